This is an optimization exercise on Yosys and OpenROAD, whose aim is small area, a short achievable clock period and few clock cycles per item, not a production implementation. At most, simulation tests tie the RTL to the original design; equivalence was not proved. The runs stand in the order in which they began. Some may have run side by side, so a run need not build on the results above it, and the first need not be the original design. The series may have gaps, and a smaller design here may also do less where the tests do not look. The RTL of run 2 was laid out without a check of its function.

### flow/run.sh
#!/bin/bash
# synth_recipe.tcl (not shown) runs the flow's synth.tcl, then flattens the netlist and writes it again
# the make line also repeats each setting of config.mk as NAME=value (left out here)
make -C /OpenROAD-flow-scripts/flow DESIGN_CONFIG=/design/flow/config.mk WORK_HOME=/design/flow/orfs CLKGATE_MAP_FILE= SYNTH_SCRIPT=/design/flow/synth_recipe.tcl finish
### flow/config.mk
export PLATFORM = sky130hd
export DESIGN_NAME = cip_aes_core
export DESIGN_NICKNAME = cip_aes_core
export VERILOG_FILES = /design/flow/design.v
export SDC_FILE = /design/flow/constraint.sdc
export NUM_CORES = 4
export LEC_CHECK = 0
export CAP_MARGIN = 20
export CORE_MARGIN = 2
export CORE_UTILIZATION = 25
export PLACE_DENSITY = 0.32
export SLEW_MARGIN = 20
### flow/constraint.sdc
create_clock -name core_clock -period 8.0 [get_ports {clk}]
set_input_delay 1.6000 -clock core_clock [delete_from_list [all_inputs] [get_ports {clk}]]
set_output_delay 1.6000 -clock core_clock [all_outputs]
set_load 0.01 [all_outputs]
### flow/design.v
module aes_sbox (
    input  wire [7:0] a,
    output wire [7:0] s
);
    function [3:0] gf4_mul;
        input [3:0] p;
        input [3:0] r;
        reg   [6:0] m;
        begin
            m = ({7{r[0]}} & {3'b0, p})      ^ ({7{r[1]}} & {2'b0, p, 1'b0}) ^
                ({7{r[2]}} & {1'b0, p, 2'b0}) ^ ({7{r[3]}} & {p, 3'b0});
            gf4_mul = m[3:0] ^ {m[6:4], 1'b0} ^ {1'b0, m[6:4]};
        end
    endfunction
    function [3:0] gf4_inv;
        input [3:0] p;
        begin
            case (p)
                4'h0: gf4_inv = 4'h0;
                4'h1: gf4_inv = 4'h1;
                4'h2: gf4_inv = 4'h9;
                4'h3: gf4_inv = 4'he;
                4'h4: gf4_inv = 4'hd;
                4'h5: gf4_inv = 4'hb;
                4'h6: gf4_inv = 4'h7;
                4'h7: gf4_inv = 4'h6;
                4'h8: gf4_inv = 4'hf;
                4'h9: gf4_inv = 4'h2;
                4'ha: gf4_inv = 4'hc;
                4'hb: gf4_inv = 4'h5;
                4'hc: gf4_inv = 4'ha;
                4'hd: gf4_inv = 4'h4;
                4'he: gf4_inv = 4'h3;
                4'hf: gf4_inv = 4'h8;
                default: gf4_inv = 4'h0;
            endcase
        end
    endfunction
    wire [7:0] t;
    assign t[0] = a[0] ^ a[5] ^ a[7];
    assign t[1] = a[2];
    assign t[2] = a[2] ^ a[3] ^ a[4] ^ a[5] ^ a[6] ^ a[7];
    assign t[3] = a[3] ^ a[4];
    assign t[4] = a[4] ^ a[5] ^ a[6];
    assign t[5] = a[1] ^ a[4] ^ a[6] ^ a[7];
    assign t[6] = a[2] ^ a[3] ^ a[5] ^ a[7];
    assign t[7] = a[5] ^ a[7];
    wire [3:0] h = t[7:4];
    wire [3:0] l = t[3:0];
    wire [3:0] d = gf4_mul(gf4_mul(h, h), 4'h8) ^ gf4_mul(h, l) ^ gf4_mul(l, l);
    wire [3:0] di = gf4_inv(d);
    wire [7:0] q = {gf4_mul(h, di), gf4_mul(h ^ l, di)};
    assign s[0] = ~(q[0] ^ q[2] ^ q[6]);
    assign s[1] = ~(q[0] ^ q[1] ^ q[2] ^ q[3] ^ q[4] ^ q[5]);
    assign s[2] = q[0] ^ q[3] ^ q[5] ^ q[6];
    assign s[3] = q[0] ^ q[2] ^ q[5];
    assign s[4] = q[0] ^ q[1] ^ q[3] ^ q[4] ^ q[5];
    assign s[5] = ~(q[1] ^ q[2] ^ q[3] ^ q[5] ^ q[6] ^ q[7]);
    assign s[6] = ~(q[4] ^ q[6] ^ q[7]);
    assign s[7] = q[1] ^ q[2];
endmodule
module cip_aes_core (
    input  wire         clk,
    input  wire         rst,       
    input  wire         start,     
    input  wire         key_256,   
    input  wire [255:0] key,
    input  wire [127:0] din,
    output wire         ready,
    output reg          done,      
    output wire [127:0] dout
);
    reg         busy;
    reg         mode256;
    reg  [3:0]  round;    
    reg  [7:0]  rcon;
    reg [127:0] state;
    reg [127:0] kp;       
    reg [127:0] kc;       
    assign ready = !busy;
    assign dout  = state;
    wire [3:0] last_round = mode256 ? 4'd14 : 4'd10;
    wire       is_last    = (round == last_round);
    wire        rot_step = mode256 ? round[0] : 1'b1;    
    wire [127:0] kbase   = mode256 ? kp : kc;
    wire [31:0]  klast   = kc[31:0];
    wire [31:0]  krot    = rot_step ? {klast[23:0], klast[31:24]} : klast;
    wire [31:0]  ksub;
    aes_sbox u_ks0 (.a(krot[31:24]), .s(ksub[31:24]));
    aes_sbox u_ks1 (.a(krot[23:16]), .s(ksub[23:16]));
    aes_sbox u_ks2 (.a(krot[15:8]),  .s(ksub[15:8]));
    aes_sbox u_ks3 (.a(krot[7:0]),   .s(ksub[7:0]));
    wire [31:0] kf = ksub ^ (rot_step ? {rcon, 24'h0} : 32'h0);
    wire [31:0] w0 = kbase[127:96] ^ kf;
    wire [31:0] w1 = kbase[95:64]  ^ w0;
    wire [31:0] w2 = kbase[63:32]  ^ w1;
    wire [31:0] w3 = kbase[31:0]   ^ w2;
    wire [127:0] knext = {w0, w1, w2, w3};
    wire [127:0] round_key = mode256 ? kc : knext;
    wire [127:0] sb;
    genvar gi;
    generate
        for (gi = 0; gi < 16; gi = gi + 1) begin : g_sbox
            aes_sbox u_sb (.a(state[127-8*gi -: 8]), .s(sb[127-8*gi -: 8]));
        end
    endgenerate
    wire [127:0] sr;
    generate
        for (gi = 0; gi < 16; gi = gi + 1) begin : g_sr
            localparam integer R = gi % 4;
            localparam integer C = gi / 4;
            localparam integer SRC = R + 4 * ((C + R) % 4);
            assign sr[127-8*gi -: 8] = sb[127-8*SRC -: 8];
        end
    endgenerate
    function [7:0] xtime;
        input [7:0] b;
        xtime = {b[6:0], 1'b0} ^ (b[7] ? 8'h1b : 8'h00);
    endfunction
    function [31:0] mix_column;
        input [31:0] c;
        reg [7:0] a0, a1, a2, a3;
        begin
            a0 = c[31:24]; a1 = c[23:16]; a2 = c[15:8]; a3 = c[7:0];
            mix_column[31:24] = xtime(a0) ^ (xtime(a1) ^ a1) ^ a2 ^ a3;
            mix_column[23:16] = a0 ^ xtime(a1) ^ (xtime(a2) ^ a2) ^ a3;
            mix_column[15:8]  = a0 ^ a1 ^ xtime(a2) ^ (xtime(a3) ^ a3);
            mix_column[7:0]   = (xtime(a0) ^ a0) ^ a1 ^ a2 ^ xtime(a3);
        end
    endfunction
    wire [127:0] mc = {mix_column(sr[127:96]), mix_column(sr[95:64]),
                       mix_column(sr[63:32]),  mix_column(sr[31:0])};
    wire [127:0] round_out = (is_last ? sr : mc) ^ round_key;
    always @(posedge clk) begin
        if (rst) begin
            busy <= 1'b0;
            done <= 1'b0;
        end else begin
            done <= 1'b0;
            if (busy) begin
                if (is_last) begin
                    busy <= 1'b0;
                    done <= 1'b1;
                end
            end else if (start) begin
                busy <= 1'b1;
            end
        end
    end
    always @(posedge clk) begin
        if (busy) begin
            state <= round_out;
            kp    <= kc;
            kc    <= knext;
            round <= round + 4'd1;
            if (rot_step)
                rcon <= xtime(rcon);
        end else if (start) begin
            state   <= din ^ key[255:128];
            mode256 <= key_256;
            kp      <= key[255:128];
            kc      <= key_256 ? key[127:0] : key[255:128];
            round   <= 4'd1;
            rcon    <= 8'h01;
        end
    end
endmodule
==> results_dict.tcl, run 1 <==
set metrics [dict create \
    start_util 0.252 \
    remaining_drc_errors 0 \
    core_area_um2 263000 \
    cts_hold_buf 0 \
    place_inst 11700 \
    synthArstFlopShare 0 \
    layout_commonest_cell "xnor2_1" \
    synthesis.area_um2 66200 \
    clkSlewWorstSetupHoldPaths_ps 60 \
    viasPerCell 4.79 \
    first_pass_iters 5 \
    route.detailed.wl_per_inst_um 27.1 \
    root_buffer "clkbuf_16" \
    slowest_delay_ps 580 \
    r2r-start "kc[26]$_DFFE_PP_" \
    syn_avg_cell_area_um2 8.97 \
    cp_max_fo 6 \
    rr_worst_depth 28 \
    grt_use_total 0.230 \
    cp_slowest_cell "edfxtp_1" \
    ioPinCount 518 \
    rr_endpoint "state[29]$_DFFE_PP_" \
    h-tree-depth 2 \
    worstPathRequired_ps 8430 \
    cts.path.max_buffers 3 \
    critical_path_arrival_ps 8100 \
    drt_iter0_drc 3969 \
    syn_nets 7985 \
    ys_ff_latch 399 \
    stdcell_count 11800 \
    maxCapViolCount 0 \
    routabilityCongestion 0.926 \
    dieArea_um2 269000 \
    grt_pass1_wl_mm 443 \
    worst_pin_slew_ps 1150 \
    crit_type "reg2reg" \
    rrSetupSlack_ps 330 \
    synthDistinctLibCells 122 \
    numCtsBuffers 61 \
    hold_end "rcon[5]$_SDFFCE_PN0P_" \
    drive_gt1_frac 0.145 \
    setup_violations 0 \
    startpoint_type "flip-flop" \
    hold_start "rcon[4]$_SDFFCE_PN0P_" \
    period_needed_ps 7670 \
    crit_top_cell "xnor2_1" \
    portBuffers 517 \
    grt_pass1_vias 56100 \
    outcome "complete, no violations" \
    netlist.area_leader.share 0.184 \
    dieWidth_um 519 \
    vias 56500 \
    ant_nets 0 \
    synth_top_cell_by_area "xnor2_1" \
    rows 188 \
    hpwl_mm 265 \
    hold_viol 0 \
    clk_latency_ps 740 \
    grt_overflow 0 \
    syn_to_final_growth_pct 23.3 \
    final_cell_mix "1371 x xnor2_1, 778 x nand2_1, 671 x xor2_1" \
    synth_edf_count 397 \
    clock-sinks 399 \
    cts_tree "done" \
    hold_class "reg2reg" \
    endpoint_kind "flip-flop" \
    wl_mm 320 \
    ys_seq_area_frac 0.181 \
    fin_nets 8844 \
    grt_antenna_before_repair 25 \
    ys_warn_count 2 \
    grt_max_degree 156 \
    fmax_ghz 0.130 \
    drv_slew 0 \
    synth_top_cells_by_area "xnor2_1 18%, edfxtp_1 18%, xor2_1 9.0%" \
    slew_headroom 0.235 \
    synth_flop_cell "edfxtp_1" \
    period_share 0.959 \
    fin_skew_ps 33.5 \
    syn_inst 7384 \
    die_h_um 519 \
    hold_depth 1 \
]
## cell usage after synthesis (109+ instances only)
cell type	number
nor2_1	458
a21oi_1	305
inv_1	165
xnor2_1	1388
o21ai_0	348
buf_2	111
xor2_1	679
clkbuf_1	211
ha_1	213
nand2_1	778
edfxtp_1	397
nand3_1	109
mux2i_1	382
xnor3_1	237
mux2_2	170
## worst max path at each step
stage,start,to,slack [ps],cells past startpoint
final,kc[26]$_DFFE_PP_,state[29]$_DFFE_PP_,330,28
after global routing,state[61]$_DFFE_PP_,state[43]$_DFFE_PP_,-5,29
after CTS,state[109]$_DFFE_PP_,state[61]$_DFFE_PP_,1,27
after detailed placement,state[93]$_DFFE_PP_,state[74]$_DFFE_PP_,-20,24
after global placement,state[90]$_DFFE_PP_,state[75]$_DFFE_PP_,-1010,23
after floorplan,start,kc[0]$_DFFE_PP_,10,2
## logic make-up (layout without fill, tap and decap cells)
logic type | after synthesis | after routing | synth area share
XOR/XNOR | 2438 | 2438 | 0.394
AND/OR/NAND/NOR | 1892 | 1892 | 0.131
AO/OA/AOI/OAI | 1238 | 1238 | 0.117
buffers and inverters | 597 | 1504 | 0.0387
multiplexers | 577 | 577 | 0.0934
flip-flops | 399 | 399 | 0.181
adder cells (fa/ha/maj) | 243 | 243 | 0.0448
other | 0 | 5 | 0
## stage by stage
stage	hold slack (ps)	worst slack (ps)	utilization	TNS (ps)	area, um^2
2_1_floorplan	568	14.2	-	0	66200
3_3_place_gp	594	-1010	0.301	-1080	79100
3_5_place_dp	590	-24.7	0.301	-26.8	79100
4_1_cts	606	1.47	0.309	0	81200
5_1_grt	642	-5.28	0.310	-5.28	81700
6_report	603	330	0.311	0	81700
## timing repair
action	4_1_cts	5_1_grt
pin swaps	0	9
endpoints found under the setup margin	2	48
hold endpoints to repair	0	0
setup buffers	0	24
gates resized for setup	3	45
## area by class of cell
type                       count  area (um^2)
multi-input combinational   6388        52000
timing repair buffer        1196        10500
inverter                     197          761
clock inverter                41          438
fill                       27900       181000
antenna                        5         12.5
sequential                   399        12000
tap                         3515         4400
clock buffer                  70         1580
## flip-flops by register name, indices dropped and copies added, names as in the netlist
| signal | count |
|---|---|
| busy | 1 |
| kp | 128 |
| kc | 128 |
| rcon | 8 |
| round | 4 |
| state | 128 |
| mode256 | 1 |
| done | 1 |
## metal layers
layer	share of wire	global-route usage	wire length, um	vias up
met1	0.47	0.317	149000	27900
met3	0.038	0.0231	12300	199
met5	0.000075	0	24	-
li1	-	-	-	27200
met4	0.032	0.0622	10200	4
met2	0.46	0.380	148000	1265
## worst max-delay path: cells and delay by family (launching register included)
family | cells | cell delay [ps]
flip-flops | 1 | 580
AND/OR/NAND/NOR | 3 | 580
XOR/XNOR | 14 | 4300
buffers and inverters | 5 | 700
AO/OA/AOI/OAI | 3 | 420
adder cells (fa/ha/maj) | 2 | 500
multiplexers | 1 | 250
Testbench counts, summed over its fixed seeds: cycles 41,668, blocks 3,200.
Power of run 1 is not shown: default switching activity piles up to over one toggle a cycle in this logic, so the estimate is an artifact.
==> run 2, diff against run 1 <==
==> flow/design.v (replaced) <==
module aes_sbox_top (
    input  wire [7:0]  a,
    output wire [17:0] m
);
    wire U0 = a[7], U1 = a[6], U2 = a[5], U3 = a[4];
    wire U4 = a[3], U5 = a[2], U6 = a[1], U7 = a[0];
    wire T1  = U0 ^ U3;
    wire T2  = U0 ^ U5;
    wire T3  = U0 ^ U6;
    wire T4  = U3 ^ U5;
    wire T5  = U4 ^ U6;
    wire T6  = T1 ^ T5;
    wire T7  = U1 ^ U2;
    wire T8  = U7 ^ T6;
    wire T9  = U7 ^ T7;
    wire T10 = T6 ^ T7;
    wire T11 = U1 ^ U5;
    wire T12 = U2 ^ U5;
    wire T13 = T3 ^ T4;
    wire T14 = T6 ^ T11;
    wire T15 = T5 ^ T11;
    wire T16 = T5 ^ T12;
    wire T17 = T9 ^ T16;
    wire T18 = U3 ^ U7;
    wire T19 = T7 ^ T18;
    wire T20 = T1 ^ T19;
    wire T21 = U6 ^ U7;
    wire T22 = T7 ^ T21;
    wire T23 = T2 ^ T22;
    wire T24 = T2 ^ T10;
    wire T25 = T20 ^ T17;
    wire T26 = T3 ^ T16;
    wire T27 = T1 ^ T12;
    wire D   = U7;
    wire M1  = T13 & T6;
    wire M2  = T23 & T8;
    wire M3  = T14 ^ M1;
    wire M4  = T19 & D;
    wire M5  = M4 ^ M1;
    wire M6  = T3 & T16;
    wire M7  = T22 & T9;
    wire M8  = T26 ^ M6;
    wire M9  = T20 & T17;
    wire M10 = M9 ^ M6;
    wire M11 = T1 & T15;
    wire M12 = T4 & T27;
    wire M13 = M12 ^ M11;
    wire M14 = T2 & T10;
    wire M15 = M14 ^ M11;
    wire M16 = M3 ^ M2;
    wire M17 = M5 ^ T24;
    wire M18 = M8 ^ M7;
    wire M19 = M10 ^ M15;
    wire M20 = M16 ^ M13;
    wire M21 = M17 ^ M15;
    wire M22 = M18 ^ M13;
    wire M23 = M19 ^ T25;
    wire M24 = M22 ^ M23;
    wire M25 = M22 & M20;
    wire M26 = M21 ^ M25;
    wire M27 = M20 ^ M21;
    wire M28 = M23 ^ M25;
    wire M29 = M28 & M27;
    wire M30 = M26 & M24;
    wire M31 = M20 & M23;
    wire M32 = M27 & M31;
    wire M33 = M27 ^ M25;
    wire M34 = M21 & M22;
    wire M35 = M24 & M34;
    wire M36 = M24 ^ M25;
    wire M37 = M21 ^ M29;
    wire M38 = M32 ^ M33;
    wire M39 = M23 ^ M30;
    wire M40 = M35 ^ M36;
    wire M41 = M38 ^ M40;
    wire M42 = M37 ^ M39;
    wire M43 = M37 ^ M38;
    wire M44 = M39 ^ M40;
    wire M45 = M42 ^ M41;
    wire M46 = M44 & T6;
    wire M47 = M40 & T8;
    wire M48 = M39 & D;
    wire M49 = M43 & T16;
    wire M50 = M38 & T9;
    wire M51 = M37 & T17;
    wire M52 = M42 & T15;
    wire M53 = M45 & T27;
    wire M54 = M41 & T10;
    wire M55 = M44 & T13;
    wire M56 = M40 & T23;
    wire M57 = M39 & T19;
    wire M58 = M43 & T3;
    wire M59 = M38 & T22;
    wire M60 = M37 & T20;
    wire M61 = M42 & T1;
    wire M62 = M45 & T4;
    wire M63 = M41 & T2;
    assign m = {M46, M47, M48, M49, M50, M51, M52, M53, M54, M55, M56, M57, M58, M59, M60, M61, M62, M63};
endmodule
module aes_sbox_bot (
    input  wire [17:0] m,
    output wire [7:0]  s
);
    wire M46, M47, M48, M49, M50, M51, M52, M53, M54, M55, M56, M57, M58, M59, M60, M61, M62, M63;
    assign {M46, M47, M48, M49, M50, M51, M52, M53, M54, M55, M56, M57, M58, M59, M60, M61, M62, M63} = m;
    wire L0  = M61 ^ M62;
    wire L1  = M50 ^ M56;
    wire L2  = M46 ^ M48;
    wire L3  = M47 ^ M55;
    wire L4  = M54 ^ M58;
    wire L5  = M49 ^ M61;
    wire L6  = M62 ^ L5;
    wire L7  = M46 ^ L3;
    wire L8  = M51 ^ M59;
    wire L9  = M52 ^ M53;
    wire L10 = M53 ^ L4;
    wire L11 = M60 ^ L2;
    wire L12 = M48 ^ M51;
    wire L13 = M50 ^ L0;
    wire L14 = M52 ^ M61;
    wire L15 = M55 ^ L1;
    wire L16 = M56 ^ L0;
    wire L17 = M57 ^ L1;
    wire L18 = M58 ^ L8;
    wire L19 = M63 ^ L4;
    wire L20 = L0 ^ L1;
    wire L21 = L1 ^ L7;
    wire L22 = L3 ^ L12;
    wire L23 = L18 ^ L2;
    wire L24 = L15 ^ L9;
    wire L25 = L6 ^ L10;
    wire L26 = L7 ^ L9;
    wire L27 = L8 ^ L10;
    wire L28 = L11 ^ L14;
    wire L29 = L11 ^ L17;
    assign s[7] = L6 ^ L24;
    assign s[6] = ~(L16 ^ L26);
    assign s[5] = ~(L19 ^ L28);
    assign s[4] = L6 ^ L21;
    assign s[3] = L20 ^ L22;
    assign s[2] = L25 ^ L29;
    assign s[1] = ~(L13 ^ L27);
    assign s[0] = ~(L6 ^ L23);
endmodule
module aes_sbox (
    input  wire [7:0] a,
    output wire [7:0] s
);
    wire [17:0] m;
    aes_sbox_top u_top (.a(a), .m(m));
    aes_sbox_bot u_bot (.m(m), .s(s));
endmodule
module cip_aes_core (
    input  wire         clk,
    input  wire         rst,       
    input  wire         start,     
    input  wire         key_256,   
    input  wire [255:0] key,
    input  wire [127:0] din,
    output wire         ready,
    output reg          done,      
    output wire [127:0] dout
);
    reg          va, vb;           
    reg          ma, mb;           
    reg  [3:0]   ra, rb;           
    reg  [127:0] sa;               
    reg  [127:0] kpa;              
    reg  [127:0] kca;              
    reg  [31:0]  kwa;              
    reg  [287:0] sb;               
    reg  [127:0] kxb;              
    reg  [127:0] kcb;              
    reg  [71:0]  kwb;              
    reg  [127:0] q;                
    reg  [4:0]   lim;              
    assign dout = q;
    function [7:0] xtime;
        input [7:0] b;
        xtime = {b[6:0], 1'b0} ^ (b[7] ? 8'h1b : 8'h00);
    endfunction
    function [31:0] mix_column;
        input [31:0] c;
        reg [7:0] a0, a1, a2, a3;
        begin
            a0 = c[31:24]; a1 = c[23:16]; a2 = c[15:8]; a3 = c[7:0];
            mix_column[31:24] = xtime(a0) ^ (xtime(a1) ^ a1) ^ a2 ^ a3;
            mix_column[23:16] = a0 ^ xtime(a1) ^ (xtime(a2) ^ a2) ^ a3;
            mix_column[15:8]  = a0 ^ a1 ^ xtime(a2) ^ (xtime(a3) ^ a3);
            mix_column[7:0]   = (xtime(a0) ^ a0) ^ a1 ^ a2 ^ xtime(a3);
        end
    endfunction
    function [7:0] rcon;
        input       m256;
        input [3:0] r;
        reg   [3:0] i;
        begin
            i = m256 ? {1'b0, r[3:1]} : r - 4'd1;    
            case (i)
                4'd0: rcon = 8'h01;
                4'd1: rcon = 8'h02;
                4'd2: rcon = 8'h04;
                4'd3: rcon = 8'h08;
                4'd4: rcon = 8'h10;
                4'd5: rcon = 8'h20;
                4'd6: rcon = 8'h40;
                4'd7: rcon = 8'h80;
                4'd8: rcon = 8'h1b;
                4'd9: rcon = 8'h36;
                default: rcon = 8'h00;
            endcase
            if (m256 && !r[0]) rcon = 8'h00;
        end
    endfunction
    wire [287:0] sa_m;
    wire [71:0]  kw_m;
    genvar gi;
    generate
        for (gi = 0; gi < 16; gi = gi + 1) begin : g_sa
            aes_sbox_top u_s (.a(sa[127-8*gi -: 8]), .m(sa_m[287-18*gi -: 18]));
        end
        for (gi = 0; gi < 4; gi = gi + 1) begin : g_ka
            aes_sbox_top u_k (.a(kwa[31-8*gi -: 8]), .m(kw_m[71-18*gi -: 18]));
        end
    endgenerate
    wire [31:0]  rcw  = {rcon(ma, ra), 24'h0};
    wire [31:0]  p0   = kpa[127:96] ^ rcw;
    wire [31:0]  p1   = p0 ^ kpa[95:64];
    wire [31:0]  p2   = p1 ^ kpa[63:32];
    wire [31:0]  p3   = p2 ^ kpa[31:0];
    always @(posedge clk) begin
        sb  <= sa_m;
        kwb <= kw_m;
        kxb <= {p0, p1, p2, p3};
        kcb <= kca;
        mb  <= ma;
        rb  <= ra;
    end
    wire [127:0] sbo;
    wire [31:0]  ksub;
    generate
        for (gi = 0; gi < 16; gi = gi + 1) begin : g_sb
            aes_sbox_bot u_s (.m(sb[287-18*gi -: 18]), .s(sbo[127-8*gi -: 8]));
        end
        for (gi = 0; gi < 4; gi = gi + 1) begin : g_kb
            aes_sbox_bot u_k (.m(kwb[71-18*gi -: 18]), .s(ksub[31-8*gi -: 8]));
        end
    endgenerate
    wire [127:0] sr;
    generate
        for (gi = 0; gi < 16; gi = gi + 1) begin : g_sr
            localparam integer R = gi % 4;
            localparam integer C = gi / 4;
            localparam integer SRC = R + 4 * ((C + R) % 4);
            assign sr[127-8*gi -: 8] = sbo[127-8*SRC -: 8];
        end
    endgenerate
    wire [127:0] mc = {mix_column(sr[127:96]), mix_column(sr[95:64]),
                       mix_column(sr[63:32]),  mix_column(sr[31:0])};
    wire [127:0] knext = kxb ^ {4{ksub}};
    wire [127:0] rk    = mb ? kcb : knext;    
    wire         last  = (rb == (mb ? 4'd14 : 4'd10));
    wire         fin   = vb && last;
    wire         rotn  = !mb || !rb[0];
    wire [31:0]  kwn   = rotn ? {knext[23:0], knext[31:24]} : knext[31:0];
    wire         free  = !vb || last;
    assign ready = free && (lim <= 5'd20);
    wire         acc   = start && ready;
    always @(posedge clk) begin
        q <= sr ^ rk;
        if (free) begin
            sa  <= din ^ key[255:128];
            kpa <= key[255:128];
            kca <= key[127:0];
            kwa <= key_256 ? {key[23:0], key[31:24]} : {key[151:128], key[159:152]};
            ma  <= key_256;
            ra  <= 4'd1;
        end else begin
            sa  <= mc ^ rk;
            kpa <= rk;
            kca <= knext;
            kwa <= kwn;
            ma  <= mb;
            ra  <= rb + 4'd1;
        end
    end
    always @(posedge clk) begin
        if (rst) begin
            va   <= 1'b0;
            vb   <= 1'b0;
            done <= 1'b0;
            lim  <= 5'd0;
        end else begin
            vb   <= va;
            va   <= free ? acc : vb;
            done <= fin;
            if (acc)
                lim <= key_256 ? 5'd28 : 5'd20;
            else if (lim != 5'd0)
                lim <= lim - 5'd1;
        end
    end
endmodule
==> results_dict.tcl, run 2 <==
set metrics [dict create \
    grt_overflow 0 \
    synth_flop_cell "dfxtp_1" \
    portBuffers 517 \
    h-tree-depth 4 \
    netlist.area_leader.share 0.362 \
    place_inst 10200 \
    final_cell_area_um2 79600 \
    remaining_drc_errors 0 \
    period_needed_ps 4600 \
    finalSetupTns_ps 0 \
    period_share 0.575 \
    largest_register_ffs 288 \
    pre_cts_ws_ps 3950 \
    yosys.area_share.simple 0.0988 \
    synthesis.area_um2 65200 \
    fin_skew_ps 35.4 \
    hpwl_mm 224 \
    routabilityCongestion 0.847 \
    stdcell_count 10500 \
    grt_max_degree 187 \
    crit_type "reg2out" \
    syn_inst 6496 \
    wl_mm 275 \
    synth_edf_count 0 \
    syn_nets 6929 \
    start_util 0.251 \
    top_register "sb" \
    ys_ff_latch 1178 \
    synth-compound-area-share 0.0733 \
    slew_headroom 0.206 \
    drt_iter0_drc 2878 \
    numCtsBuffers 156 \
    die_h_um 515 \
    syn_to_final_growth_pct 22.0 \
    drv_slew 0 \
    outcome "complete, no violations" \
    clkSlewWorstSetupHoldPaths_ps 60 \
    synthAdderAreaFrac 0.0109 \
    synth_comb_area_leader "XOR/XNOR gates" \
    worstPathRequired_ps 6400 \
    vias 45300 \
    dieArea_um2 265000 \
    grt_use_total 0.203 \
    hold_viol 0 \
    first_pass_iters 5 \
    dieWidth_um 515 \
    cts.path.max_buffers 3 \
    final_cell_mix "1188 x xnor2_1, 1177 x dfxtp_1, 858 x xor2_1" \
    synth.cells.most_frequent "1200 x xnor2_1, 1178 x dfxtp_1, 863 x xor2_1" \
    endpoint_kind "primary output" \
    place_area_um2 74200 \
    route.detailed.wl_per_inst_um 26.1 \
    clk_latency_ps 830 \
    root_buffer "clkbuf_16" \
    ant_nets 0 \
    yosysMostFrequentCell "xnor2_1" \
    synth-xor-area-share 0.409 \
    layout_commonest_cell "xnor2_1" \
    worst_slack_ps 3400 \
    grt_pass1_wl_mm 377 \
    ys_warn_count 1 \
    grt_setup_unrepaired "false" \
    cts_hold_buf 0 \
    cts_tree "done" \
    cp_max_fo 37 \
    maxCapViolCount 0 \
    startpoint_type "flip-flop" \
    drive_gt1_frac 0.0872 \
    hold_class "reg2reg" \
    synth.area.mux_share 0.0232 \
    cts-resized-gates 0 \
    synthArstFlopShare 0 \
    rows 187 \
    postCtsSetupBuffers 0 \
    setup_violations 0 \
    synth_top_cell_by_area "dfxtp_1" \
    worst_pin_slew_ps 1190 \
    critical_path_arrival_ps 3000 \
    grt_antenna_before_repair 14 \
    ys_seq_area_frac 0.362 \
    ioPinCount 518 \
    viasPerCell 4.31 \
    fin_nets 7412 \
    syn_avg_cell_area_um2 10.0 \
    fill_cells 26900 \
    fmax_ghz 0.217 \
    core_area_um2 259000 \
    synthDistinctLibCells 71 \
    grt_pass1_vias 46800 \
    clock-sinks 1178 \
    synth_top_cells_by_area "dfxtp_1 36%, xnor2_1 16%, xor2_1 12%" \
]
==> run 2: layout make-up <==
class / instances / area, um^2 / share of cell area
clock inverters: 62 / 778 / 0.00978
well taps: 3402 / 4260 / 0.0535
inverters: 69 / 264 / 0.00332
multi-input cells: 4972 / 40300 / 0.506
diodes: 11 / 27.5 / 0.000346
clock buffers: 219 / 4540 / 0.0571
flip-flops and latches: 1178 / 23600 / 0.296
repair buffers: 602 / 5860 / 0.0736
==> run 2: kinds of logic after synthesis <==
logic type               Yosys count
buffers and inverters            346
AO/OA/AOI/OAI                    794
flip-flops                      1178
XOR/XNOR                        2470
adder cells (fa/ha/maj)           59
AND/OR/NAND/NOR                 1501
multiplexers                     148
==> run 2: final timing paths <==
path | start | endpoint | slack, ps | depth (start not counted)
setup / recovery | rb[0]$_DFF_P_ | ready | 3400 | 6
setup reg to reg | sa[49]$_DFF_P_ | sb[108]$_DFF_P_ | 3850 | 10
hold reg to reg | kca[63]$_DFF_P_ | kcb[63]$_DFF_P_ | 310 | 0
hold / removal | kca[63]$_DFF_P_ | kcb[63]$_DFF_P_ | 310 | 0
==> run 2: critical path, cell delays in order (launching register included) <==
cell and delay, ps:
dfxtp_1 400, inv_1 100, ha_1 200, nand3_1 180, and2_4 600, a21oi_1 150
clkdlybuf4s50_1 520
==> run 2: routing by layer <==
metal	routed length, um	GRT usage	up-vias	share of wire
met1	136000	0.289	21900	0.49
met5	0	0	-	0
met2	124000	0.326	961	0.45
li1	-	-	22200	-
met4	5830	0.0458	0	0.021
met3	9290	0.0248	222	0.034
==> run 2: metrics by stage <==
step,utilization,hold WS (ps)
after CTS,0.307,309
after detailed placement,0.286,312
after global placement,0.286,310
final,0.307,312
after global routing,0.307,310
after floorplan,-,310
Power of run 2 is left out for the same reason.
==> run 3, diff against run 2 <==
--- a/flow/design.v
+++ b/flow/design.v
@@ -174,6 +174,8 @@
     reg  [71:0]  kwb;              
     reg  [127:0] q;                
     reg  [4:0]   lim;              
+    reg          free;             
+    reg          rdy;              
     assign dout = q;
     function [7:0] xtime;
         input [7:0] b;
@@ -263,9 +265,10 @@
     wire         fin   = vb && last;
     wire         rotn  = !mb || !rb[0];
     wire [31:0]  kwn   = rotn ? {knext[23:0], knext[31:24]} : knext[31:0];
-    wire         free  = !vb || last;
-    assign ready = free && (lim <= 5'd20);
-    wire         acc   = start && ready;
+    wire         lasta = (ra == (ma ? 4'd14 : 4'd10));
+    wire         freen = !va || lasta;
+    assign ready = rdy;
+    wire         acc   = start && rdy;
     always @(posedge clk) begin
         q <= sr ^ rk;
         if (free) begin
@@ -290,7 +293,11 @@
             vb   <= 1'b0;
             done <= 1'b0;
             lim  <= 5'd0;
+            free <= 1'b1;
+            rdy  <= 1'b1;
         end else begin
+            free <= freen;
+            rdy  <= freen && (acc ? !key_256 : (lim <= 5'd21));
             vb   <= va;
             va   <= free ? acc : vb;
             done <= fin;
--- a/flow/config.mk
+++ b/flow/config.mk
@@ -7,6 +7,7 @@
 export LEC_CHECK = 0
 export CAP_MARGIN = 20
 export CORE_MARGIN = 2
-export CORE_UTILIZATION = 25
-export PLACE_DENSITY = 0.32
+export CORE_UTILIZATION = 45
+export PLACE_DENSITY = 0.6
+export SETUP_SLACK_MARGIN = 4.5
 export SLEW_MARGIN = 20
==> results_dict.tcl, run 3 <==
set metrics [dict create \
    outcome "complete, no violations" \
    drv_slew 0 \
    synth_edf_count 0 \
    layout_commonest_cell "xnor2_1" \
    route.detailed.wl_per_inst_um 25.0 \
    synthArstFlopShare 0 \
    worst_pin_slew_ps 1110 \
    cp_max_fo 4 \
    clk_latency_ps 810 \
    ys_warn_count 1 \
    setup_violations 0 \
    slew_headroom 0.257 \
    synthesis.area_um2 66500 \
    fin_nets 7183 \
    ant_nets 0 \
    rows 141 \
    rr_endpoint "sa[72]$_DFF_P_" \
    core_area_um2 147000 \
    remaining_drc_errors 0 \
    viasPerCell 5.17 \
    numCtsBuffers 138 \
    worstSetupEndpoint "sa[72]$_DFF_P_" \
    rr_worst_depth 8 \
    top_register "sb" \
    grt_pass1_wl_mm 311 \
    finalSetupTns_ps 0 \
    period_share 0.436 \
    root_buffer "clkbuf_16" \
    met2_length_mm 99.7 \
    yosys.area_share.simple 0.0821 \
    start_util 0.452 \
    die_h_um 388 \
    grt_use_total 0.285 \
    yosysMostFrequentCell "xnor2_1" \
    wl_mm 220 \
    r2r-start "kwb[23]$_DFF_P_" \
    cts_tree "done" \
    topRoutingLayerUsed "met5" \
    cts_hold_buf 0 \
    hpwl_mm 176 \
    vias 45400 \
    syn_to_final_growth_pct 18.7 \
    crit_type "reg2reg" \
    syn_avg_cell_area_um2 10.6 \
    period_needed_ps 3490 \
    ys_seq_area_frac 0.355 \
    synthDistinctLibCells 68 \
    syn_nets 6722 \
    worstPathRequired_ps 8710 \
    syn_inst 6287 \
    largest_register_ffs 288 \
    startpoint_type "flip-flop" \
    h-tree-depth 4 \
    grt_pass1_vias 44800 \
    synth_top_cell_by_area "dfxtp_1" \
    synth.cells.most_frequent "1270 x xnor2_1, 1180 x dfxtp_1, 657 x xor2_1" \
    grt_setup_unrepaired "true" \
    rrSetupSlack_ps 4510 \
    synth.area.mux_share 0.0488 \
    cp-startpoint "kwb[23]$_DFF_P_" \
    synth-compound-area-share 0.0657 \
    clock-sinks 1180 \
    grt_overflow 0 \
    dieWidth_um 388 \
    cts.path.max_buffers 3 \
    first_pass_iters 6 \
    ioPinCount 518 \
    synth_comb_area_leader "XOR/XNOR gates" \
    grt_antenna_before_repair 11 \
    synthAdderAreaFrac 0.0100 \
    drive_gt1_frac 0.106 \
    fmax_ghz 0.287 \
    synth-xor-area-share 0.414 \
    hold_class "reg2reg" \
    grt_max_degree 154 \
    drt_iter0_drc 3552 \
    wl_met3_mm 13.1 \
    netlist.area_leader.share 0.355 \
    dieArea_um2 151000 \
    fill_cells 13000 \
    fin_skew_ps 32.4 \
    synth_top_cells_by_area "dfxtp_1 36%, xnor2_1 17%, xnor3_1 9.0%" \
    ys_ff_latch 1180 \
    portBuffers 517 \
    critical_path_arrival_ps 4200 \
    wl_met1_mm 99.1 \
    synth_flop_cell "dfxtp_1" \
    maxCapViolCount 0 \
    final_cell_mix "1216 x xnor2_1, 1143 x dfxtp_1, 626 x xor2_1" \
    clkSlewWorstSetupHoldPaths_ps 60 \
    endpoint_kind "flip-flop" \
    routabilityCongestion 0.961 \
    hold_viol 0 \
]
-- run 3: changes by cell type after synthesis, sizes merged, moves of 24 or more --
| cell | delta |
|---|---|
| nand2 | -413 |
| xor2 | -227 |
| o21ai | -144 |
| nor2 | +128 |
| mux2 | +91 |
| xnor3 | +82 |
| mux2i | +72 |
| xnor2 | +65 |
| a21oi | +58 |
| inv | +33 |
| clkbuf | -24 |
-- run 3: cells by family after synthesis --
group,count (synthesis)
AOI/OAI and AO/OA,723
xor gates and xnor gates,2413
adders and majority gates,54
buffers and inverters,361
DFF,1180
muxes,311
and+or+nand+nor,1245
-- run 3: worst max-delay path, cell delays in order (launching register included) --
cell and delay (ps):
dfxtp_1 340, xnor3_1 410, xnor2_1 450, xor2_2 770, xor2_1 720, mux2i_1 280
xnor2_1 210, nor2_1 50, a21oi_1 170
-- run 3: how the worst min path moves through the flow --
stage,start,end,slack [ps],cells past startpoint
after floorplan,kca[0]$_DFF_P_,kcb[0]$_DFF_P_,310,0
after global routing,kca[70]$_DFF_P_,kcb[70]$_DFF_P_,320,0
after global placement,kca[16]$_DFF_P_,kcb[16]$_DFF_P_,310,0
final,kca[87]$_DFF_P_,kcb[87]$_DFF_P_,310,0
after detailed placement,kca[108]$_DFF_P_,kcb[108]$_DFF_P_,310,0
after CTS,kca[87]$_DFF_P_,kcb[87]$_DFF_P_,310,0
-- run 3: layout make-up --
type	count	area [um^2]	share of cell area
Sequential cell	1180	23700	0.300
Tap cell	1930	2410	0.0306
Timing Repair Buffer	580	5700	0.0723
Multi-Input combinational cell	4746	42000	0.532
Inverter	102	383	0.00485
Antenna cell	2	5.00	0.0000634
Clock buffer	188	3970	0.0503
Clock inverter	63	800	0.0101
-- run 3: through the flow --
stage | area (um^2) | setup WS (ps) | hold WS (ps) | instances | util
after detailed placement | 73300 | 4020 | 312 | 8511 | 0.497
after CTS | 78200 | 4480 | 307 | 8762 | 0.531
after global placement | 73300 | 3980 | 309 | 8511 | 0.497
final | 79000 | 4510 | 310 | 8791 | 0.536
after global routing | 78900 | 4430 | 316 | 8790 | 0.536
after floorplan | 66500 | 4860 | 310 | 6287 | -
-- run 3: what timing repair did --
item / CTS / global route
gates resized for setup: 35 / 93
setup buffers: 0 / 27
pin swaps: 0 / 5
endpoints found under the setup margin: 169 / 276
-- run 3: routing by layer --
metal / vias to the layer above / global-route usage
met1: 22000 / 0.393
met3: 291 / 0.0465
li1: 21700 / -
met4: 4 / 0.103
met2: 1412 / 0.449
met5: - / 0
Testbench counts for the RTL of run 3, summed over its fixed seeds: cycles 39,710, blocks 3,200.
Power of run 3 is left out for the same reason.
==> run 4, diff against run 3 <==
--- a/flow/config.mk
+++ b/flow/config.mk
@@ -7,7 +7,7 @@
 export LEC_CHECK = 0
 export CAP_MARGIN = 20
 export CORE_MARGIN = 2
-export CORE_UTILIZATION = 45
-export PLACE_DENSITY = 0.6
-export SETUP_SLACK_MARGIN = 4.5
+export CORE_UTILIZATION = 25
+export PLACE_DENSITY = 0.32
+export SETUP_SLACK_MARGIN = 5
 export SLEW_MARGIN = 20
==> results_dict.tcl, run 4 <==
set metrics [dict create \
    outcome "complete, no violations" \
    cts_tree "done" \
    place_area_um2 75600 \
    grtUsageMet2 0.328 \
    synthArstFlopShare 0 \
    grt_use_total 0.206 \
    regArea_um2 24100 \
    netlist.area_leader.share 0.355 \
    top_register "sb" \
    worst_pin_slew_ps 1030 \
    portBuffers 517 \
    remaining_drc_errors 0 \
    grt_max_degree 127 \
    slew_headroom 0.308 \
    fin_nets 7638 \
    synth_flop_cell "dfxtp_1" \
    synth_top_cell_by_area "dfxtp_1" \
    hold_viol 0 \
    period_needed_ps 3040 \
    drive_gt1_frac 0.282 \
    grt_pass1_wl_mm 388 \
    synth_edf_count 0 \
    grt_pass1_vias 47500 \
    routabilityCongestion 0.853 \
    grt_busiest_layer "met2" \
    drt_iter0_drc 2397 \
    ys_ff_latch 1180 \
    viasPerCell 4.32 \
    grt_setup_unrepaired "true" \
    syn_avg_cell_area_um2 10.6 \
    worstPathRequired_ps 8700 \
    hold_class "reg2reg" \
    ant_nets 0 \
    fill_cells 26700 \
    worst_slack_ps 4960 \
    dieWidth_um 520 \
    cts.path.max_buffers 3 \
    rows 189 \
    numCtsBuffers 154 \
    largest_register_ffs 288 \
    multiInputGateArea_um2 48100 \
    ys_warn_count 1 \
    met3_usage 0.0237 \
    final_cell_area_um2 90900 \
    root_buffer "clkbuf_16" \
    start_util 0.251 \
    critical_path_arrival_ps 3740 \
    die_h_um 520 \
    clk_latency_ps 810 \
    setup_violations 0 \
    synth.cells.most_frequent "1270 x xnor2_1, 1180 x dfxtp_1, 657 x xor2_1" \
    final_cell_mix "1007 x dfxtp_1, 964 x xnor2_1, 561 x nor2_1" \
    stdcell_count 10900 \
    clock-sinks 1180 \
    cp_max_fo 7 \
    grt_overflow 0 \
    wl_mm 287 \
    grt_antenna_before_repair 29 \
    period_share 0.380 \
    layout_commonest_cell "dfxtp_1" \
    core_area_um2 265000 \
    dieArea_um2 270000 \
    fin_skew_ps 39.2 \
    ioPinCount 518 \
    maxCapViolCount 0 \
    cts_hold_buf 0 \
    crit_type "reg2reg" \
    startpoint_type "flip-flop" \
    hpwl_mm 230 \
    fmax_ghz 0.329 \
    clkSlewWorstSetupHoldPaths_ps 60 \
    drv_slew 0 \
    pre_cts_ws_ps 3980 \
    syn_to_final_growth_pct 36.7 \
    synthesis.area_um2 66500 \
    first_pass_iters 6 \
    syn_inst 6287 \
    syn_nets 6722 \
    finalSetupTns_ps 0 \
    synth_top_cells_by_area "dfxtp_1 36%, xnor2_1 17%, xnor3_1 9.0%" \
    met1_usage 0.297 \
    vias 46900 \
    h-tree-depth 4 \
    route.detailed.wl_per_inst_um 26.4 \
    place_inst 10200 \
    synthDistinctLibCells 68 \
    endpoint_kind "flip-flop" \
    ys_seq_area_frac 0.355 \
    yosysMostFrequentCell "xnor2_1" \
]
## run 4: cell counts after synthesis
No cell type changed its count.
## run 4: path summary, 6_finish.rpt
path                      to  slack (ps)  cells past startpoint             from
max          kwb[38]$_DFF_P_        4960                     11  kwa[16]$_DFF_P_
max reg2reg  kwb[38]$_DFF_P_        4960                     11  kwa[16]$_DFF_P_
min reg2reg  kcb[94]$_DFF_P_         310                      0  kca[94]$_DFF_P_
min          kcb[94]$_DFF_P_         310                      0  kca[94]$_DFF_P_
## run 4: logic make-up (layout without fill, tap and decap cells)
group | after synthesis | count (layout) | synth area share
other | 0 | 14 | 0
AOI/OAI and AO/OA | 723 | 723 | 0.0657
buffers and inverters | 361 | 1379 | 0.0242
adders and majority gates | 54 | 54 | 0.0100
xor gates and xnor gates | 2413 | 2422 | 0.414
DFF | 1180 | 1180 | 0.355
muxes | 311 | 311 | 0.0488
and+or+nand+nor | 1245 | 1245 | 0.0821
## run 4: worst max-delay path, stage by stage (launching register included)
cell     delay [ps]
dfxtp_4         340
xnor3_2         510
buf_6           180
xnor2_4         180
ha_4            230
xnor2_2         140
xnor3_2         500
buf_6           130
buf_6            90
nor2_4           30
a311o_1         350
nor3_2          270
## run 4: timing repair
| action | CTS | global route |
|---|---|---|
| setup endpoints to repair | 721 | 448 |
| gates cloned | 3 | 6 |
| setup buffers | 194 | 222 |
| pin swaps | 106 | 222 |
| hold endpoints to repair | 0 | 0 |
| gates resized for setup | 1203 | 567 |
## run 4: cell type report
type | instances | area share
clock inverter | 42 | 0.00592
antenna | 14 | 0.000385
clock buffer | 225 | 0.0505
multi-input combinational | 4755 | 0.529
sequential | 1180 | 0.265
inverter | 102 | 0.00421
timing repair buffer | 1010 | 0.0967
tap | 3533 | 0.0486
## run 4: layer usage
| metal | vias to the layer above | share of wire |
|---|---|---|
| met3 | 240 | 0.034 |
| met2 | 942 | 0.45 |
| li1 | 22600 | - |
| met4 | 8 | 0.021 |
| met5 | - | 0.00016 |
| met1 | 23100 | 0.49 |
## run 4: metrics by stage
stage | hold WS (ps) | util
after detailed placement | 312 | 0.285
after global placement | 310 | 0.285
final | 309 | 0.343
after CTS | 320 | 0.324
after global routing | 325 | 0.343
after floorplan | 310 | -
Power of run 4 is left out for the same reason.
==> run 5, diff against run 4 <==
--- a/flow/config.mk
+++ b/flow/config.mk
@@ -7,7 +7,7 @@
 export LEC_CHECK = 0
 export CAP_MARGIN = 20
 export CORE_MARGIN = 2
-export CORE_UTILIZATION = 25
-export PLACE_DENSITY = 0.32
+export CORE_UTILIZATION = 45
+export PLACE_DENSITY = 0.6
 export SETUP_SLACK_MARGIN = 5
 export SLEW_MARGIN = 20
==> results_dict.tcl, run 5 <==
set metrics [dict create \
    outcome "complete, no violations" \
    yosysMostFrequentCell "xnor2_1" \
    dieWidth_um 388 \
    maxCapViolCount 0 \
    ys_ff_latch 1180 \
    drv_slew 0 \
    ys_warn_count 1 \
    cts_tree "done" \
    root_buffer "clkbuf_16" \
    cp_slowest_cell "xnor3_2" \
    core_area_um2 147000 \
    synth_edf_count 0 \
    synthDistinctLibCells 68 \
    finalSetupTns_ps 0 \
    cts_hold_buf 0 \
    setup_violations 0 \
    remaining_drc_errors 0 \
    syn_inst 6287 \
    path_buf_inv 0 \
    place_inst 8515 \
    fmax_ghz 0.322 \
    numCtsBuffers 134 \
    synth.area.mux_share 0.0488 \
    synth-xor-area-share 0.414 \
    hold_class "reg2reg" \
    multiInputGateArea_um2 46300 \
    critical_path_arrival_ps 3790 \
    synth_flop_cell "dfxtp_1" \
    synth-compound-area-share 0.0657 \
    hold_viol 0 \
    synth_top_cells_by_area "dfxtp_1 36%, xnor2_1 17%, xnor3_1 9.0%" \
    cts.path.max_buffers 3 \
    first_pass_iters 6 \
    endpoint_kind "flip-flop" \
    rows 141 \
    grt_overflow 0 \
    synth.cells.most_frequent "1270 x xnor2_1, 1180 x dfxtp_1, 657 x xor2_1" \
    final_cell_mix "1019 x dfxtp_1, 1013 x xnor2_1, 581 x nor2_1" \
    drive_gt1_frac 0.226 \
    syn_avg_cell_area_um2 10.6 \
    slew_headroom 0.293 \
    period_needed_ps 3110 \
    clk_latency_ps 790 \
    wl_mm 228 \
    postLayoutCoreUtil 0.581 \
    period_share 0.389 \
    regArea_um2 24000 \
    crit_type "reg2reg" \
    grt_max_degree 164 \
    synthAdderAreaFrac 0.0100 \
    grt_setup_unrepaired "true" \
    grt_pass1_vias 46300 \
    vias 47600 \
    cp_max_fo 7 \
    syn_nets 6722 \
    fin_skew_ps 26.5 \
    start_util 0.452 \
    grt_pass1_wl_mm 319 \
    hpwl_mm 178 \
    netlist.area_leader.share 0.355 \
    grt_antenna_before_repair 6 \
    largest_register_ffs 288 \
    layout_commonest_cell "dfxtp_1" \
    grt_use_total 0.291 \
    clkSlewWorstSetupHoldPaths_ps 60 \
    portBuffers 517 \
    synthesis.area_um2 66500 \
    yosys.area_share.simple 0.0821 \
    startpoint_type "flip-flop" \
    drt_iter0_drc 4121 \
    dieArea_um2 151000 \
    ant_nets 0 \
    worst_pin_slew_ps 1060 \
    routabilityCongestion 0.979 \
    h-tree-depth 4 \
    slowest_delay_ps 550 \
    syn_to_final_growth_pct 28.6 \
    synth_comb_area_leader "XOR/XNOR gates" \
    fill_cells 12300 \
    stdcell_count 9077 \
    worstPathRequired_ps 8680 \
    route.detailed.wl_per_inst_um 25.1 \
    critPathTopFamily "XOR/XNOR gates" \
    ioPinCount 518 \
    synth_top_cell_by_area "dfxtp_1" \
    synthArstFlopShare 0 \
    die_h_um 388 \
    viasPerCell 5.25 \
    fin_nets 7475 \
    top_register "sb" \
    path_cells "xnor3_2 -> and2_1 -> nor2_1 -> ha_1 -> xnor2_1 -> xnor3_2 -> and2_1 -> a311o_1 -> nor3_2" \
    ys_seq_area_frac 0.355 \
    clock-sinks 1180 \
]
==> run 5: cell counts after synthesis <==
Identical to the previous run, type by type.
==> run 5: cells by family after synthesis <==
group / after synthesis
and+or+nand+nor: 1245
xor gates and xnor gates: 2413
buffers and inverters: 361
adders and majority gates: 54
AOI/OAI and AO/OA: 723
muxes: 311
DFF: 1180
==> run 5: timing repair <==
action	CTS	global route
setup buffers	149	162
pin swaps	70	143
cloned	2	6
resized for setup	740	481
endpoints found under the setup margin	661	448
==> run 5: stage by stage <==
stage          hold WS (ps)  setup slack (ps)  cell area [um^2]
6_report                317              4890             85500
5_1_grt                 327              4800             85500
4_1_cts                 323              4890             81200
3_5_place_dp            312              3900             73300
3_3_place_gp            310              3940             73300
2_1_floorplan           310              5040             66500
==> run 5: path summary, 6_finish.rpt <==
path | slack (ps) | depth (start not counted) | startpoint | end
worst max-delay path | 4890 | 9 | kwa[5]$_DFF_P_ | kwb[2]$_DFF_P_
worst min-delay path | 320 | 0 | kca[85]$_DFF_P_ | kcb[85]$_DFF_P_
worst max register to register | 4890 | 9 | kwa[5]$_DFF_P_ | kwb[2]$_DFF_P_
worst min register to register | 320 | 0 | kca[85]$_DFF_P_ | kcb[85]$_DFF_P_
==> run 5: worst register-to-register path, delay by kind of cell (launching register included) <==
| kind | cells | cell delay [ps] |
|---|---|---|
| compound gates | 1 | 320 |
| xor+xnor | 3 | 1280 |
| simple gates | 4 | 780 |
| fa+ha+maj | 1 | 260 |
| flops | 1 | 390 |
==> run 5: final cells by class <==
class                           instances  share of cell area
Multi-Input combinational cell       4754               0.541
Antenna cell                            3           0.0000878
Timing Repair Buffer                  868              0.0929
Clock buffer                          188              0.0458
Clock inverter                         52             0.00691
Inverter                              102             0.00448
Sequential cell                      1180               0.280
Tap cell                             1930              0.0282
==> run 5: routing by layer <==
layer | share of wire | up-vias | global-route usage
met5 | 0.00012 | - | 0
met4 | 0.042 | 4 | 0.113
met3 | 0.063 | 357 | 0.0414
li1 | - | 22300 | -
met2 | 0.46 | 1718 | 0.460
met1 | 0.44 | 23300 | 0.403
Power of run 5 is left out for the same reason.
==> run 6, diff against run 5 <==
--- a/flow/design.v
+++ b/flow/design.v
@@ -183,13 +183,14 @@
     endfunction
     function [31:0] mix_column;
         input [31:0] c;
-        reg [7:0] a0, a1, a2, a3;
+        reg [7:0] a0, a1, a2, a3, b0, b1, b2, b3;
         begin
             a0 = c[31:24]; a1 = c[23:16]; a2 = c[15:8]; a3 = c[7:0];
-            mix_column[31:24] = xtime(a0) ^ (xtime(a1) ^ a1) ^ a2 ^ a3;
-            mix_column[23:16] = a0 ^ xtime(a1) ^ (xtime(a2) ^ a2) ^ a3;
-            mix_column[15:8]  = a0 ^ a1 ^ xtime(a2) ^ (xtime(a3) ^ a3);
-            mix_column[7:0]   = (xtime(a0) ^ a0) ^ a1 ^ a2 ^ xtime(a3);
+            b0 = a0 ^ a1; b1 = a1 ^ a2; b2 = a2 ^ a3; b3 = a3 ^ a0;
+            mix_column[31:24] = a1 ^ b2 ^ xtime(b0);
+            mix_column[23:16] = a2 ^ b3 ^ xtime(b1);
+            mix_column[15:8]  = a3 ^ b0 ^ xtime(b2);
+            mix_column[7:0]   = a0 ^ b1 ^ xtime(b3);
         end
     endfunction
     function [7:0] rcon;
@@ -268,19 +269,18 @@
     wire         lasta = (ra == (ma ? 4'd14 : 4'd10));
     wire         freen = !va || lasta;
     assign ready = rdy;
+    wire [127:0] kpn   = free ? key[255:128] : rk;
     wire         acc   = start && rdy;
     always @(posedge clk) begin
         q <= sr ^ rk;
+        sa  <= (free ? din : mc) ^ kpn;
+        kpa <= kpn;
         if (free) begin
-            sa  <= din ^ key[255:128];
-            kpa <= key[255:128];
             kca <= key[127:0];
             kwa <= key_256 ? {key[23:0], key[31:24]} : {key[151:128], key[159:152]};
             ma  <= key_256;
             ra  <= 4'd1;
         end else begin
-            sa  <= mc ^ rk;
-            kpa <= rk;
             kca <= knext;
             kwa <= kwn;
             ma  <= mb;
--- a/flow/config.mk
+++ b/flow/config.mk
@@ -8,6 +8,7 @@
 export CAP_MARGIN = 20
 export CORE_MARGIN = 2
 export CORE_UTILIZATION = 45
+export CTS_CLUSTER_SIZE = 30
 export PLACE_DENSITY = 0.6
 export SETUP_SLACK_MARGIN = 5
 export SLEW_MARGIN = 20
==> results_dict.tcl, run 6 <==
set metrics [dict create \
    top_register "sb" \
    ys_ff_latch 1180 \
    portBuffers 517 \
    synthDistinctLibCells 63 \
    maxCapViolCount 0 \
    synth-xor-area-share 0.388 \
    drive_gt1_frac 0.264 \
    clkSlewWorstSetupHoldPaths_ps 60 \
    synth_flop_cell "dfxtp_1" \
    ant_nets 0 \
    grt_setup_unrepaired "true" \
    drv_slew 0 \
    synth_top_cells_by_area "dfxtp_1 37%, xnor2_1 17%, xor2_1 10%" \
    start_util 0.452 \
    cts_tree "done" \
    cts.path.max_buffers 3 \
    critical_path_arrival_ps 3720 \
    worstPathRequired_ps 8630 \
    synth.area.mux_share 0.0492 \
    route.detailed.wl_per_inst_um 25.6 \
    h-tree-depth 4 \
    die_h_um 381 \
    syn_inst 6224 \
    synth-compound-area-share 0.0754 \
    root_buffer "clkbuf_16" \
    yosysMostFrequentCell "xnor2_1" \
    hpwl_mm 180 \
    crit_type "reg2reg" \
    grt_antenna_before_repair 13 \
    remaining_drc_errors 0 \
    finalSetupTns_ps 0 \
    synth_top_cell_by_area "dfxtp_1" \
    fin_nets 7547 \
    worst_slack_ps 4910 \
    cp_max_fo 5 \
    grt_pass1_vias 46100 \
    period_share 0.386 \
    synthArstFlopShare 0 \
    startpoint_type "flip-flop" \
    synthesis.area_um2 63900 \
    grt_use_total 0.308 \
    clk_latency_ps 800 \
    syn_nets 6659 \
    synthAdderAreaFrac 0.00937 \
    syn_to_final_growth_pct 34.6 \
    vias 47700 \
    drt_iter0_drc 4053 \
    synth_edf_count 0 \
    largest_register_ffs 288 \
    hold_viol 0 \
    ioPinCount 518 \
    wl_mm 234 \
    grt_pass1_wl_mm 323 \
    worst_pin_slew_ps 1230 \
    netlist.area_leader.share 0.370 \
    core_area_um2 141000 \
    synth_comb_area_leader "XOR/XNOR gates" \
    topRoutingLayerUsed "met5" \
    ys_warn_count 1 \
    fin_skew_ps 27.1 \
    grt_overflow 0 \
    synth.cells.most_frequent "1236 x xnor2_1, 1180 x dfxtp_1, 727 x xor2_1" \
    outcome "complete, no violations" \
    dieWidth_um 381 \
    routabilityCongestion 0.972 \
    final_cell_mix "1015 x dfxtp_1, 892 x xnor2_1, 599 x xor2_1" \
    wl_met1_mm 99.7 \
    period_needed_ps 3090 \
    endpoint_kind "flip-flop" \
    setup_violations 0 \
    fmax_ghz 0.324 \
    first_pass_iters 6 \
    grt_max_degree 158 \
    syn_avg_cell_area_um2 10.3 \
    slew_headroom 0.179 \
    layout_commonest_cell "dfxtp_1" \
    dieArea_um2 145000 \
    clock-sinks 1180 \
    viasPerCell 5.24 \
    wl_met3_mm 15.1 \
    cts_hold_buf 0 \
    rows 138 \
    pre_cts_ws_ps 3940 \
    met2_length_mm 109 \
    hold_class "reg2reg" \
    yosys.area_share.simple 0.0851 \
    ys_seq_area_frac 0.370 \
    numCtsBuffers 135 \
]
==> run 6: cell count changes after synthesis, sizes merged, moves of 60 or more <==
cell	before	now
nand2	276	432
nor2	601	463
xnor2	1373	1269
o21ai	244	343
a21oi	224	143
xor2	677	737
==> run 6: metrics by stage <==
step | utilization | std cells | hold WS (ps) | cell area (um^2)
3_3_place_gp | 0.503 | 8402 | 310 | 71000
4_1_cts | 0.572 | 8842 | 324 | 80800
3_5_place_dp | 0.503 | 8403 | 312 | 71000
5_1_grt | 0.608 | 9108 | 328 | 85900
6_report | 0.609 | 9115 | 321 | 86000
2_1_floorplan | - | 6224 | 310 | 64000
==> run 6: kinds of logic (layout without fill, tap and decap cells) <==
group,Yosys count,in the layout
fa+ha+maj,48,48
mux,296,296
flops,1180,1180
simple gates,1243,1243
other cells,0,7
compound gates,787,787
xor+xnor,2306,2318
buf+inv,364,1346
==> run 6: worst paths after layout <==
path,from,endpoint,slack (ps),cells after the start
setup / recovery,kwb[7]$_DFF_P_,sa[68]$_DFF_P_,4910,8
hold / removal,kca[85]$_DFF_P_,kcb[85]$_DFF_P_,320,0
setup reg to reg,kwb[7]$_DFF_P_,sa[68]$_DFF_P_,4910,8
hold reg to reg,kca[85]$_DFF_P_,kcb[85]$_DFF_P_,320,0
==> run 6: cell type report <==
cell class              instances  area [um^2]
diodes                          7         17.5
multi-input cells            4692        45400
clock inverters                60          838
clock buffers                 183         3820
inverters                      84          315
flip-flops and latches       1180        24000
repair buffers               1019         9190
well taps                    1890         2360
fillers                     11800        55300
==> run 6: repair_timing <==
action / CTS / global route
gates cloned: 9 / 3
endpoints found under the setup margin: 711 / 463
pin swaps: 125 / 247
hold endpoints to repair: 0 / 0
setup buffers: 187 / 263
gates resized for setup: 1001 / 545
==> run 6: metal layers <==
metal | track usage | vias up
met2 | 0.497 | 1753
met1 | 0.410 | 23300
li1 | - | 22300
met4 | 0.119 | 4
met5 | 0 | -
met3 | 0.0546 | 358
==> run 6: critical path, cell delays in order (launching register included) <==
cell and delay, ps:
dfxtp_1 440, xor3_1 480, xor3_4 690, xnor2_1 280
nor2_1 60, a21oi_1 350, and2_1 190, nor3_1 50
a21oi_2 360
Testbench counts for the RTL of run 6, summed over its fixed seeds: cycles 39,710, blocks 3,200.
Power of run 6 is left out for the same reason.
==> run 7, diff against run 6 <==
==> flow/flow/run.sh (new file) <==
#!/bin/bash
# Layout flow: the standard flow, with the port buffers made of the
# smallest buffer cell and timing repair aimed 0.3 ns further.
# Each tool's output is logged here.
set -o pipefail
bash standard.sh "BUFFER_PORTS_ARGS=-buffer_cell sky130_fd_sc_hd__buf_1" SETUP_SLACK_MARGIN=5.3 finish > standard.log 2>&1
==> flow/standard.sh (new file) <==
#!/bin/bash
# synth_recipe.tcl (not shown) runs the flow's synth.tcl, then flattens the netlist and writes it again
# the make line also repeats each setting of config.mk as NAME=value (left out here)
make -C /OpenROAD-flow-scripts/flow DESIGN_CONFIG=/design/flow/config.mk WORK_HOME=/design/flow/orfs CLKGATE_MAP_FILE= SYNTH_SCRIPT=/design/flow/synth_recipe.tcl "${@:-finish}"
removed: flow/run.sh
==> results_dict.tcl, run 7 <==
set metrics [dict create \
    critPathTopFamily "XOR/XNOR gates" \
    yosysMostFrequentCell "xnor2_1" \
    grt_setup_unrepaired "true" \
    portBuffers 517 \
    cp_max_fo 7 \
    viasPerCell 5.42 \
    period_needed_ps 2970 \
    synth.cells.most_frequent "1236 x xnor2_1, 1180 x dfxtp_1, 727 x xor2_1" \
    top_register "sb" \
    fin_skew_ps 38.1 \
    cp_slowest_cell "xnor2_1" \
    final_cell_mix "904 x dfxtp_1, 872 x buf_4, 717 x xnor2_1" \
    synth_top_cell_by_area "dfxtp_1" \
    drive_gt1_frac 0.458 \
    startpoint_type "flip-flop" \
    synth_edf_count 0 \
    critical_path_arrival_ps 3610 \
    route.detailed.wl_per_inst_um 26.7 \
    ys_ff_latch 1180 \
    clk_latency_ps 800 \
    vias 52600 \
    ys_warn_count 1 \
    first_pass_iters 6 \
    synthDistinctLibCells 63 \
    path_buf_inv 1 \
    drv_slew 0 \
    cts_tree "done" \
    remaining_drc_errors 0 \
    fill_cells 9662 \
    numCtsBuffers 135 \
    fin_nets 8139 \
    syn_avg_cell_area_um2 10.3 \
    synth_flop_cell "dfxtp_1" \
    dieArea_um2 145000 \
    synthesis.area_um2 63900 \
    largest_register_ffs 288 \
    cts_hold_buf 0 \
    crit_type "reg2reg" \
    hold_class "reg2reg" \
    syn_nets 6659 \
    grt_max_degree 116 \
    start_util 0.452 \
    hpwl_mm 180 \
    hold_viol 0 \
    grt_pass1_wl_mm 344 \
    ioPinCount 518 \
    routabilityCongestion 0.969 \
    h-tree-depth 4 \
    grt_use_total 0.326 \
    ys_seq_area_frac 0.370 \
    dieWidth_um 381 \
    root_buffer "clkbuf_16" \
    grt_antenna_before_repair 9 \
    finalSetupTns_ps 0 \
    grt_overflow 0 \
    endpoint_kind "flip-flop" \
    worstPathRequired_ps 8640 \
    synth_top_cells_by_area "dfxtp_1 37%, xnor2_1 17%, xor2_1 10%" \
    worst_pin_slew_ps 1340 \
    slowest_delay_ps 450 \
    path_cells "xnor2_4 -> buf_4 -> xnor2_1 -> nor2_2 -> xnor2_4 -> xor2_4 -> nand2_1 -> o211ai_1 -> nor2_1" \
    die_h_um 381 \
    wl_mm 260 \
    setup_violations 0 \
    netlist.area_leader.share 0.370 \
    cts.path.max_buffers 3 \
    drt_iter0_drc 4494 \
    grt_pass1_vias 50400 \
    maxCapViolCount 0 \
    syn_inst 6224 \
    period_share 0.371 \
    ant_nets 0 \
    synthArstFlopShare 0 \
    layout_commonest_cell "dfxtp_1" \
    syn_to_final_growth_pct 53.0 \
    clock-sinks 1180 \
    rows 138 \
    clkSlewWorstSetupHoldPaths_ps 70 \
    outcome "complete, no violations" \
    fmax_ghz 0.337 \
    slew_headroom 0.104 \
    core_area_um2 141000 \
    crit_top_cell "xnor2_4" \
]
[run 7: metrics by stage]
stage / std cells / util / hold slack, ps / instance area, um^2 / worst slack, ps
finish: 9708 / 0.692 / 309 / 97700 / 5030
global route: 9703 / 0.692 / 313 / 97700 / 4920
CTS: 9301 / 0.623 / 314 / 87900 / 5080
detailed placement: 8415 / 0.487 / 312 / 68700 / 4060
global placement: 8413 / 0.487 / 310 / 68700 / 3410
floorplan: 6224 / - / 310 / 65500 / 5220
[run 7: logic make-up (layout without fill, tap and decap cells)]
family / after synthesis / in the layout / share of synthesized area
other: 0 / 5 / 0
AND/OR/NAND/NOR: 1243 / 1243 / 0.0851
multiplexers: 296 / 296 / 0.0492
XOR/XNOR: 2306 / 2324 / 0.388
adder cells (fa/ha/maj): 48 / 48 / 0.00937
buffers and inverters: 364 / 1935 / 0.0231
AO/OA/AOI/OAI: 787 / 787 / 0.0754
flip-flops: 1180 / 1180 / 0.370
[run 7: path summary, 6_finish.rpt]
check                  start              end  slack, ps  depth (start not counted)
max          sa[115]$_DFF_P_  sb[262]$_DFF_P_       5030                          9
min          kca[71]$_DFF_P_  kcb[71]$_DFF_P_        310                          0
max reg2reg  sa[115]$_DFF_P_  sb[262]$_DFF_P_       5030                          9
min reg2reg  kca[71]$_DFF_P_  kcb[71]$_DFF_P_        310                          0
[run 7: layout make-up]
type / instances / area [um^2] / share of cell area
flip-flops and latches: 1180 / 24300 / 0.249
diodes: 5 / 12.5 / 0.000128
repair buffers: 1605 / 12100 / 0.123
inverters: 84 / 319 / 0.00326
well taps: 1890 / 2360 / 0.0242
clock buffers: 189 / 3960 / 0.0406
multi-input cells: 4698 / 53900 / 0.552
clock inverters: 57 / 759 / 0.00777
[run 7: routing by layer]
layer,GRT usage,part of all wire
met5,0,0.00019
met4,0.163,0.066
met3,0.0574,0.079
met2,0.520,0.46
met1,0.426,0.39
[run 7: timing repair]
action	in CTS	in global routing
pin swaps	534	669
endpoints found under the setup margin	835	635
setup buffers	618	402
gates resized for setup	1899	1135
cloned	22	0
[run 7: worst register-to-register path, stage by stage (launching register included)]
cell and delay (ps):
dfxtp_2 360, xnor2_4 160, buf_4 160, xnor2_1 450
nor2_2 200, xnor2_4 450, xor2_4 380, nand2_1 210
o211ai_1 310, nor2_1 120
Power of run 7 is left out for the same reason.
==> run 8, diff against run 7 <==
==> flow/flow/run.sh (replaced) <==
#!/bin/bash
# Layout flow: the standard flow, with the port buffers made of the
# smallest buffer cell. Each tool's output is logged here.
set -o pipefail
bash standard.sh "BUFFER_PORTS_ARGS=-buffer_cell sky130_fd_sc_hd__buf_1" finish > standard.log 2>&1
==> results_dict.tcl, run 8 <==
set metrics [dict create \
    outcome "complete, no violations" \
    endpoint_kind "flip-flop" \
    grt_pass1_vias 45900 \
    synthDistinctLibCells 63 \
    synthArstFlopShare 0 \
    ys_warn_count 1 \
    cts.path.max_buffers 3 \
    hold_end "kcb[23]$_DFF_P_" \
    synth_edf_count 0 \
    synth_flop_cell "dfxtp_1" \
    cp_max_fo 4 \
    period_share 0.376 \
    drive_gt1_frac 0.253 \
    syn_nets 6659 \
    root_buffer "clkbuf_16" \
    regArea_um2 24000 \
    cts_hold_buf 0 \
    syn_avg_cell_area_um2 10.3 \
    fill_cells 12000 \
    clk_latency_ps 790 \
    cp_slowest_cell "xor3_1" \
    fin_nets 7500 \
    clock-sinks 1180 \
    final_cell_mix "1026 x dfxtp_1, 892 x xnor2_1, 599 x xor2_1" \
    synth_top_cells_by_area "dfxtp_1 37%, xnor2_1 17%, xor2_1 10%" \
    synth_top_cell_by_area "dfxtp_1" \
    hold_start "kca[23]$_DFF_P_" \
    remaining_drc_errors 0 \
    slew_headroom 0.172 \
    layout_commonest_cell "dfxtp_1" \
    cts_tree "done" \
    drt_iter0_drc 3936 \
    maxCapViolCount 0 \
    slowest_delay_ps 500 \
    die_h_um 381 \
    worstPathRequired_ps 8670 \
    syn_inst 6224 \
    first_pass_iters 6 \
    worst_pin_slew_ps 1240 \
    fmax_ghz 0.333 \
    vias 48000 \
    core_area_um2 141000 \
    grt_pass1_wl_mm 320 \
    finalSetupTns_ps 0 \
    ioPinCount 518 \
    grt_setup_unrepaired "true" \
    rows 138 \
    startpoint_type "flip-flop" \
    grt_max_degree 161 \
    hold_ws_ps 295 \
    critical_path_arrival_ps 3680 \
    rrSetupSlack_ps 4990 \
    h-tree-depth 4 \
    largest_register_ffs 288 \
    routabilityCongestion 0.954 \
    ant_nets 0 \
    dieArea_um2 145000 \
    grt_overflow 0 \
    dieWidth_um 381 \
    hold_viol 0 \
    period_needed_ps 3010 \
    grt_use_total 0.306 \
    top_register "sb" \
    fin_skew_ps 40.8 \
    hold_class "reg2reg" \
    crit_type "reg2reg" \
    hold_depth 0 \
    r2r-start "sb[125]$_DFF_P_" \
    crit_top_cell "xnor2_1" \
    synthesis.area_um2 63900 \
    netlist.area_leader.share 0.370 \
    setup_violations 0 \
    ys_ff_latch 1180 \
    ys_seq_area_frac 0.370 \
    synth.cells.most_frequent "1236 x xnor2_1, 1180 x dfxtp_1, 727 x xor2_1" \
    drv_slew 0 \
    rr_worst_depth 8 \
    syn_to_final_growth_pct 29.2 \
    grt_antenna_before_repair 17 \
    wl_mm 233 \
    portBuffers 517 \
    rr_endpoint "sa[74]$_DFF_P_" \
    hpwl_mm 179 \
    path_cells "xor3_1 -> xnor3_1 -> xnor2_4 -> buf_4 -> xnor2_1 -> xnor2_1 -> mux2i_2 -> xnor2_2" \
    viasPerCell 5.30 \
    route.detailed.wl_per_inst_um 25.7 \
    numCtsBuffers 134 \
    clkSlewWorstSetupHoldPaths_ps 70 \
    start_util 0.452 \
    multiInputGateArea_um2 45500 \
    yosysMostFrequentCell "xnor2_1" \
]
run 8: cell type report:
cell class,count,share of cell area
Inverter,84,0.00382
Timing Repair Buffer,966,0.0679
Multi-Input combinational cell,4699,0.552
Clock inverter,54,0.00867
Antenna cell,4,0.000121
Tap cell,1890,0.0287
Clock buffer,188,0.0479
Sequential cell,1180,0.291
run 8: what timing repair did:
item,in CTS,in global routing
gates cloned,13,6
endpoints found under the hold margin,0,0
gates resized for setup,642,568
setup buffers,171,217
endpoints found under the setup margin,552,464
pin swaps,122,226
run 8: cells by family (layout without fill, tap and decap cells):
family	Yosys count	count (layout)	synth area share
xor gates and xnor gates	2306	2325	0.388
and+or+nand+nor	1243	1243	0.0851
DFF	1180	1180	0.370
AOI/OAI and AO/OA	787	787	0.0754
buffers and inverters	364	1292	0.0231
muxes	296	296	0.0492
adders and majority gates	48	48	0.00937
other	0	4	0
run 8: per-stage QoR:
step / util / setup slack (ps) / cell area, um^2 / cells
6_report: 0.584 / 4990 / 82500 / 9065
3_3_place_gp: 0.480 / 3580 / 67800 / 8412
3_5_place_dp: 0.480 / 3930 / 67800 / 8412
5_1_grt: 0.584 / 4850 / 82500 / 9061
4_1_cts: 0.548 / 4860 / 77400 / 8838
2_1_floorplan: - / 5010 / 64000 / 6224
run 8: worst max path at each step:
stage                          from               to  slack (ps)  cells past startpoint
CTS                 kwb[23]$_DFF_P_   sa[72]$_DFF_P_        4860                      7
floorplan                   key_256  kwa[10]$_DFF_P_        5010                      5
global route             ma$_DFF_P_  kxb[25]$_DFF_P_        4850                      9
finish              sb[125]$_DFF_P_   sa[74]$_DFF_P_        4990                      8
detailed placement   sa[19]$_DFF_P_   sb[43]$_DFF_P_        3930                     11
global placement     kwb[2]$_DFF_P_    sa[1]$_DFF_P_        3580                      8
run 8: critical path: cells and delay by family (launching register included):
kind / cells / cell delay [ps]
buf+inv: 1 / 180
mux: 1 / 220
flops: 1 / 410
xor+xnor: 6 / 2100
run 8: routing by layer:
metal | track usage | wire [um] | up-vias
met2 | 0.485 | 107000 | 1947
li1 | - | - | 22300
met1 | 0.411 | 98900 | 23400
met5 | 0 | 43 | -
met4 | 0.138 | 11700 | 6
met3 | 0.0490 | 15800 | 364
Power of run 8 is left out for the same reason.
==> run 9, diff against run 8 <==
--- a/flow/config.mk
+++ b/flow/config.mk
@@ -8,6 +8,7 @@
 export CAP_MARGIN = 20
 export CORE_MARGIN = 2
 export CORE_UTILIZATION = 45
+export CTS_BUF_LIST = sky130_fd_sc_hd__clkbuf_4 sky130_fd_sc_hd__clkbuf_8
 export CTS_CLUSTER_SIZE = 30
 export PLACE_DENSITY = 0.6
 export SETUP_SLACK_MARGIN = 5
==> results_dict.tcl, run 9 <==
set metrics [dict create \
    outcome "complete, no violations" \
    rows 138 \
    synthDistinctLibCells 63 \
    hold_end "kcb[106]$_DFF_P_" \
    hpwl_mm 179 \
    hold_class "reg2reg" \
    hold_start "kca[106]$_DFF_P_" \
    rrSetupSlack_ps 4960 \
    path_buf_inv 1 \
    grt_pass1_vias 46700 \
    top_register "sb" \
    endpoint_kind "primary output" \
    first_pass_iters 5 \
    synthArstFlopShare 0 \
    rr_worst_depth 7 \
    numCtsBuffers 198 \
    drive_gt1_frac 0.296 \
    maxCapViolCount 0 \
    syn_avg_cell_area_um2 10.3 \
    dieWidth_um 381 \
    grt_max_degree 161 \
    crit_type "reg2out" \
    grt_overflow 0 \
    path_cells "buf_6" \
    layout_commonest_cell "dfxtp_1" \
    syn_to_final_growth_pct 29.8 \
    largest_register_ffs 288 \
    netlist.area_leader.share 0.370 \
    syn_nets 6659 \
    fmax_ghz 0.327 \
    cp_max_fo 1 \
    route.detailed.wl_per_inst_um 25.4 \
    start_util 0.452 \
    clkSlewWorstSetupHoldPaths_ps 60 \
    worst_pin_slew_ps 1220 \
    drt_iter0_drc 3877 \
    synth_top_cells_by_area "dfxtp_1 37%, xnor2_1 17%, xor2_1 10%" \
    startpoint_type "flip-flop" \
    wl_met3_mm 15.9 \
    ant_nets 0 \
    grt_pass1_wl_mm 321 \
    synthesis.area_um2 63900 \
    synth_edf_count 0 \
    r2r-start "sb[230]$_DFF_P_" \
    period_needed_ps 3050 \
    yosysMostFrequentCell "xnor2_1" \
    viasPerCell 5.27 \
    dieArea_um2 145000 \
    critical_path_arrival_ps 1450 \
    wl_met1_mm 98.7 \
    h-tree-depth 4 \
    rr_endpoint "sa[74]$_DFF_P_" \
    core_area_um2 141000 \
    grt_use_total 0.306 \
    critPathTopFamily "flip-flops" \
    fin_nets 7548 \
    hold_viol 0 \
    fill_cells 12000 \
    grt_antenna_before_repair 21 \
    setup_violations 0 \
    worstPathRequired_ps 6400 \
    met2_length_mm 107 \
    wl_mm 233 \
    hold_depth 0 \
    period_share 0.382 \
    ys_seq_area_frac 0.370 \
    drv_slew 0 \
    vias 48300 \
    cts_tree "done" \
    synth_flop_cell "dfxtp_1" \
    cts.path.max_buffers 3 \
    regArea_um2 24100 \
    cp-startpoint "q[33]$_DFF_P_" \
    synth_top_cell_by_area "dfxtp_1" \
    clk_latency_ps 980 \
    final_cell_mix "940 x dfxtp_1, 890 x xnor2_1, 600 x xor2_1" \
    root_buffer "clkbuf_8" \
    syn_inst 6224 \
    routabilityCongestion 0.954 \
    fin_skew_ps 65.4 \
    ys_warn_count 1 \
    finalSetupTns_ps 0 \
    portBuffers 517 \
    clock-sinks 1180 \
    remaining_drc_errors 0 \
    cts_hold_buf 0 \
    slowest_delay_ps 370 \
    ioPinCount 518 \
    die_h_um 381 \
    multiInputGateArea_um2 45500 \
    grt_setup_unrepaired "true" \
    ys_ff_latch 1180 \
    cp_slowest_cell "dfxtp_2" \
    slew_headroom 0.185 \
    synth.cells.most_frequent "1236 x xnor2_1, 1180 x dfxtp_1, 727 x xor2_1" \
    topRoutingLayerUsed "met5" \
]
==> run 9: routing by layer <==
metal  track usage  vias up
met2         0.486     1939
met4         0.140       10
met1         0.410    23500
met5             0        -
met3        0.0504      426
li1              -    22400
==> run 9: logic make-up (layout without fill, tap and decap cells) <==
group,count (synthesis),count (layout),synth area share
AOI/OAI and AO/OA,787,787,0.0754
xor gates and xnor gates,2306,2322,0.388
adders and majority gates,48,48,0.00937
buffers and inverters,364,1398,0.0231
DFF,1180,1180,0.370
muxes,296,296,0.0492
other,0,6,0
and+or+nand+nor,1243,1243,0.0851
==> run 9: worst max-delay path by stage <==
stage	end	slack (ps)	depth (start not counted)
after floorplan	kwa[10]$_DFF_P_	5010	5
after global placement	sa[1]$_DFF_P_	3580	8
after detailed placement	sb[43]$_DFF_P_	3930	11
after CTS	sa[59]$_DFF_P_	4830	7
after global routing	sb[12]$_DFF_P_	4860	8
final	dout[33]	4950	1
==> run 9: cell type report <==
type	instances	area share
clock inverter	57	0.00693
inverter	84	0.00380
tap	1890	0.0285
multi-input combinational	4696	0.548
antenna	6	0.000181
sequential	1180	0.291
clock buffer	304	0.0465
timing repair buffer	953	0.0745
==> run 9: repair_timing <==
item | in CTS | in global routing
cloned | 12 | 4
setup buffers | 179 | 196
resized for setup | 870 | 644
pin swaps | 127 | 214
setup endpoints to repair | 691 | 581
==> run 9: stage by stage <==
stage | worst slack [ps] | util | instance area, um^2 | instances | hold slack, ps
after global placement | 3580 | 0.480 | 67800 | 8412 | 310
final | 4950 | 0.587 | 82900 | 9170 | 279
after detailed placement | 3930 | 0.480 | 67800 | 8412 | 312
after floorplan | 5010 | - | 64000 | 6224 | 310
after global routing | 4860 | 0.587 | 82900 | 9165 | 290
after CTS | 4830 | 0.550 | 77700 | 8964 | 276
Power of run 9 is left out for the same reason.
==> run 10, diff against run 9 <==
--- a/flow/config.mk
+++ b/flow/config.mk
@@ -8,8 +8,8 @@
 export CAP_MARGIN = 20
 export CORE_MARGIN = 2
 export CORE_UTILIZATION = 45
-export CTS_BUF_LIST = sky130_fd_sc_hd__clkbuf_4 sky130_fd_sc_hd__clkbuf_8
 export CTS_CLUSTER_SIZE = 30
 export PLACE_DENSITY = 0.6
 export SETUP_SLACK_MARGIN = 5
 export SLEW_MARGIN = 20
+export TNS_END_PERCENT = 20
==> results_dict.tcl, run 10 <==
set metrics [dict create \
    fin_nets 7342 \
    critical_path_arrival_ps 3940 \
    route.detailed.wl_per_inst_um 25.6 \
    crit_type "reg2reg" \
    numCtsBuffers 135 \
    hold_viol 0 \
    core_area_um2 141000 \
    synth.area.mux_share 0.0492 \
    synthAdderAreaFrac 0.00937 \
    synthesis.area_um2 63900 \
    synth_flop_cell "dfxtp_1" \
    clk_latency_ps 790 \
    syn_inst 6224 \
    synth_top_cells_by_area "dfxtp_1 37%, xnor2_1 17%, xor2_1 10%" \
    layout_commonest_cell "dfxtp_1" \
    slowest_delay_ps 950 \
    dieArea_um2 145000 \
    ys_seq_area_frac 0.370 \
    cts_tree "done" \
    wl_mm 228 \
    largest_register_ffs 288 \
    rows 138 \
    portBuffers 517 \
    synth_top_cell_by_area "dfxtp_1" \
    slew_headroom 0.133 \
    r2r-start "mb$_DFF_P_" \
    ys_warn_count 1 \
    drive_gt1_frac 0.187 \
    synth.cells.most_frequent "1236 x xnor2_1, 1180 x dfxtp_1, 727 x xor2_1" \
    viasPerCell 5.27 \
    grt_use_total 0.302 \
    h-tree-depth 4 \
    rr_endpoint "sa[6]$_DFF_P_" \
    cp_slowest_cell "o21ai_0" \
    rrSetupSlack_ps 4650 \
    netlist.area_leader.share 0.370 \
    grt_overflow 0 \
    cp-startpoint "mb$_DFF_P_" \
    cts.path.max_buffers 3 \
    hold_ws_ps 313 \
    period_needed_ps 3350 \
    synthArstFlopShare 0 \
    ioPinCount 518 \
    grt_max_degree 156 \
    synth-xor-area-share 0.388 \
    setup_violations 0 \
    worstPathRequired_ps 8590 \
    rr_worst_depth 4 \
    critPathTopFamily "compound AO/OA/AOI/OAI gates" \
    finalSetupTns_ps 0 \
    clock-sinks 1180 \
    worstSetupEndpoint "sa[6]$_DFF_P_" \
    path_cells "buf_4 -> mux2i_1 -> o21ai_0 -> xor2_1" \
    outcome "complete, no violations" \
    startpoint_type "flip-flop" \
    grt_setup_unrepaired "true" \
    fin_skew_ps 31.2 \
    syn_to_final_growth_pct 23.0 \
    drt_iter0_drc 3797 \
    endpoint_kind "flip-flop" \
    remaining_drc_errors 0 \
    fmax_ghz 0.298 \
    cts_hold_buf 0 \
    cp_max_fo 47 \
    final_cell_mix "1051 x dfxtp_1, 1005 x xnor2_1, 659 x xor2_1" \
    grt_pass1_vias 45100 \
    routabilityCongestion 0.946 \
    path_buf_inv 1 \
    vias 47000 \
    start_util 0.452 \
    root_buffer "clkbuf_16" \
    syn_avg_cell_area_um2 10.3 \
    clkSlewWorstSetupHoldPaths_ps 60 \
    period_share 0.419 \
    dieWidth_um 381 \
    drv_slew 0 \
    synth-compound-area-share 0.0754 \
    hold_class "reg2reg" \
    yosys.area_share.simple 0.0851 \
    synthDistinctLibCells 63 \
    synth_edf_count 0 \
    synth_comb_area_leader "XOR/XNOR gates" \
    ant_nets 0 \
    die_h_um 381 \
    ys_ff_latch 1180 \
    hpwl_mm 180 \
    path_depth 4 \
    first_pass_iters 6 \
    yosysMostFrequentCell "xnor2_1" \
    worst_pin_slew_ps 1300 \
    top_register "sb" \
    grt_pass1_wl_mm 316 \
    maxCapViolCount 0 \
    grt_antenna_before_repair 16 \
    syn_nets 6659 \
]
==> run 10: cell counts after synthesis <==
No cell type changed its count.
==> run 10: logic make-up (layout without fill, tap and decap cells) <==
group	count (synthesis)	count (layout)
compound gates	787	787
fa+ha+maj	48	48
simple gates	1243	1243
mux	296	296
xor+xnor	2306	2320
other cells	0	12
flops	1180	1180
buf+inv	364	1141
==> run 10: layer usage <==
layer / global-route usage / vias up / share of wire
met5: 0 / - / 0.00046
met4: 0.127 / 16 / 0.048
met3: 0.0552 / 386 / 0.067
met2: 0.481 / 1767 / 0.45
met1: 0.404 / 22800 / 0.43
li1: - / 22000 / -
==> run 10: through the flow <==
step           cells  cell area [um^2]  setup WS (ps)   util
4_1_cts         8785             75500           4750  0.535
6_report        8917             78600           4650  0.556
5_1_grt         8905             78500           4730  0.556
2_1_floorplan   6224             63900           4910      -
3_3_place_gp    8413             67600           3430  0.479
3_5_place_dp    8413             67600           3910  0.479
==> run 10: worst min-delay path by stage <==
stage                           from          endpoint  slack (ps)  cells past startpoint
floorplan             kca[0]$_DFF_P_    kcb[0]$_DFF_P_         310                      0
global placement     kca[46]$_DFF_P_   kcb[46]$_DFF_P_         310                      0
detailed placement  kca[107]$_DFF_P_  kcb[107]$_DFF_P_         310                      0
CTS                  kca[18]$_DFF_P_   kcb[18]$_DFF_P_         310                      0
global route         kca[18]$_DFF_P_   kcb[18]$_DFF_P_         320                      0
finish               kca[18]$_DFF_P_   kcb[18]$_DFF_P_         310                      0
==> run 10: area by class of cell <==
class	count	area (um^2)
Clock inverter	62	742
Clock buffer	183	3920
Timing Repair Buffer	812	4330
Sequential cell	1180	23900
Fill cell	12500	62700
Tap cell	1890	2360
Multi-Input combinational cell	4694	43000
Inverter	84	315
Antenna cell	12	30.0
==> run 10: repair_timing <==
action,CTS,global route
setup endpoints to repair,572,535
resized for setup,417,354
pin swaps,72,103
cloned,6,8
setup buffers,121,112
Power of run 10 is left out for the same reason.
==> run 11, diff against run 10 <==
--- a/flow/config.mk
+++ b/flow/config.mk
@@ -7,9 +7,8 @@
 export LEC_CHECK = 0
 export CAP_MARGIN = 20
 export CORE_MARGIN = 2
-export CORE_UTILIZATION = 45
+export CORE_UTILIZATION = 58
 export CTS_CLUSTER_SIZE = 30
-export PLACE_DENSITY = 0.6
+export PLACE_DENSITY = 0.72
 export SETUP_SLACK_MARGIN = 5
 export SLEW_MARGIN = 20
-export TNS_END_PERCENT = 20
==> results_dict.tcl, run 11 <==
set metrics [dict create \
    outcome "complete, no violations" \
    final_cell_mix "1023 x dfxtp_1, 917 x xnor2_1, 613 x xor2_1" \
    rows 121 \
    ys_ff_latch 1180 \
    remaining_drc_errors 0 \
    hold_ws_ps 318 \
    synth_flop_cell "dfxtp_1" \
    grt_use_total 0.374 \
    top_register "sb" \
    routabilityCongestion 1.01 \
    grt_setup_unrepaired "true" \
    worstPathRequired_ps 8600 \
    maxCapViolCount 0 \
    cts.path.max_buffers 3 \
    ys_warn_count 1 \
    worst_pin_slew_ps 1330 \
    grtUsageMet2 0.583 \
    synthDistinctLibCells 63 \
    synth_top_cell_by_area "dfxtp_1" \
    ys_seq_area_frac 0.370 \
    clk_latency_ps 740 \
    fmax_ghz 0.326 \
    ioPinCount 518 \
    grt_overflow 0 \
    viasPerCell 5.69 \
    synth_edf_count 0 \
    portBuffers 517 \
    hold_depth 0 \
    grt_pass1_wl_mm 306 \
    crit_type "reg2reg" \
    cp_max_fo 4 \
    die_h_um 336 \
    yosysMostFrequentCell "xnor2_1" \
    met3_usage 0.0651 \
    grt_max_degree 157 \
    layout_commonest_cell "dfxtp_1" \
    drt_iter0_drc 4541 \
    start_util 0.586 \
    syn_nets 6659 \
    hold_class "reg2reg" \
    hold_viol 0 \
    numCtsBuffers 120 \
    drv_slew 0 \
    synth_top_cells_by_area "dfxtp_1 37%, xnor2_1 17%, xor2_1 10%" \
    wl_mm 223 \
    syn_inst 6224 \
    core_area_um2 109000 \
    syn_avg_cell_area_um2 10.3 \
    route.detailed.wl_per_inst_um 26.1 \
    period_share 0.384 \
    fin_nets 7429 \
    h-tree-depth 3 \
    startpoint_type "flip-flop" \
    rr_worst_depth 10 \
    drive_gt1_frac 0.240 \
    period_needed_ps 3070 \
    dieArea_um2 113000 \
    fin_skew_ps 32.2 \
    finalSetupTns_ps 0 \
    grt_busiest_layer "met2" \
    cts_tree "done" \
    syn_to_final_growth_pct 26.3 \
    grt_pass1_vias 45700 \
    largest_register_ffs 288 \
    vias 48500 \
    synthArstFlopShare 0 \
    clock-sinks 1180 \
    netlist.area_leader.share 0.370 \
    hpwl_mm 169 \
    root_buffer "clkbuf_16" \
    clkSlewWorstSetupHoldPaths_ps 60 \
    synthesis.area_um2 63900 \
    endpoint_kind "flip-flop" \
    dieWidth_um 336 \
    slew_headroom 0.109 \
    first_pass_iters 6 \
    setup_violations 0 \
    postLayoutCoreUtil 0.740 \
    met1_usage 0.488 \
    ant_nets 0 \
    grt_antenna_before_repair 20 \
    synth.cells.most_frequent "1236 x xnor2_1, 1180 x dfxtp_1, 727 x xor2_1" \
    critical_path_arrival_ps 3670 \
]
run 11: cell count changes in the layout (fill, tap and decap cells not counted), sizes merged:
| cell | change |
|---|---|
| buf | +105 |
| bufinv | +4 |
| clkbuf | -23 |
| clkinv | -2 |
| clkinvlp | +2 |
| diode | -5 |
| xnor2 | -1 |
| xnor3 | -2 |
run 11: what timing repair did:
item                                    4_1_cts  5_1_grt
gates cloned                                  7        5
pin swaps                                    97      229
hold buffers                                  0        0
setup buffers                               158      191
endpoints found under the setup margin      576      462
resized for setup                           597      576
run 11: logic make-up (layout without fill, tap and decap cells):
logic type      Yosys count  after routing  synth area share
xor+xnor               2306           2317             0.388
simple gates           1243           1243            0.0851
flops                  1180           1180             0.370
compound gates          787            787            0.0754
buf+inv                 364           1227            0.0231
mux                     296            296            0.0492
fa+ha+maj                48             48           0.00937
other cells               0              7                 0
run 11: final cells by class:
type	instances	area, um^2
antenna	7	17.5
fill	7615	28300
sequential	1180	24000
clock buffer	160	3460
clock inverter	66	872
inverter	84	315
tap	1414	1770
timing repair buffer	917	5140
multi-input combinational	4691	45100
run 11: through the flow:
stage	worst slack, ps	instances	instance area (um^2)
CTS	4880	8316	75900
finish	4930	8519	80700
global placement	4000	7924	67100
floorplan	5010	6224	64000
detailed placement	4020	7925	67100
global route	4850	8515	80600
run 11: critical path, cell delays in order (launching register included):
cell and delay, ps:
dfxtp_1 350, xnor3_1 470, xor2_4 210, xnor2_2 340, xnor2_4 120, buf_12 160
buf_4 140, xnor2_1 140, o21ai_0 370, mux2_2 310, xor2_1 310
run 11: final timing paths:
path               startpoint          endpoint  slack [ps]
min          kca[121]$_DFF_P_  kcb[121]$_DFF_P_         320
max reg2reg    kwb[5]$_DFF_P_    sa[66]$_DFF_P_        4930
max            kwb[5]$_DFF_P_    sa[66]$_DFF_P_        4930
min reg2reg  kca[121]$_DFF_P_  kcb[121]$_DFF_P_         320
run 11: metal layers:
metal  share of wire  up-vias
li1                -    22100
met1            0.40    23500
met2            0.45     2289
met3           0.082      553
met4           0.071       16
met5         0.00041        -
Power of run 11 is left out for the same reason.
==> run 12, diff against run 11 <==
--- a/flow/config.mk
+++ b/flow/config.mk
@@ -7,8 +7,9 @@
 export LEC_CHECK = 0
 export CAP_MARGIN = 20
 export CORE_MARGIN = 2
-export CORE_UTILIZATION = 58
-export CTS_CLUSTER_SIZE = 30
-export PLACE_DENSITY = 0.72
+export CORE_UTILIZATION = 45
+export CTS_CLUSTER_DIAMETER = 70
+export CTS_CLUSTER_SIZE = 24
+export PLACE_DENSITY = 0.6
 export SETUP_SLACK_MARGIN = 5
 export SLEW_MARGIN = 20
==> results_dict.tcl, run 12 <==
set metrics [dict create \
    numCtsBuffers 93 \
    ys_ff_latch 1180 \
    cp_max_fo 4 \
    endpoint_kind "flip-flop" \
    root_buffer "clkbuf_16" \
    start_util 0.452 \
    syn_nets 6659 \
    grt_max_degree 161 \
    period_share 0.381 \
    hpwl_mm 179 \
    dieArea_um2 145000 \
    synthDistinctLibCells 63 \
    syn_to_final_growth_pct 27.2 \
    largest_register_ffs 288 \
    yosysMostFrequentCell "xnor2_1" \
    first_pass_iters 5 \
    critical_path_arrival_ps 3700 \
    syn_avg_cell_area_um2 10.3 \
    routabilityCongestion 0.954 \
    synthArstFlopShare 0 \
    worstPathRequired_ps 8650 \
    worst_slack_ps 4950 \
    startpoint_type "flip-flop" \
    pre_cts_ws_ps 3930 \
    synthesis.area_um2 63900 \
    slew_headroom 0.159 \
    hold_class "reg2reg" \
    drive_gt1_frac 0.250 \
    netlist.area_leader.share 0.370 \
    layout_commonest_cell "dfxtp_1" \
    portBuffers 517 \
    cts_tree "done" \
    synth_flop_cell "dfxtp_1" \
    core_area_um2 141000 \
    clock-sinks 1180 \
    cts.path.max_buffers 3 \
    grt_use_total 0.303 \
    ant_nets 0 \
    clkSlewWorstSetupHoldPaths_ps 100 \
    synth_edf_count 0 \
    finalSetupTns_ps 0 \
    rows 138 \
    fmax_ghz 0.328 \
    fin_skew_ps 59.4 \
    fill_cells 12200 \
    ioPinCount 518 \
    top_register "sb" \
    period_needed_ps 3050 \
    setup_violations 0 \
    vias 47400 \
    wl_mm 232 \
    grt_antenna_before_repair 19 \
    grt_pass1_wl_mm 317 \
    drt_iter0_drc 3720 \
    route.detailed.wl_per_inst_um 25.8 \
    worst_pin_slew_ps 1260 \
    cts_hold_buf 0 \
    drv_slew 0 \
    h-tree-depth 3 \
    dieWidth_um 381 \
    viasPerCell 5.27 \
    final_cell_mix "1023 x dfxtp_1, 897 x xnor2_1, 605 x xor2_1" \
    fin_nets 7464 \
    synth_top_cell_by_area "dfxtp_1" \
    synth.cells.most_frequent "1236 x xnor2_1, 1180 x dfxtp_1, 727 x xor2_1" \
    ys_warn_count 1 \
    grt_overflow 0 \
    syn_inst 6224 \
    grt_setup_unrepaired "true" \
    clk_latency_ps 780 \
    die_h_um 381 \
    grt_pass1_vias 45400 \
    hold_viol 0 \
    synth_top_cells_by_area "dfxtp_1 37%, xnor2_1 17%, xor2_1 10%" \
    ys_seq_area_frac 0.370 \
    crit_type "reg2reg" \
    outcome "complete, no violations" \
    remaining_drc_errors 0 \
    maxCapViolCount 0 \
]
## run 12: cell types whose count changed in the layout (fill, tap and decap cells not counted), sizes merged
| cell | delta |
|---|---|
| clkinv | -11 |
| clkbuf | -58 |
| xnor2 | +4 |
| inv | +38 |
| buf | +59 |
| bufinv | -17 |
| diode | -5 |
| xnor3 | -3 |
| clkinvlp | -2 |
## run 12: path summary, 6_finish.rpt
path / from / end / slack (ps) / cells after the start
hold reg to reg: kca[23]$_DFF_P_ / kcb[23]$_DFF_P_ / 320 / 0
hold / removal: kca[23]$_DFF_P_ / kcb[23]$_DFF_P_ / 320 / 0
setup / recovery: sb[164]$_DFF_P_ / sa[0]$_DFF_P_ / 4950 / 8
setup reg to reg: sb[164]$_DFF_P_ / sa[0]$_DFF_P_ / 4950 / 8
## run 12: cell families after synthesis
kind of cell             after synthesis  share of synthesized area
buffers and inverters                364                     0.0231
multiplexers                         296                     0.0492
XOR/XNOR                            2306                      0.388
flip-flops                          1180                      0.370
AND/OR/NAND/NOR                     1243                     0.0851
adder cells (fa/ha/maj)               48                    0.00937
AO/OA/AOI/OAI                        787                     0.0754
## run 12: worst max-delay path, stage by stage, from the launching register on
cell and delay [ps]:
dfxtp_1 450, xnor3_1 450, xnor3_1 600, xnor3_1 390, xnor2_1 180, xnor2_1 310, nor2_1 140, a21oi_1 250
xnor2_2 190
## run 12: through the flow
stage               instances  instance area (um^2)  hold WS, ps  utilization
floorplan                6224                 64000          310            -
global placement         8412                 67800          310        0.480
CTS                      8766                 76200          319        0.539
global route             8998                 81200          318        0.575
detailed placement       8412                 67800          312        0.480
finish                   9000                 81200          321        0.575
## run 12: timing repair
item,CTS,global route
hold endpoints to repair,0,0
pin swaps,122,218
gates cloned,10,2
setup buffers,170,230
endpoints found under the setup margin,560,458
resized for setup,652,583
## run 12: cell type report
cell class              instances  area, um^2  area share
multi-input cells            4692       45400       0.558
flip-flops and latches       1180       24000       0.296
repair buffers                978        5710      0.0703
clock buffers                 100        2410      0.0297
well taps                    1890        2360      0.0291
clock inverters                74        1030      0.0126
inverters                      84         315     0.00388
diodes                          2        5.00   0.0000616
## run 12: metal layers
metal,track usage,up-vias,wire [um],part of all wire
met5,0,-,56,0.00024
met4,0.146,8,12500,0.054
met3,0.0567,386,16800,0.073
met2,0.478,1758,106000,0.46
met1,0.401,23100,97000,0.42
li1,-,22200,-,-
Power of run 12 is left out for the same reason.
==> run 13, diff against run 12 <==
--- a/flow/config.mk
+++ b/flow/config.mk
@@ -8,8 +8,8 @@
 export CAP_MARGIN = 20
 export CORE_MARGIN = 2
 export CORE_UTILIZATION = 45
-export CTS_CLUSTER_DIAMETER = 70
-export CTS_CLUSTER_SIZE = 24
+export CTS_CLUSTER_DIAMETER = 60
+export CTS_CLUSTER_SIZE = 20
 export PLACE_DENSITY = 0.6
 export SETUP_SLACK_MARGIN = 5
 export SLEW_MARGIN = 20
==> results_dict.tcl, run 13 <==
set metrics [dict create \
    ys_seq_area_frac 0.370 \
    synth_top_cell_by_area "dfxtp_1" \
    cts_tree "done" \
    cp_max_fo 5 \
    grt_overflow 0 \
    syn_to_final_growth_pct 28.7 \
    grt_pass1_vias 45700 \
    critical_path_arrival_ps 3730 \
    drv_slew 0 \
    period_needed_ps 3160 \
    synthDistinctLibCells 63 \
    clock-sinks 1180 \
    crit_type "reg2reg" \
    first_pass_iters 9 \
    rr_endpoint "sb[164]$_DFF_P_" \
    finalSetupTns_ps 0 \
    synthesis.area_um2 63900 \
    grtUsageMet2 0.473 \
    maxCapViolCount 0 \
    final_cell_area_um2 82200 \
    hold_start "kca[119]$_DFF_P_" \
    die_h_um 381 \
    cp_slowest_cell "xnor3_2" \
    synth_edf_count 0 \
    grt_busiest_layer "met2" \
    worst_pin_slew_ps 1210 \
    hpwl_mm 179 \
    final_cell_mix "1025 x dfxtp_1, 894 x xnor2_1, 592 x xor2_1" \
    numCtsBuffers 111 \
    syn_inst 6224 \
    h-tree-depth 3 \
    route.detailed.wl_per_inst_um 25.8 \
    grt_setup_unrepaired "true" \
    hold_class "reg2reg" \
    dieWidth_um 381 \
    clkSlewWorstSetupHoldPaths_ps 80 \
    worstPathRequired_ps 8570 \
    endpoint_kind "flip-flop" \
    wl_mm 233 \
    fin_skew_ps 60.6 \
    drt_iter0_drc 3802 \
    met3_usage 0.0582 \
    fmax_ghz 0.317 \
    synth_top_cells_by_area "dfxtp_1 37%, xnor2_1 17%, xor2_1 10%" \
    viasPerCell 5.28 \
    clk_latency_ps 790 \
    top_register "sb" \
    startpoint_type "flip-flop" \
    met1_usage 0.401 \
    yosysMostFrequentCell "xnor2_1" \
    hold_depth 0 \
    largest_register_ffs 288 \
    rrSetupSlack_ps 4840 \
    ant_nets 0 \
    root_buffer "clkbuf_16" \
    syn_avg_cell_area_um2 10.3 \
    ys_ff_latch 1180 \
    cts.path.max_buffers 3 \
    path_cells "xnor3_2 -> buf_6 -> buf_4 -> buf_4 -> xnor3_2 -> nor2_4 -> xnor2_4 -> xnor2_2 -> nand2b_2 -> o311ai_2 -> a211oi_1" \
    layout_commonest_cell "dfxtp_1" \
    remaining_drc_errors 0 \
    slew_headroom 0.194 \
    netlist.area_leader.share 0.370 \
    hold_viol 0 \
    syn_nets 6659 \
    start_util 0.452 \
    core_area_um2 141000 \
    outcome "complete, no violations" \
    rr_worst_depth 11 \
    synth.cells.most_frequent "1236 x xnor2_1, 1180 x dfxtp_1, 727 x xor2_1" \
    rows 138 \
    setup_violations 0 \
    portBuffers 517 \
    fin_nets 7479 \
    synthArstFlopShare 0 \
    vias 47700 \
    grt_max_degree 161 \
    routabilityCongestion 0.954 \
    drive_gt1_frac 0.258 \
    hold_end "kcb[119]$_DFF_P_" \
    period_share 0.394 \
    cts_hold_buf 0 \
    grt_pass1_wl_mm 317 \
    ys_warn_count 1 \
    r2r-start "sa[77]$_DFF_P_" \
    fill_cells 12000 \
    dieArea_um2 145000 \
    synth_flop_cell "dfxtp_1" \
    slowest_delay_ps 500 \
    grt_use_total 0.304 \
    ioPinCount 518 \
    place_area_um2 67800 \
    grt_antenna_before_repair 23 \
]
run 13: cell counts after synthesis:
Identical to the previous run, type by type.
run 13: layout make-up:
cell class	instances	area, um^2	share of cell area
repair buffers	975	5700	0.0693
flip-flops and latches	1180	24000	0.292
diodes	2	5.00	0.0000609
inverters	84	315	0.00384
clock inverters	88	1170	0.0142
well taps	1890	2360	0.0288
multi-input cells	4692	45700	0.556
clock buffers	120	2930	0.0356
run 13: kinds of logic (layout without fill, tap and decap cells):
kind of cell    count (synthesis)  in the layout  synth area share
fa+ha+maj                      48             48           0.00937
other cells                     0              2                 0
xor+xnor                     2306           2318             0.388
compound gates                787            787            0.0754
flops                        1180           1180             0.370
simple gates                 1243           1243            0.0851
mux                           296            296            0.0492
buf+inv                       364           1267            0.0231
run 13: through the flow:
stage,worst slack [ps],hold WS (ps),utilization,cells
after floorplan,5010,310,-,6224
after global placement,3580,310,0.480,8412
after detailed placement,3930,312,0.480,8412
after CTS,4790,280,0.544,8810
after global routing,4720,305,0.582,9029
final,4840,286,0.582,9031
run 13: worst max-delay path by stage:
stage	from	end	cells past startpoint
after floorplan	key_256	kwa[10]$_DFF_P_	5
after global placement	kwb[2]$_DFF_P_	sa[1]$_DFF_P_	8
after detailed placement	sa[19]$_DFF_P_	sb[43]$_DFF_P_	11
after CTS	sb[199]$_DFF_P_	sa[67]$_DFF_P_	8
after global routing	sa[77]$_DFF_P_	sb[164]$_DFF_P_	11
final	sa[77]$_DFF_P_	sb[164]$_DFF_P_	11
run 13: timing repair:
item | 4_1_cts | 5_1_grt
setup buffers | 178 | 219
resized for setup | 655 | 625
endpoints found under the setup margin | 559 | 457
pin swaps | 115 | 228
gates cloned | 12 | 0
run 13: critical path, delay by kind of cell (launching register included):
family	cells	cell delay (ps)
XOR/XNOR	4	1250
AO/OA/AOI/OAI	2	460
flip-flops	1	430
buffers and inverters	3	410
AND/OR/NAND/NOR	2	380
run 13: routing by layer:
layer  share of wire  vias to the layer above  wire length (um)
met3           0.074                      400             17200
met1            0.42                    23200             97200
li1                -                    22200                 -
met4           0.056                       16             13200
met2            0.45                     1836            105000
met5         0.00042                        -                98
Power of run 13 is left out for the same reason.
==> run 14, diff against run 13 <==
--- a/flow/config.mk
+++ b/flow/config.mk
@@ -8,8 +8,8 @@
 export CAP_MARGIN = 20
 export CORE_MARGIN = 2
 export CORE_UTILIZATION = 45
-export CTS_CLUSTER_DIAMETER = 60
-export CTS_CLUSTER_SIZE = 20
+export CTS_CLUSTER_SIZE = 30
+export GPL_ROUTABILITY_DRIVEN = 0
 export PLACE_DENSITY = 0.6
 export SETUP_SLACK_MARGIN = 5
 export SLEW_MARGIN = 20
==> results_dict.tcl, run 14 <==
set metrics [dict create \
    critPathTopFamily "XOR/XNOR gates" \
    ys_seq_area_frac 0.370 \
    synth_edf_count 0 \
    hold_end "kcb[23]$_DFF_P_" \
    fin_nets 7450 \
    fill_cells 11900 \
    synth_top_cells_by_area "dfxtp_1 37%, xnor2_1 17%, xor2_1 10%" \
    final_cell_mix "1030 x dfxtp_1, 913 x xnor2_1, 621 x xor2_1" \
    period_share 0.379 \
    rr_worst_depth 8 \
    drv_slew 0 \
    synth_flop_cell "dfxtp_1" \
    hpwl_mm 177 \
    rr_endpoint "sa[113]$_DFF_P_" \
    crit_top_cell "xnor2_1" \
    dieArea_um2 145000 \
    slowest_delay_ps 520 \
    regArea_um2 24000 \
    ys_warn_count 1 \
    endpoint_kind "flip-flop" \
    viasPerCell 5.33 \
    multiInputGateArea_um2 44800 \
    cts.path.max_buffers 3 \
    portBuffers 517 \
    numCtsBuffers 132 \
    ant_nets 0 \
    yosysMostFrequentCell "xnor2_1" \
    fmax_ghz 0.330 \
    hold_start "kca[23]$_DFF_P_" \
    rows 138 \
    grt_use_total 0.301 \
    ys_ff_latch 1180 \
    syn_to_final_growth_pct 27.5 \
    hold_class "reg2reg" \
    r2r-start "kwb[38]$_DFF_P_" \
    worst_pin_slew_ps 1320 \
    core_area_um2 141000 \
    fin_skew_ps 27.6 \
    clkSlewWorstSetupHoldPaths_ps 70 \
    grt_max_degree 140 \
    critical_path_arrival_ps 3680 \
    finalSetupTns_ps 0 \
    synthArstFlopShare 0 \
    synthesis.area_um2 63900 \
    layout_commonest_cell "dfxtp_1" \
    cp_max_fo 5 \
    pre_cts_ws_ps 4030 \
    slew_headroom 0.116 \
    top_register "sb" \
    grt_pass1_vias 45700 \
    maxCapViolCount 0 \
    outcome "complete, no violations" \
    netlist.area_leader.share 0.370 \
    drt_iter0_drc 4464 \
    cp_slowest_cell "mux2i_1" \
    hold_viol 0 \
    syn_nets 6659 \
    h-tree-depth 4 \
    syn_avg_cell_area_um2 10.3 \
    crit_type "reg2reg" \
    setup_violations 0 \
    die_h_um 381 \
    drive_gt1_frac 0.238 \
    postLayoutCoreUtil 0.576 \
    ioPinCount 518 \
    route.detailed.wl_per_inst_um 25.4 \
    syn_inst 6224 \
    clock-sinks 1180 \
    synthDistinctLibCells 63 \
    synth.cells.most_frequent "1236 x xnor2_1, 1180 x dfxtp_1, 727 x xor2_1" \
    remaining_drc_errors 0 \
    path_cells "xnor3_1 -> xnor2_1 -> xor2_1 -> buf_4 -> xnor2_1 -> mux2i_1 -> o21ai_1 -> xnor2_1" \
    wl_mm 229 \
    period_needed_ps 3030 \
    startpoint_type "flip-flop" \
    grt_setup_unrepaired "true" \
    hold_ws_ps 309 \
    grt_overflow 0 \
    path_buf_inv 1 \
    clk_latency_ps 800 \
    root_buffer "clkbuf_16" \
    worst_slack_ps 4970 \
    grt_antenna_before_repair 18 \
    worstPathRequired_ps 8650 \
    synth_top_cell_by_area "dfxtp_1" \
    largest_register_ffs 288 \
    dieWidth_um 381 \
    first_pass_iters 7 \
    rrSetupSlack_ps 4970 \
    vias 48000 \
    cts_tree "done" \
    grt_pass1_wl_mm 316 \
    start_util 0.452 \
    hold_depth 0 \
]
## run 14: what timing repair did
item                                    in CTS  in global routing
pin swaps                                   99                206
endpoints found under the setup margin     551                456
cloned                                      12                  1
gates resized for setup                    576                550
setup buffers                              176                169
hold buffers                                 0                  0
## run 14: per-layer routing
layer  routed length, um  GRT usage  vias to the layer above
met5                 128          0                        -
met4               14000      0.157                       18
met3               18100     0.0605                      508
met2              102000      0.466                     2056
met1               94700      0.398                    23300
li1                    -          -                    22200
## run 14: cell families after synthesis
family,share of synthesized area
flops,0.370
simple gates,0.0851
fa+ha+maj,0.00937
buf+inv,0.0231
xor+xnor,0.388
compound gates,0.0754
mux,0.0492
## run 14: area by class of cell
type	instances	share of cell area
antenna	10	0.000307
clock buffer	174	0.0455
clock inverter	65	0.0119
inverter	84	0.00387
multi-input combinational	4693	0.550
sequential	1180	0.295
tap	1890	0.0290
timing repair buffer	924	0.0643
## run 14: worst register-to-register path: stages (launching register included)
cell	delay, ps
dfxtp_1	390
xnor3_1	480
xnor2_1	360
xor2_1	180
buf_4	250
xnor2_1	110
mux2i_1	520
o21ai_1	370
xnor2_1	220
## run 14: worst max path at each step
stage / startpoint / to / slack [ps] / cells after the start
after floorplan: key_256 / kwa[10]$_DFF_P_ / 5010 / 5
after global placement: sa[73]$_DFF_P_ / sb[164]$_DFF_P_ / 4060 / 11
after detailed placement: sa[73]$_DFF_P_ / sb[173]$_DFF_P_ / 4030 / 11
after CTS: sb[55]$_DFF_P_ / sa[15]$_DFF_P_ / 4890 / 7
after global routing: sa[17]$_DFF_P_ / sb[51]$_DFF_P_ / 4850 / 11
final: kwb[38]$_DFF_P_ / sa[113]$_DFF_P_ / 4970 / 8
## run 14: metrics by stage
stage,instance area [um^2],cells
CTS,76900,8840
global route,81400,9017
finish,81400,9020
global placement,67800,8412
floorplan,64000,6224
detailed placement,67800,8413
Power of run 14 is left out for the same reason.

-- what the ideal ports hide --
The results above use ideal ports. As a check the final layouts listed here were re-extracted and re-timed, cells and wires unchanged.
Step 1 (the two cells are an assumption about what drives the block):
set clk [get_ports {clk}]
set_driving_cell -lib_cell sky130_fd_sc_hd__clkbuf_16 $clk
set_driving_cell -lib_cell sky130_fd_sc_hd__buf_2 [delete_from_list [all_inputs] $clk]
Step 2 times the ports against the registers' clock, not the clock port: input delays grow and output delays shrink by t, the midpoint of the rising clock arrivals with the driver on.
Three values: ideal, step 1, step 2; two values: the first two.
| run | t, ns | setup slack, ns | worst hold slack (ns) | worst setup path after step 2 |
|---|---|---|---|---|
| run 1 | 0.814 | 0.330 / 0.330 / 0.330 | 0.603 / 0.603 / 0.603 | register to register |
| run 2 | 0.921 | 3.398 / 3.293 / 3.847 | 0.312 / 0.312 / 0.312 | register to register |
| run 3 | 0.877 | 4.514 / 4.507 / 4.514 | 0.310 / 0.310 / 0.310 | register to register |
| run 4 | 0.893 | 4.957 / 4.957 / 4.477 | 0.309 / 0.309 / 0.309 | input to register |
| run 5 | 0.854 | 4.891 / 4.891 / 4.669 | 0.317 / 0.317 / 0.317 | input to register |
| run 6 | 0.872 | 4.914 / 4.914 / 4.363 | 0.321 / 0.321 / 0.321 | input to register |
| run 7 | 0.863 | 5.029 / 5.029 / 4.663 | 0.309 / 0.309 / 0.309 | input to register |
| run 8 | 0.855 | 4.994 / 4.959 / 4.789 | 0.295 / 0.295 / 0.295 | input to register |
| run 9 | 1.026 | 4.945 / 4.862 / 4.759 | 0.279 / 0.279 / 0.279 | input to register |
| run 10 | 0.860 | 4.648 / 4.648 / 4.648 | 0.313 / 0.313 / 0.313 | register to register |
| run 11 | 0.803 | 4.928 / 4.928 / 4.816 | 0.318 / 0.318 / 0.318 | input to register |
| run 12 | 0.834 | 4.953 / 4.953 / 4.771 | 0.321 / 0.321 / 0.321 | input to register |
| run 13 | 0.841 | 4.844 / 4.844 / 4.832 | 0.286 / 0.286 / 0.286 | input to register |
| run 14 | 0.863 | 4.969 / 4.969 / 4.770 | 0.309 / 0.309 / 0.309 | input to register |
After both steps setup and hold are still met in every run listed. The setup slack of run 6, which loses most, moves by 0.000 ns with the drivers and by -0.551 ns with both steps.
